Background: an optimization exercise with open tools, aiming at small area, a short achievable clock period and few clock cycles. Do not read the settings as production practice. In this exercise RTL edits were held to simulation tests only and were not proved equivalent to the original. Runs are listed by start time; runs that overlapped did not see each other's results, and the first one shown may already differ from the original design. Not every run is shown, and edits may drop behaviour that the tests do not exercise.

File: flow/design.v
module dec_unit (
    input  wire         clk,
    input  wire         rst,
    input  wire         start,
    input  wire [2:0]   op,
    input  wire [4:0]   n,
    input  wire [127:0] kd,
    input  wire [127:0] ks,
    input  wire [63:0]  ds,
    output wire         ready,
    output reg          done,
    output reg  [127:0] k_out,
    output reg  [63:0]  d_out,
    output reg          flag_n,
    output reg          flag_z,
    output reg          flag_v,
    output reg          exc
);
    localparam [2:0] OP_DADD = 3'd0,
                     OP_DSUB = 3'd1,
                     OP_DCMP = 3'd2,
                     OP_DSHL = 3'd3,
                     OP_DSHR = 3'd4,
                     OP_CVBD = 3'd5,
                     OP_CVDB = 3'd6;
    localparam [3:0] SIGN_PLUS  = 4'hC,
                     SIGN_MINUS = 4'hD;
    localparam integer MB = 9, KB = 7, PB = 64 - MB * KB;
    localparam integer KD = 7, LD = 31 - 4 * KD;
    reg         v1;
    reg [2:0]   op_r;
    reg [4:0]   n_r;
    reg [127:0] a_r;
    reg [127:0] b_r;
    reg [63:0]  d_r;
    reg       busy;        
    reg       cv_db;       
    reg       cv_neg;      
    reg       cv_hi;       
    reg [2:0] cnt;         
    wire v1_cv = v1 && (op_r == OP_CVBD || op_r == OP_CVDB);
    assign ready = !v1_cv && !(busy && cnt != 3'd0);
    always @(posedge clk) begin
        if (rst)
            v1 <= 1'b0;
        else
            v1 <= start && ready;
        op_r <= op;
        n_r  <= n;
        a_r  <= kd;
        b_r  <= ks;
        d_r  <= ds;
    end
    wire [123:0] a_mag = a_r[127:4];
    wire [123:0] b_mag = b_r[127:4];
    wire a_ok  = dec_ok(a_r);
    wire b_ok  = dec_ok(b_r);
    wire a_neg = sign_neg(a_r[3:0]);
    wire b_neg = sign_neg(b_r[3:0]);
    wire is_sub  = (op_r == OP_DSUB) || (op_r == OP_DCMP);
    wire eff_sub = a_neg ^ b_neg ^ is_sub;
    wire [123:0] as_mag;
    wire         as_swap, as_cout;
    bcd_addsub u_as (.a(a_mag), .b(b_mag), .sub(eff_sub),
                     .r(as_mag), .swap(as_swap), .cout(as_cout));
    wire as_neg = a_neg ^ as_swap;
    wire as_ovf = !eff_sub && as_cout;
    wire is_shl = (op_r == OP_DSHL);
    wire is_sh  = (op_r == OP_DSHL) || (op_r == OP_DSHR);
    wire [4:0] rot = is_shl ? ~n_r : n_r;      
    wire [123:0] rs [0:5];
    assign rs[0] = a_mag;
    genvar gl, gd;
    generate
        for (gl = 0; gl < 5; gl = gl + 1) begin : g_rot
            for (gd = 0; gd < 31; gd = gd + 1) begin : g_d
                assign rs[gl+1][4*gd +: 4] = rot[gl] ? rs[gl][4*((gd + (1 << gl)) % 31) +: 4]
                                                     : rs[gl][4*gd +: 4];
            end
        end
    endgenerate
    wire [123:0] rt = rs[5];
    reg [30:0]  th;         
    reg [123:0] sh_mag;
    reg         shl_v;
    integer i;
    always @(*) begin
        for (i = 0; i < 31; i = i + 1)
            th[i] = ({1'b0, n_r} <= i);
        shl_v = 1'b0;
        for (i = 0; i < 31; i = i + 1) begin
            sh_mag[4*i +: 4] = rt[4*i +: 4] & {4{is_shl ? th[i] : th[30-i]}};
            if ((a_mag[4*i +: 4] != 4'd0) && !th[30-i])
                shl_v = 1'b1;
        end
    end
    wire [123:0] s_mag  = is_sh ? sh_mag : as_mag;
    wire         s_zero = (s_mag == 124'd0);
    wire         s_neg  = is_sh ? a_neg : as_neg;
    wire         s_n    = s_neg && !s_zero;
    wire [63:0] ds_mag = neg64(d_r);
    reg [75:0] bd_bcd0;
    reg [63:0] bd_bin0;
    reg [75:0] dd_bcd;
    reg [63:0] dd_bin;
    integer s;
    always @(*) begin
        bd_bcd0 = 76'd0;
        bd_bin0 = ds_mag;
        for (s = 0; s < PB; s = s + 1) begin
            bd_bcd0 = dd_step(bd_bcd0, bd_bin0[63]);
            bd_bin0 = {bd_bin0[62:0], 1'b0};
        end
        dd_bcd = k_out[79:4];
        dd_bin = d_out;
        for (s = 0; s < MB; s = s + 1) begin
            dd_bcd = dd_step(dd_bcd, dd_bin[63]);
            dd_bin = {dd_bin[62:0], 1'b0};
        end
    end
    wire [13:0] db_v0 = dig_val({{(16-4*LD){1'b0}}, b_r[127:128-4*LD]});
    wire [63:0] db_first = sgn_chunk(db_v0, b_neg);
    wire [63:0] db_t  = sgn_chunk(dig_val(k_out[127:112]), cv_neg);
    wire [63:0] h_a   = {d_out[50:0], 13'd0};
    wire [63:0] h_b   = {d_out[52:0], 11'd0};
    wire [63:0] h_c   = {d_out[59:0], 4'd0};
    wire [63:0] h_d   = ~{d_out[55:0], 8'd0};
    wire [63:0] s1 = h_a ^ h_b ^ h_c;
    wire [63:0] c1 = {((h_a & h_b) | (h_a & h_c) | (h_b & h_c)), 1'b0} ;
    wire [63:0] s2 = s1 ^ c1 ^ h_d;
    wire [63:0] c2 = {((s1 & c1) | (s1 & h_d) | (c1 & h_d)), 1'b0};
    wire [63:0] s3 = s2 ^ c2 ^ db_t;
    wire [63:0] c3 = {((s2 & c2) | (s2 & db_t) | (c2 & db_t)), 1'b0};
    wire [63:0] db_next;
    add64 u_h (.x(s3), .y(c3), .ci(1'b1), .s(db_next));
    wire        db_zero = (db_next == 64'd0);
    wire        db_ovf  = cv_hi || (cv_neg ? (!db_next[63] && !db_zero) : db_next[63]);
    always @(posedge clk) begin
        if (rst) begin
            busy <= 1'b0;
            done <= 1'b0;
        end else begin
            done <= 1'b0;
            if (busy) begin
                cnt <= cnt - 3'd1;
                if (cnt == 3'd0) begin
                    busy <= 1'b0;
                    done <= 1'b1;
                end
            end else if (v1) begin
                case (op_r)
                    OP_CVBD: begin
                        busy  <= 1'b1;
                        cv_db <= 1'b0;
                        cnt   <= KB - 1;
                    end
                    OP_CVDB: begin
                        busy  <= 1'b1;
                        cv_db <= 1'b1;
                        cnt   <= KD - 1;
                    end
                    default:
                        done  <= 1'b1;
                endcase
            end
        end
    end
    always @(posedge clk) begin
        if (busy) begin
            if (cv_db) begin
                d_out  <= db_next;
                k_out  <= {k_out[111:0], 16'd0};
                flag_n <= db_next[63];
                flag_z <= db_zero;
                flag_v <= db_ovf;
            end else begin
                d_out       <= dd_bin;
                k_out[79:4] <= dd_bcd;
            end
        end else begin
            case (op_r)
                OP_CVBD: begin
                    exc    <= 1'b0;
                    k_out  <= {48'd0, bd_bcd0, d_r[63] ? SIGN_MINUS : SIGN_PLUS};
                    d_out  <= bd_bin0;
                    flag_n <= d_r[63];
                    flag_z <= (d_r == 64'd0);
                    flag_v <= 1'b0;
                end
                OP_CVDB: begin
                    exc    <= !b_ok;
                    k_out  <= {b_r[127-4*LD:4], {(4*LD+4){1'b0}}};
                    d_out  <= db_first;
                    cv_neg <= b_neg;
                    cv_hi  <= (b_r[127:80] != 48'd0);
                end
                default: begin
                    exc    <= !(a_ok && (is_sh || b_ok));
                    k_out  <= {s_mag, s_n ? SIGN_MINUS : SIGN_PLUS};
                    if (op_r == OP_DCMP) begin
                        flag_n <= as_neg && (!s_zero || as_ovf);
                        flag_z <= s_zero && !as_ovf;
                        flag_v <= 1'b0;
                    end else begin
                        flag_n <= s_n;
                        flag_z <= s_zero;
                        flag_v <= is_sh ? (is_shl && shl_v) : as_ovf;
                    end
                end
            endcase
        end
    end
    function dec_ok(input [127:0] x);
        integer k;
        begin
            dec_ok = x[3] && (x[2] || x[1]);
            for (k = 1; k < 32; k = k + 1)
                if (x[4*k+3] && (x[4*k+2] || x[4*k+1]))
                    dec_ok = 1'b0;
        end
    endfunction
    function sign_neg(input [3:0] x);
        sign_neg = x[0] && (x[2] ^ x[1]);
    endfunction
    function [75:0] dd_step(input [75:0] x, input b);
        integer k;
        reg [3:0] d;
        reg       c;
        begin
            c = b;
            for (k = 0; k < 19; k = k + 1) begin
                d = x[4*k +: 4];
                dd_step[4*k+3] = (d[2] && !d[1] && !d[0]) || (d[3] && d[0]);
                dd_step[4*k+2] = (!d[2] && d[1]) || (d[2] && d[1] && d[0]) || (d[3] && !d[0]);
                dd_step[4*k+1] = (!d[3] && !d[2] && d[0]) || (d[2] && d[1] && !d[0]) || (d[3] && !d[0]);
                dd_step[4*k]   = c;
                c = d[3] || (d[2] && (d[1] || d[0]));
            end
        end
    endfunction
    function [13:0] dig_val(input [15:0] x);
        dig_val = ((x[15:12] * 14'd10 + x[11:8]) * 14'd10 + x[7:4]) * 14'd10 + x[3:0];
    endfunction
    function [63:0] sgn_chunk(input [13:0] v, input ng);
        reg [13:0] m;
        begin
            m = 14'd0 - v;
            sgn_chunk = ng ? {{50{v != 14'd0}}, m} : {50'd0, v};
        end
    endfunction
    function [63:0] neg64(input [63:0] x);
        integer k, q;
        reg [7:0] grp;       
        reg [7:0] below;     
        reg       acc;
        begin
            for (q = 0; q < 8; q = q + 1)
                grp[q] = (x[8*q +: 8] != 8'd0);
            below[0] = 1'b0;
            for (q = 1; q < 8; q = q + 1)
                below[q] = below[q-1] | grp[q-1];
            for (q = 0; q < 8; q = q + 1) begin
                acc = below[q];
                for (k = 0; k < 8; k = k + 1) begin
                    neg64[8*q+k] = x[8*q+k] ^ (x[63] & acc);
                    acc = acc | x[8*q+k];
                end
            end
        end
    endfunction
endmodule
module bcd_addsub (
    input  wire [123:0] a,
    input  wire [123:0] b,
    input  wire         sub,
    output wire [123:0] r,
    output wire         swap,
    output wire         cout
);
    wire [123:0] p, g;
    wire [30:0]  gn, pn;
    genvar d;
    generate
        for (d = 0; d < 31; d = d + 1) begin : g_dig
            wire [3:0] bi = b[4*d +: 4];
            wire [3:0] yi = sub ? ~bi : {bi[3] | bi[2] | bi[1], ~(bi[2] ^ bi[1]), ~bi[1], bi[0]};
            wire [3:0] pi = a[4*d +: 4] ^ yi;
            wire [3:0] gi = a[4*d +: 4] & yi;
            assign p[4*d +: 4] = pi;
            assign g[4*d +: 4] = gi;
            assign gn[d] = gi[3] | (pi[3] & (gi[2] | (pi[2] & (gi[1] | (pi[1] & gi[0])))));
            assign pn[d] = &pi;
        end
    endgenerate
    reg [30:0] G, P;
    integer l, i, k;
    always @(*) begin
        G = gn;
        P = pn;
        for (l = 0; l < 5; l = l + 1)
            for (i = 0; i < 31; i = i + 1)
                if ((i >> l) & 1) begin
                    k = ((i >> l) << l) - 1;
                    G[i] = G[i] | (P[i] & G[k]);
                    P[i] = P[i] & P[k];
                end
    end
    wire cin = sub & (G[30] | P[30]);     
    assign swap = sub & ~cin;
    assign cout = G[30];
    generate
        for (d = 0; d < 31; d = d + 1) begin : g_out
            wire       ci = (d == 0) ? cin : (G[d-1] | (P[d-1] & cin));
            wire [3:0] pi = p[4*d +: 4];
            wire [3:0] gi = g[4*d +: 4];
            wire       c1 = gi[0] | (pi[0] & ci);
            wire       c2 = gi[1] | (pi[1] & c1);
            wire       c3 = gi[2] | (pi[2] & c2);
            wire       ko = gn[d] | (pn[d] & ci);
            wire [3:0] t  = pi ^ {c3, c2, c1, ci} ^ {4{swap}};
            wire       cr = ~(ko ^ swap);       
            assign r[4*d +: 4] = cr ? {~(t[3] ^ (t[2] & t[1])), t[2] ^ t[1], ~t[1], t[0]} : t;
        end
    endgenerate
endmodule
module add64 (
    input  wire [63:0] x,
    input  wire [63:0] y,
    input  wire        ci,
    output wire [63:0] s
);
    wire [63:0] p = x ^ y;
    wire [63:0] g = x & y;
    reg  [7:0]  bg, bp;
    reg  [8:0]  bc;
    reg  [63:0] c;
    integer q, k;
    always @(*) begin
        for (q = 0; q < 8; q = q + 1) begin
            bg[q] = 1'b0;
            bp[q] = 1'b1;
            for (k = 0; k < 8; k = k + 1) begin
                bg[q] = g[8*q+k] | (p[8*q+k] & bg[q]);
                bp[q] = bp[q] & p[8*q+k];
            end
        end
        bc[0] = ci;
        for (q = 0; q < 8; q = q + 1)
            bc[q+1] = bg[q] | (bp[q] & bc[q]);
        for (q = 0; q < 8; q = q + 1) begin
            c[8*q] = bc[q];
            for (k = 1; k < 8; k = k + 1)
                c[8*q+k] = g[8*q+k-1] | (p[8*q+k-1] & c[8*q+k-1]);
        end
    end
    assign s = p ^ c;
endmodule
File: flow/run.sh
#!/bin/bash
# synth_recipe.tcl (not shown) runs the flow's synth.tcl, then flattens the netlist and writes it again
# the make line also repeats each setting of config.mk as NAME=value (left out here)
make -C /OpenROAD-flow-scripts/flow DESIGN_CONFIG=/design/flow/config.mk WORK_HOME=/design/flow/orfs CLKGATE_MAP_FILE= SYNTH_SCRIPT=/design/flow/synth_recipe.tcl finish
File: flow/config.mk
export PLATFORM = sky130hd
export DESIGN_NAME = dec_unit
export DESIGN_NICKNAME = dec_unit
export VERILOG_FILES = /design/flow/design.v
export SDC_FILE = /design/flow/constraint.sdc
export NUM_CORES = 4
export LEC_CHECK = 0
export ABC_AREA = 1
export CAP_MARGIN = 20
export CORE_MARGIN = 2
export CORE_UTILIZATION = 40
export PLACE_DENSITY = 0.6
export SLEW_MARGIN = 20
File: flow/constraint.sdc
create_clock -name core_clock -period 55.0 [get_ports {clk}]
set_input_delay 11.0000 -clock core_clock [delete_from_list [all_inputs] [get_ports {clk}]]
set_output_delay 11.0000 -clock core_clock [all_outputs]
set_load 0.01 [all_outputs]
==> impl_metrics.ini, run 1 <==
[status]
outcome = finished clean

[sta]
min_period_over_period = 0.2546
relSlewSlack = 0.2245
tns_ns = 0
setup_viol = 0
hold_viol = 0
clock_skew_ns = 0.05132
tightest_slew_ns = 1.151
period_minus_slack_ns = 14.01
rsz0062_at_grt = false
max_freq_mhz = 71.40
slew_viol_final = 0

[synthesis]
synth_most_common_cell = nand2_1
synth_top_area_frac = 0.1477
synth_area_um2 = 60750
synthCells = 9280
synth-seq-cells = 531
synth_cell_types = 86
syn_area_per_cell_um2 = 6.546
yosys.area.top_type = nand2_1
synth_top_flop_cell = dfxtp_1
ys_warn_count = 3
ys_async_sr_fraction = 0
synth_commonest_cells = 2390 x nand2_1, 1341 x inv_1, 782 x nor2_1, 644 x nand3_1, 530 x o21ai_0
seq_area_frac_synth = 0.1954
synth_area_leaders = nand2_1 15%, dfxtp_1 13%, fa_1 10%, inv_1 8.3%, ha_1 6.7%
synth_edf_count = 124

[global_route]
first_global_vias = 61512
antenna_found_initial = 15
gr-total-overflow = 0
grt_max_degree = 162
grt_pass1_wl_um = 424000
grt_use_total = 0.3756

[routing]
dr.pass1.iters = 6
drtIter0Drc = 7633
ant_nets = 0
routed_wl_um = 301500
vias = 66331
via_per_inst = 5.643
wl_per_cell_um = 25.65
drc_errors = 0

[placement]
io_buffers = 527
placed_cell_area_um2 = 67970
place_congestion = 1.057
dp_hpwl_um = 249600

[clocking]
cts_hold_buf = 0
path_clk_slew_ns = 0.06
cts_setup_buffers = 0
cts.sinks = 531
cts_buffers = 66
htree_levels = 3
tritoncts = done
clockBufferDepth = 3
clock_latency_ns = 0.74
cts_resized = 0
clock_tree.root_cell = clkbuf_16

[finish]
n_fill_cell = 15704
final_area_um2 = 70370
nets = 10633
area_growth_pct = 15.83
drive_gt1_frac = 0.06999
final_core_util = 0.4649

[floorplanning]
num_rows = 143
die_h_um = 393.7
io_pins = 529
die-area_um2 = 155000
start_util = 0.4013
dieWidth_um = 393.7
coreArea_um2 = 151400

[worst_setup_path]
arrival_ns = 3.01
crit_required_ns = 44.00
rr_worst_depth = 62
critPathMaxFanout = 15
critical_path_class = flip-flop to output pin
worstSetupEndpointType = output pin
start_kind = flip-flop

[worst_hold_path]
min_path_type = flip-flop to flip-flop
holdPathStages = 2

[job]
cap_viol_max_count = 0
==> layout make-up <==
| class | count | area [um^2] | area share |
|---|---|---|---|
| Multi-Input combinational cell | 6961 | 42080 | 0.5981 |
| Sequential cell | 531 | 11870 | 0.1687 |
| Timing Repair Buffer | 598 | 5833 | 0.08290 |
| Inverter | 1504 | 5649 | 0.08028 |
| Tap cell | 2030 | 2540 | 0.03610 |
| Clock buffer | 92 | 1944 | 0.02763 |
| Clock inverter | 30 | 421.7 | 0.005992 |
| Antenna cell | 8 | 20.02 | 0.0002845 |
==> worst max-delay path, stage by stage (launching register included) <==
cell and delay (ns):
dfxtp_1 0.37, inv_1 0.07, nor2_1 0.09, inv_1 0.07
nor2_2 0.56, nor2_1 0.13, inv_1 0.23, nand2_1 0.11
inv_1 0.09, a21oi_1 0.07, clkdlybuf4s50_1 0.52
==> per-stage QoR <==
stage                     instances  setup slack (ns)  hold slack (ns)
after floorplan                9280             42.15           0.4403
after global placement        11624             41.51           0.5250
after detailed placement      11624             41.35           0.5244
after CTS                     11746             40.65           0.5362
after global routing          11749             40.28           0.5589
final                         11754             40.99           0.5302
==> state kept, by name, summed over array words and instances, names as in the netlist <==
register / flops
d_r: 64
d_out: 64
cv_db: 1
flag_n: 1
flag_z: 1
v1: 1
n_r: 5
b_r: 128
op_r: 3
busy: 1
done: 1
flag_v: 1
k_out: 126
exc: 1
a_r: 128
cnt: 3
cv_neg: 1
cv_hi: 1
==> cells by family after synthesis <==
kind of cell,after synthesis,share of synthesized area
simple gates,4323,0.3045
flops,531,0.1954
xor+xnor,240,0.03473
mux,75,0.01244
other cells,1,0.00006173
compound gates,1682,0.1683
fa+ha+maj,640,0.1707
buf+inv,1788,0.1139
==> path summary, 6_finish.rpt <==
check	start	endpoint	slack (ns)
worst min register to register	b_r[34]	k_out[46]	0.53
worst max-delay path	op_r[1]	ready	40.99
worst min-delay path	b_r[34]	k_out[46]	0.53
worst max register to register	k_out[125]	flag_v	41.42
==> cells in the final DEF (no fill, tap or decap), types with 163 or more instances in the layout <==
| master | n |
|---|---|
| nor2_1 | 777 |
| nand3_1 | 644 |
| dfxtp_1 | 405 |
| o21ai_0 | 528 |
| xor2_1 | 163 |
| ha_1 | 325 |
| fa_1 | 315 |
| nand2_1 | 2388 |
| a21oi_1 | 415 |
| clkdlybuf4s50_1 | 527 |
| inv_1 | 1338 |
==> per-layer routing <==
metal	part of all wire	global-route usage	up-vias
met3	0.087	0.05849	718
met1	0.40	0.4803	31345
met5	0.00024	0	-
met4	0.083	0.2659	12
met2	0.43	0.5787	3347
li1	-	-	30909
Testbench counts, summed over its fixed seeds: cycles 29,425.
Power of run 1 is left out: the tool's default activity adds up to more than one toggle a clock period on the data nets, which glitch-free logic cannot reach.
==> run 2, diff against run 1 <==
==> flow/design.v (replaced) <==
module dec_unit (
    input  wire         clk,
    input  wire         rst,
    input  wire         start,
    input  wire [2:0]   op,
    input  wire [4:0]   n,
    input  wire [127:0] kd,
    input  wire [127:0] ks,
    input  wire [63:0]  ds,
    output wire         ready,
    output reg          done,
    output reg  [127:0] k_out,
    output reg  [63:0]  d_out,
    output reg          flag_n,
    output reg          flag_z,
    output reg          flag_v,
    output reg          exc
);
    localparam [2:0] OP_DADD = 3'd0,
                     OP_DSUB = 3'd1,
                     OP_DCMP = 3'd2,
                     OP_DSHL = 3'd3,
                     OP_DSHR = 3'd4,
                     OP_CVBD = 3'd5,
                     OP_CVDB = 3'd6;
    localparam [3:0] SIGN_PLUS  = 4'hC,
                     SIGN_MINUS = 4'hD;
    localparam integer SB = 15, PB = 64 - 4 * SB;
    reg         v1;        
    reg [2:0]   op_r;
    reg [4:0]   n_r;
    reg [127:0] a_r;
    reg [127:0] b_r;       
    reg [3:0]   bs_r;      
    reg [63:0]  d_r;
    reg       first;       
    reg       it_bd;       
    reg       it_db;       
    reg [1:0] cnt;         
    reg       b_negr;      
    reg       d_negr;      
    reg       cv_hi;       
    wire last = (it_bd || it_db) && (cnt == 2'd0);
    assign ready = !(it_bd || it_db) || last;
    wire go = start && ready;
    wire [123:0] a_mag = a_r[127:4];
    wire [123:0] b_mag = b_r[123:0];
    wire a_ok  = dec_ok(a_r);
    wire b_ok  = dec_ok({b_mag, bs_r});
    wire a_neg = sign_neg(a_r[3:0]);
    wire b_neg = b_negr;
    wire is_sub  = (op_r == OP_DSUB) || (op_r == OP_DCMP);
    wire eff_sub = a_neg ^ b_neg ^ is_sub;
    wire [123:0] as_mag;
    wire         as_swap, as_cout;
    bcd_addsub u_as (.a(a_mag), .b(b_mag), .sub(eff_sub),
                     .r(as_mag), .swap(as_swap), .cout(as_cout));
    wire as_neg = a_neg ^ as_swap;
    wire as_ovf = !eff_sub && as_cout;
    wire is_shl = (op_r == OP_DSHL);
    wire is_sh  = (op_r == OP_DSHL) || (op_r == OP_DSHR);
    wire [4:0] rot = is_shl ? ~n_r : n_r;      
    wire [123:0] rs [0:5];
    assign rs[0] = a_mag;
    genvar gl, gd;
    generate
        for (gl = 0; gl < 5; gl = gl + 1) begin : g_rot
            for (gd = 0; gd < 31; gd = gd + 1) begin : g_d
                assign rs[gl+1][4*gd +: 4] = rot[gl] ? rs[gl][4*((gd + (1 << gl)) % 31) +: 4]
                                                     : rs[gl][4*gd +: 4];
            end
        end
    endgenerate
    wire [123:0] rt = rs[5];
    reg [30:0]  th;         
    reg [123:0] sh_mag;
    reg         shl_v;
    integer i;
    always @(*) begin
        for (i = 0; i < 31; i = i + 1)
            th[i] = ({1'b0, n_r} <= i);
        shl_v = 1'b0;
        for (i = 0; i < 31; i = i + 1) begin
            sh_mag[4*i +: 4] = rt[4*i +: 4] & {4{is_shl ? th[i] : th[30-i]}};
            if ((a_mag[4*i +: 4] != 4'd0) && !th[30-i])
                shl_v = 1'b1;
        end
    end
    wire [123:0] s_mag  = is_sh ? sh_mag : as_mag;
    wire         s_zero = (s_mag == 124'd0);
    wire         s_neg  = is_sh ? a_neg : as_neg;
    wire         s_n    = s_neg && !s_zero;
    wire [63:0] ds_mag = neg64(d_r);
    wire [63:0] bd_bin_in = first ? {ds_mag[63-PB:0], {PB{1'b0}}} : d_r;
    wire [75:0] bd_bcd_in = first ? {{(76-PB){1'b0}}, ds_mag[63:64-PB]} : k_out[79:4];
    reg [75:0] dd_bcd;
    reg [63:0] dd_bin;
    integer s;
    always @(*) begin
        dd_bcd = bd_bcd_in;
        dd_bin = bd_bin_in;
        for (s = 0; s < SB; s = s + 1) begin
            dd_bcd = dd_step(dd_bcd, dd_bin[63]);
            dd_bin = {dd_bin[62:0], 1'b0};
        end
    end
    wire [63:0] acc    = first ? 64'd0 : d_out;
    wire [63:0] db_next;
    wire        db_zero;
    horner8 u_h (.acc(acc), .dig(b_r[127:96]), .neg(b_negr), .out(db_next), .zero(db_zero));
    wire        db_ovf  = cv_hi || (b_negr ? (!db_next[63] && !db_zero) : db_next[63]);
    wire op_cv = (op == OP_CVBD) || (op == OP_CVDB);
    always @(posedge clk) begin
        if (rst) begin
            v1    <= 1'b0;
            first <= 1'b0;
            it_bd <= 1'b0;
            it_db <= 1'b0;
            done  <= 1'b0;
        end else begin
            v1    <= go && !op_cv;
            first <= go && op_cv;
            it_bd <= (go && op == OP_CVBD) || (it_bd && !last);
            it_db <= (go && op == OP_CVDB) || (it_db && !last);
            done  <= v1 || last;
        end
        cnt <= go ? 2'd3 : cnt - 2'd1;
    end
    always @(posedge clk) begin
        op_r <= op;
        n_r  <= n;
        a_r  <= kd;
        if (it_db && !last)
            b_r <= {b_r[95:0], 32'd0};
        else begin
            b_r    <= {4'd0, ks[127:4]};
            bs_r   <= ks[3:0];
            b_negr <= sign_neg(ks[3:0]);
        end
        if (it_bd && !last)
            d_r <= dd_bin;
        else begin
            d_r    <= ds;
            d_negr <= ds[63];
        end
        if (first)
            cv_hi <= (b_r[123:76] != 48'd0);
    end
    always @(posedge clk) begin
        d_out <= db_next;
        if (it_bd)
            k_out <= {48'd0, dd_bcd, d_negr ? SIGN_MINUS : SIGN_PLUS};
        else
            k_out <= {s_mag, s_n ? SIGN_MINUS : SIGN_PLUS};
        if (it_db) begin
            flag_n <= db_next[63];
            flag_z <= db_zero;
            flag_v <= db_ovf;
            if (first)
                exc <= !b_ok;
        end else if (it_bd) begin
            if (first) begin
                exc    <= 1'b0;
                flag_n <= d_negr;
                flag_z <= (d_r == 64'd0);
                flag_v <= 1'b0;
            end
        end else begin
            exc <= !(a_ok && (is_sh || b_ok));
            if (op_r == OP_DCMP) begin
                flag_n <= as_neg && (!s_zero || as_ovf);
                flag_z <= s_zero && !as_ovf;
                flag_v <= 1'b0;
            end else begin
                flag_n <= s_n;
                flag_z <= s_zero;
                flag_v <= is_sh ? (is_shl && shl_v) : as_ovf;
            end
        end
    end
    function dec_ok(input [127:0] x);
        integer k;
        begin
            dec_ok = x[3] && (x[2] || x[1]);
            for (k = 1; k < 32; k = k + 1)
                if (x[4*k+3] && (x[4*k+2] || x[4*k+1]))
                    dec_ok = 1'b0;
        end
    endfunction
    function sign_neg(input [3:0] x);
        sign_neg = x[0] && (x[2] ^ x[1]);
    endfunction
    function [75:0] dd_step(input [75:0] x, input b);
        integer k;
        reg [3:0] d;
        reg       c;
        begin
            c = b;
            for (k = 0; k < 19; k = k + 1) begin
                d = x[4*k +: 4];
                dd_step[4*k+3] = (d[2] && !d[1] && !d[0]) || (d[3] && d[0]);
                dd_step[4*k+2] = (!d[2] && d[1]) || (d[2] && d[1] && d[0]) || (d[3] && !d[0]);
                dd_step[4*k+1] = (!d[3] && !d[2] && d[0]) || (d[2] && d[1] && !d[0]) || (d[3] && !d[0]);
                dd_step[4*k]   = c;
                c = d[3] || (d[2] && (d[1] || d[0]));
            end
        end
    endfunction
    function [63:0] neg64(input [63:0] x);
        integer k, q;
        reg [7:0] grp;       
        reg [7:0] below;     
        reg       acc;
        begin
            for (q = 0; q < 8; q = q + 1)
                grp[q] = (x[8*q +: 8] != 8'd0);
            below[0] = 1'b0;
            for (q = 1; q < 8; q = q + 1)
                below[q] = below[q-1] | grp[q-1];
            for (q = 0; q < 8; q = q + 1) begin
                acc = below[q];
                for (k = 0; k < 8; k = k + 1) begin
                    neg64[8*q+k] = x[8*q+k] ^ (x[63] & acc);
                    acc = acc | x[8*q+k];
                end
            end
        end
    endfunction
endmodule
module bcd_addsub (
    input  wire [123:0] a,
    input  wire [123:0] b,
    input  wire         sub,
    output wire [123:0] r,
    output wire         swap,
    output wire         cout
);
    wire [123:0] p, g;
    wire [30:0]  gn, pn;
    genvar d;
    generate
        for (d = 0; d < 31; d = d + 1) begin : g_dig
            wire [3:0] bi = b[4*d +: 4];
            wire [3:0] yi = sub ? ~bi : {bi[3] | bi[2] | bi[1], ~(bi[2] ^ bi[1]), ~bi[1], bi[0]};
            wire [3:0] pi = a[4*d +: 4] ^ yi;
            wire [3:0] gi = a[4*d +: 4] & yi;
            assign p[4*d +: 4] = pi;
            assign g[4*d +: 4] = gi;
            assign gn[d] = gi[3] | (pi[3] & (gi[2] | (pi[2] & (gi[1] | (pi[1] & gi[0])))));
            assign pn[d] = &pi;
        end
    endgenerate
    reg [30:0] G, P;
    integer l, i, k;
    always @(*) begin
        G = gn;
        P = pn;
        for (l = 0; l < 5; l = l + 1)
            for (i = 0; i < 31; i = i + 1)
                if ((i >> l) & 1) begin
                    k = ((i >> l) << l) - 1;
                    G[i] = G[i] | (P[i] & G[k]);
                    P[i] = P[i] & P[k];
                end
    end
    wire cin = sub & (G[30] | P[30]);     
    assign swap = sub & ~cin;
    assign cout = G[30];
    generate
        for (d = 0; d < 31; d = d + 1) begin : g_out
            wire       ci = (d == 0) ? cin : (G[d-1] | (P[d-1] & cin));
            wire [3:0] pi = p[4*d +: 4];
            wire [3:0] gi = g[4*d +: 4];
            wire       c1 = gi[0] | (pi[0] & ci);
            wire       c2 = gi[1] | (pi[1] & c1);
            wire       c3 = gi[2] | (pi[2] & c2);
            wire       ko = gn[d] | (pn[d] & ci);
            wire [3:0] t  = pi ^ {c3, c2, c1, ci} ^ {4{swap}};
            wire       cr = ~(ko ^ swap);       
            assign r[4*d +: 4] = cr ? {~(t[3] ^ (t[2] & t[1])), t[2] ^ t[1], ~t[1], t[0]} : t;
        end
    endgenerate
endmodule
module add64 (
    input  wire [63:0] x,
    input  wire [63:0] y,
    input  wire        ci,
    output wire [63:0] s
);
    wire [63:0] p = x ^ y;
    wire [63:0] g = x & y;
    reg  [15:0] G, P;      
    reg  [63:0] c;
    integer j, l, k;
    always @(*) begin
        for (j = 0; j < 16; j = j + 1) begin
            G[j] = g[4*j+3] | (p[4*j+3] & g[4*j+2]) | (p[4*j+3] & p[4*j+2] & g[4*j+1])
                 | (p[4*j+3] & p[4*j+2] & p[4*j+1] & g[4*j]);
            P[j] = &p[4*j +: 4];
        end
        for (l = 0; l < 4; l = l + 1)
            for (j = 0; j < 16; j = j + 1)
                if ((j >> l) & 1) begin
                    k = ((j >> l) << l) - 1;
                    G[j] = G[j] | (P[j] & G[k]);
                    P[j] = P[j] & P[k];
                end
        for (j = 0; j < 16; j = j + 1) begin
            c[4*j] = (j == 0) ? ci : (G[j-1] | (P[j-1] & ci));
            c[4*j+1] = g[4*j] | (p[4*j] & c[4*j]);
            c[4*j+2] = g[4*j+1] | (p[4*j+1] & g[4*j]) | (p[4*j+1] & p[4*j] & c[4*j]);
            c[4*j+3] = g[4*j+2] | (p[4*j+2] & g[4*j+1]) | (p[4*j+2] & p[4*j+1] & g[4*j])
                     | (p[4*j+2] & p[4*j+1] & p[4*j] & c[4*j]);
        end
    end
    assign s = p ^ c;
endmodule
module horner8 (
    input  wire [63:0] acc,
    input  wire [31:0] dig,
    input  wire        neg,
    output wire [63:0] out,
    output wire        zero
);
    wire [31:0] xn = dig ^ {32{neg}};
    wire t1 = xn[1] ^ xn[4] ^ neg;
    wire t2 = (xn[1] & xn[4]) | (xn[1] & neg) | (xn[4] & neg);
    wire t3 = xn[2] ^ xn[5] ^ xn[8];
    wire t4 = (xn[2] & xn[5]) | (xn[2] & xn[8]) | (xn[5] & xn[8]);
    wire t5 = xn[3] ^ xn[6] ^ xn[4];
    wire t6 = (xn[3] & xn[6]) | (xn[3] & xn[4]) | (xn[6] & xn[4]);
    wire t7 = xn[7] ^ xn[5] ^ xn[10];
    wire t8 = (xn[7] & xn[5]) | (xn[7] & xn[10]) | (xn[5] & xn[10]);
    wire t9 = xn[13] ^ xn[16] ^ neg;
    wire t10 = (xn[13] & xn[16]) | (xn[13] & neg) | (xn[16] & neg);
    wire t11 = xn[6] ^ xn[11] ^ ~xn[8];
    wire t12 = (xn[6] & xn[11]) | (xn[6] & ~xn[8]) | (xn[11] & ~xn[8]);
    wire t13 = xn[14] ^ ~xn[12] ^ xn[17];
    wire t14 = (xn[14] & ~xn[12]) | (xn[14] & xn[17]) | (~xn[12] & xn[17]);
    wire t15 = xn[7] ^ ~xn[9] ^ xn[15];
    wire t16 = (xn[7] & ~xn[9]) | (xn[7] & xn[15]) | (~xn[9] & xn[15]);
    wire t17 = ~xn[13] ^ xn[18] ^ xn[21];
    wire t18 = (~xn[13] & xn[18]) | (~xn[13] & xn[21]) | (xn[18] & xn[21]);
    wire t19 = ~xn[10] ^ xn[8] ^ ~xn[14];
    wire t20 = (~xn[10] & xn[8]) | (~xn[10] & ~xn[14]) | (xn[8] & ~xn[14]);
    wire t21 = xn[19] ^ xn[22] ^ xn[20];
    wire t22 = (xn[19] & xn[22]) | (xn[19] & xn[20]) | (xn[22] & xn[20]);
    wire t23 = xn[25] ^ xn[28] ^ neg;
    wire t24 = (xn[25] & xn[28]) | (xn[25] & neg) | (xn[28] & neg);
    wire t25 = acc[0] ^ ~xn[11] ^ xn[9];
    wire t26 = (acc[0] & ~xn[11]) | (acc[0] & xn[9]) | (~xn[11] & xn[9]);
    wire t27 = ~xn[15] ^ ~xn[16] ^ xn[23];
    wire t28 = (~xn[15] & ~xn[16]) | (~xn[15] & xn[23]) | (~xn[16] & xn[23]);
    wire t29 = xn[21] ^ xn[26] ^ xn[29];
    wire t30 = (xn[21] & xn[26]) | (xn[21] & xn[29]) | (xn[26] & xn[29]);
    wire t31 = acc[1] ^ xn[10] ^ ~xn[17];
    wire t32 = (acc[1] & xn[10]) | (acc[1] & ~xn[17]) | (xn[10] & ~xn[17]);
    wire t33 = xn[22] ^ ~xn[20] ^ xn[27];
    wire t34 = (xn[22] & ~xn[20]) | (xn[22] & xn[27]) | (~xn[20] & xn[27]);
    wire t35 = xn[24] ^ xn[30] ^ ~xn[28];
    wire t36 = (xn[24] & xn[30]) | (xn[24] & ~xn[28]) | (xn[30] & ~xn[28]);
    wire t37 = acc[2] ^ xn[11] ^ xn[12];
    wire t38 = (acc[2] & xn[11]) | (acc[2] & xn[12]) | (xn[11] & xn[12]);
    wire t39 = ~xn[18] ^ xn[23] ^ ~xn[21];
    wire t40 = (~xn[18] & xn[23]) | (~xn[18] & ~xn[21]) | (xn[23] & ~xn[21]);
    wire t41 = xn[25] ^ xn[31] ^ ~xn[29];
    wire t42 = (xn[25] & xn[31]) | (xn[25] & ~xn[29]) | (xn[31] & ~xn[29]);
    wire t43 = acc[3] ^ xn[13] ^ ~xn[19];
    wire t44 = (acc[3] & xn[13]) | (acc[3] & ~xn[19]) | (xn[13] & ~xn[19]);
    wire t45 = xn[16] ^ ~xn[22] ^ xn[20];
    wire t46 = (xn[16] & ~xn[22]) | (xn[16] & xn[20]) | (~xn[22] & xn[20]);
    wire t47 = xn[26] ^ ~xn[30] ^ ~xn[28];
    wire t48 = (xn[26] & ~xn[30]) | (xn[26] & ~xn[28]) | (~xn[30] & ~xn[28]);
    wire t49 = acc[4] ^ xn[14] ^ xn[17];
    wire t50 = (acc[4] & xn[14]) | (acc[4] & xn[17]) | (xn[14] & xn[17]);
    wire t51 = ~xn[23] ^ xn[21] ^ xn[27];
    wire t52 = (~xn[23] & xn[21]) | (~xn[23] & xn[27]) | (xn[21] & xn[27]);
    wire t53 = ~xn[31] ^ ~xn[29] ^ 1'b1;
    wire t54 = (~xn[31] & ~xn[29]) | (~xn[31] & 1'b1) | (~xn[29] & 1'b1);
    wire t55 = acc[5] ^ ~acc[0] ^ xn[15];
    wire t56 = (acc[5] & ~acc[0]) | (acc[5] & xn[15]) | (~acc[0] & xn[15]);
    wire t57 = xn[18] ^ xn[16] ^ xn[22];
    wire t58 = (xn[18] & xn[16]) | (xn[18] & xn[22]) | (xn[16] & xn[22]);
    wire t59 = ~xn[30] ^ xn[28] ^ neg;
    wire t60 = (~xn[30] & xn[28]) | (~xn[30] & neg) | (xn[28] & neg);
    wire t61 = acc[6] ^ ~acc[1] ^ xn[19];
    wire t62 = (acc[6] & ~acc[1]) | (acc[6] & xn[19]) | (~acc[1] & xn[19]);
    wire t63 = xn[17] ^ xn[23] ^ xn[24];
    wire t64 = (xn[17] & xn[23]) | (xn[17] & xn[24]) | (xn[23] & xn[24]);
    wire t65 = ~xn[31] ^ xn[29] ^ ~neg;
    wire t66 = (~xn[31] & xn[29]) | (~xn[31] & ~neg) | (xn[29] & ~neg);
    wire t67 = acc[7] ^ ~acc[2] ^ xn[18];
    wire t68 = (acc[7] & ~acc[2]) | (acc[7] & xn[18]) | (~acc[2] & xn[18]);
    wire t69 = ~xn[20] ^ xn[25] ^ xn[30];
    wire t70 = (~xn[20] & xn[25]) | (~xn[20] & xn[30]) | (xn[25] & xn[30]);
    wire t71 = acc[8] ^ ~acc[3] ^ xn[19];
    wire t72 = (acc[8] & ~acc[3]) | (acc[8] & xn[19]) | (~acc[3] & xn[19]);
    wire t73 = ~xn[21] ^ xn[26] ^ ~xn[24];
    wire t74 = (~xn[21] & xn[26]) | (~xn[21] & ~xn[24]) | (xn[26] & ~xn[24]);
    wire t75 = xn[31] ^ xn[29] ^ neg;
    wire t76 = (xn[31] & xn[29]) | (xn[31] & neg) | (xn[29] & neg);
    wire t77 = acc[9] ^ ~acc[4] ^ ~acc[0];
    wire t78 = (acc[9] & ~acc[4]) | (acc[9] & ~acc[0]) | (~acc[4] & ~acc[0]);
    wire t79 = ~xn[22] ^ xn[20] ^ xn[27];
    wire t80 = (~xn[22] & xn[20]) | (~xn[22] & xn[27]) | (xn[20] & xn[27]);
    wire t81 = ~xn[25] ^ xn[30] ^ 1'b1;
    wire t82 = (~xn[25] & xn[30]) | (~xn[25] & 1'b1) | (xn[30] & 1'b1);
    wire t83 = acc[10] ^ ~acc[5] ^ ~acc[1];
    wire t84 = (acc[10] & ~acc[5]) | (acc[10] & ~acc[1]) | (~acc[5] & ~acc[1]);
    wire t85 = ~xn[23] ^ xn[21] ^ ~xn[26];
    wire t86 = (~xn[23] & xn[21]) | (~xn[23] & ~xn[26]) | (xn[21] & ~xn[26]);
    wire t87 = acc[11] ^ ~acc[6] ^ ~acc[2];
    wire t88 = (acc[11] & ~acc[6]) | (acc[11] & ~acc[2]) | (~acc[6] & ~acc[2]);
    wire t89 = ~acc[0] ^ xn[22] ^ ~xn[27];
    wire t90 = (~acc[0] & xn[22]) | (~acc[0] & ~xn[27]) | (xn[22] & ~xn[27]);
    wire t91 = acc[12] ^ ~acc[7] ^ ~acc[3];
    wire t92 = (acc[12] & ~acc[7]) | (acc[12] & ~acc[3]) | (~acc[7] & ~acc[3]);
    wire t93 = ~acc[1] ^ xn[23] ^ xn[24];
    wire t94 = (~acc[1] & xn[23]) | (~acc[1] & xn[24]) | (xn[23] & xn[24]);
    wire t95 = acc[13] ^ ~acc[8] ^ ~acc[4];
    wire t96 = (acc[13] & ~acc[8]) | (acc[13] & ~acc[4]) | (~acc[8] & ~acc[4]);
    wire t97 = ~acc[2] ^ xn[25] ^ ~xn[30];
    wire t98 = (~acc[2] & xn[25]) | (~acc[2] & ~xn[30]) | (xn[25] & ~xn[30]);
    wire t99 = acc[14] ^ ~acc[9] ^ ~acc[5];
    wire t100 = (acc[14] & ~acc[9]) | (acc[14] & ~acc[5]) | (~acc[9] & ~acc[5]);
    wire t101 = ~acc[3] ^ xn[26] ^ ~xn[31];
    wire t102 = (~acc[3] & xn[26]) | (~acc[3] & ~xn[31]) | (xn[26] & ~xn[31]);
    wire t103 = acc[15] ^ ~acc[10] ^ ~acc[6];
    wire t104 = (acc[15] & ~acc[10]) | (acc[15] & ~acc[6]) | (~acc[10] & ~acc[6]);
    wire t105 = ~acc[4] ^ xn[27] ^ xn[30];
    wire t106 = (~acc[4] & xn[27]) | (~acc[4] & xn[30]) | (xn[27] & xn[30]);
    wire t107 = acc[16] ^ ~acc[11] ^ ~acc[7];
    wire t108 = (acc[16] & ~acc[11]) | (acc[16] & ~acc[7]) | (~acc[11] & ~acc[7]);
    wire t109 = ~acc[5] ^ xn[31] ^ xn[29];
    wire t110 = (~acc[5] & xn[31]) | (~acc[5] & xn[29]) | (xn[31] & xn[29]);
    wire t111 = acc[17] ^ ~acc[12] ^ ~acc[8];
    wire t112 = (acc[17] & ~acc[12]) | (acc[17] & ~acc[8]) | (~acc[12] & ~acc[8]);
    wire t113 = ~acc[6] ^ ~acc[0] ^ xn[30];
    wire t114 = (~acc[6] & ~acc[0]) | (~acc[6] & xn[30]) | (~acc[0] & xn[30]);
    wire t115 = acc[18] ^ ~acc[13] ^ ~acc[9];
    wire t116 = (acc[18] & ~acc[13]) | (acc[18] & ~acc[9]) | (~acc[13] & ~acc[9]);
    wire t117 = ~acc[7] ^ ~acc[1] ^ xn[31];
    wire t118 = (~acc[7] & ~acc[1]) | (~acc[7] & xn[31]) | (~acc[1] & xn[31]);
    wire t119 = acc[19] ^ ~acc[14] ^ ~acc[10];
    wire t120 = (acc[19] & ~acc[14]) | (acc[19] & ~acc[10]) | (~acc[14] & ~acc[10]);
    wire t121 = ~acc[8] ^ ~acc[2] ^ acc[0];
    wire t122 = (~acc[8] & ~acc[2]) | (~acc[8] & acc[0]) | (~acc[2] & acc[0]);
    wire t123 = acc[20] ^ ~acc[15] ^ ~acc[11];
    wire t124 = (acc[20] & ~acc[15]) | (acc[20] & ~acc[11]) | (~acc[15] & ~acc[11]);
    wire t125 = ~acc[9] ^ ~acc[3] ^ acc[1];
    wire t126 = (~acc[9] & ~acc[3]) | (~acc[9] & acc[1]) | (~acc[3] & acc[1]);
    wire t127 = acc[21] ^ ~acc[16] ^ ~acc[12];
    wire t128 = (acc[21] & ~acc[16]) | (acc[21] & ~acc[12]) | (~acc[16] & ~acc[12]);
    wire t129 = ~acc[10] ^ ~acc[4] ^ acc[2];
    wire t130 = (~acc[10] & ~acc[4]) | (~acc[10] & acc[2]) | (~acc[4] & acc[2]);
    wire t131 = acc[22] ^ ~acc[17] ^ ~acc[13];
    wire t132 = (acc[22] & ~acc[17]) | (acc[22] & ~acc[13]) | (~acc[17] & ~acc[13]);
    wire t133 = ~acc[11] ^ ~acc[5] ^ acc[3];
    wire t134 = (~acc[11] & ~acc[5]) | (~acc[11] & acc[3]) | (~acc[5] & acc[3]);
    wire t135 = acc[23] ^ ~acc[18] ^ ~acc[14];
    wire t136 = (acc[23] & ~acc[18]) | (acc[23] & ~acc[14]) | (~acc[18] & ~acc[14]);
    wire t137 = ~acc[12] ^ ~acc[6] ^ acc[4];
    wire t138 = (~acc[12] & ~acc[6]) | (~acc[12] & acc[4]) | (~acc[6] & acc[4]);
    wire t139 = acc[24] ^ ~acc[19] ^ ~acc[15];
    wire t140 = (acc[24] & ~acc[19]) | (acc[24] & ~acc[15]) | (~acc[19] & ~acc[15]);
    wire t141 = ~acc[13] ^ ~acc[7] ^ acc[5];
    wire t142 = (~acc[13] & ~acc[7]) | (~acc[13] & acc[5]) | (~acc[7] & acc[5]);
    wire t143 = acc[25] ^ ~acc[20] ^ ~acc[16];
    wire t144 = (acc[25] & ~acc[20]) | (acc[25] & ~acc[16]) | (~acc[20] & ~acc[16]);
    wire t145 = ~acc[14] ^ ~acc[8] ^ acc[6];
    wire t146 = (~acc[14] & ~acc[8]) | (~acc[14] & acc[6]) | (~acc[8] & acc[6]);
    wire t147 = acc[26] ^ ~acc[21] ^ ~acc[17];
    wire t148 = (acc[26] & ~acc[21]) | (acc[26] & ~acc[17]) | (~acc[21] & ~acc[17]);
    wire t149 = ~acc[15] ^ ~acc[9] ^ acc[7];
    wire t150 = (~acc[15] & ~acc[9]) | (~acc[15] & acc[7]) | (~acc[9] & acc[7]);
    wire t151 = acc[27] ^ ~acc[22] ^ ~acc[18];
    wire t152 = (acc[27] & ~acc[22]) | (acc[27] & ~acc[18]) | (~acc[22] & ~acc[18]);
    wire t153 = ~acc[16] ^ ~acc[10] ^ acc[8];
    wire t154 = (~acc[16] & ~acc[10]) | (~acc[16] & acc[8]) | (~acc[10] & acc[8]);
    wire t155 = acc[28] ^ ~acc[23] ^ ~acc[19];
    wire t156 = (acc[28] & ~acc[23]) | (acc[28] & ~acc[19]) | (~acc[23] & ~acc[19]);
    wire t157 = ~acc[17] ^ ~acc[11] ^ acc[9];
    wire t158 = (~acc[17] & ~acc[11]) | (~acc[17] & acc[9]) | (~acc[11] & acc[9]);
    wire t159 = acc[29] ^ ~acc[24] ^ ~acc[20];
    wire t160 = (acc[29] & ~acc[24]) | (acc[29] & ~acc[20]) | (~acc[24] & ~acc[20]);
    wire t161 = ~acc[18] ^ ~acc[12] ^ acc[10];
    wire t162 = (~acc[18] & ~acc[12]) | (~acc[18] & acc[10]) | (~acc[12] & acc[10]);
    wire t163 = acc[30] ^ ~acc[25] ^ ~acc[21];
    wire t164 = (acc[30] & ~acc[25]) | (acc[30] & ~acc[21]) | (~acc[25] & ~acc[21]);
    wire t165 = ~acc[19] ^ ~acc[13] ^ acc[11];
    wire t166 = (~acc[19] & ~acc[13]) | (~acc[19] & acc[11]) | (~acc[13] & acc[11]);
    wire t167 = acc[31] ^ ~acc[26] ^ ~acc[22];
    wire t168 = (acc[31] & ~acc[26]) | (acc[31] & ~acc[22]) | (~acc[26] & ~acc[22]);
    wire t169 = ~acc[20] ^ ~acc[14] ^ acc[12];
    wire t170 = (~acc[20] & ~acc[14]) | (~acc[20] & acc[12]) | (~acc[14] & acc[12]);
    wire t171 = acc[32] ^ ~acc[27] ^ ~acc[23];
    wire t172 = (acc[32] & ~acc[27]) | (acc[32] & ~acc[23]) | (~acc[27] & ~acc[23]);
    wire t173 = ~acc[21] ^ ~acc[15] ^ acc[13];
    wire t174 = (~acc[21] & ~acc[15]) | (~acc[21] & acc[13]) | (~acc[15] & acc[13]);
    wire t175 = acc[33] ^ ~acc[28] ^ ~acc[24];
    wire t176 = (acc[33] & ~acc[28]) | (acc[33] & ~acc[24]) | (~acc[28] & ~acc[24]);
    wire t177 = ~acc[22] ^ ~acc[16] ^ acc[14];
    wire t178 = (~acc[22] & ~acc[16]) | (~acc[22] & acc[14]) | (~acc[16] & acc[14]);
    wire t179 = acc[34] ^ ~acc[29] ^ ~acc[25];
    wire t180 = (acc[34] & ~acc[29]) | (acc[34] & ~acc[25]) | (~acc[29] & ~acc[25]);
    wire t181 = ~acc[23] ^ ~acc[17] ^ acc[15];
    wire t182 = (~acc[23] & ~acc[17]) | (~acc[23] & acc[15]) | (~acc[17] & acc[15]);
    wire t183 = acc[35] ^ ~acc[30] ^ ~acc[26];
    wire t184 = (acc[35] & ~acc[30]) | (acc[35] & ~acc[26]) | (~acc[30] & ~acc[26]);
    wire t185 = ~acc[24] ^ ~acc[18] ^ acc[16];
    wire t186 = (~acc[24] & ~acc[18]) | (~acc[24] & acc[16]) | (~acc[18] & acc[16]);
    wire t187 = acc[36] ^ ~acc[31] ^ ~acc[27];
    wire t188 = (acc[36] & ~acc[31]) | (acc[36] & ~acc[27]) | (~acc[31] & ~acc[27]);
    wire t189 = ~acc[25] ^ ~acc[19] ^ acc[17];
    wire t190 = (~acc[25] & ~acc[19]) | (~acc[25] & acc[17]) | (~acc[19] & acc[17]);
    wire t191 = acc[37] ^ ~acc[32] ^ ~acc[28];
    wire t192 = (acc[37] & ~acc[32]) | (acc[37] & ~acc[28]) | (~acc[32] & ~acc[28]);
    wire t193 = ~acc[26] ^ ~acc[20] ^ acc[18];
    wire t194 = (~acc[26] & ~acc[20]) | (~acc[26] & acc[18]) | (~acc[20] & acc[18]);
    wire t195 = acc[38] ^ ~acc[33] ^ ~acc[29];
    wire t196 = (acc[38] & ~acc[33]) | (acc[38] & ~acc[29]) | (~acc[33] & ~acc[29]);
    wire t197 = ~acc[27] ^ ~acc[21] ^ acc[19];
    wire t198 = (~acc[27] & ~acc[21]) | (~acc[27] & acc[19]) | (~acc[21] & acc[19]);
    wire t199 = acc[39] ^ ~acc[34] ^ ~acc[30];
    wire t200 = (acc[39] & ~acc[34]) | (acc[39] & ~acc[30]) | (~acc[34] & ~acc[30]);
    wire t201 = ~acc[28] ^ ~acc[22] ^ acc[20];
    wire t202 = (~acc[28] & ~acc[22]) | (~acc[28] & acc[20]) | (~acc[22] & acc[20]);
    wire t203 = acc[40] ^ ~acc[35] ^ ~acc[31];
    wire t204 = (acc[40] & ~acc[35]) | (acc[40] & ~acc[31]) | (~acc[35] & ~acc[31]);
    wire t205 = ~acc[29] ^ ~acc[23] ^ acc[21];
    wire t206 = (~acc[29] & ~acc[23]) | (~acc[29] & acc[21]) | (~acc[23] & acc[21]);
    wire t207 = acc[41] ^ ~acc[36] ^ ~acc[32];
    wire t208 = (acc[41] & ~acc[36]) | (acc[41] & ~acc[32]) | (~acc[36] & ~acc[32]);
    wire t209 = ~acc[30] ^ ~acc[24] ^ acc[22];
    wire t210 = (~acc[30] & ~acc[24]) | (~acc[30] & acc[22]) | (~acc[24] & acc[22]);
    wire t211 = acc[42] ^ ~acc[37] ^ ~acc[33];
    wire t212 = (acc[42] & ~acc[37]) | (acc[42] & ~acc[33]) | (~acc[37] & ~acc[33]);
    wire t213 = ~acc[31] ^ ~acc[25] ^ acc[23];
    wire t214 = (~acc[31] & ~acc[25]) | (~acc[31] & acc[23]) | (~acc[25] & acc[23]);
    wire t215 = acc[43] ^ ~acc[38] ^ ~acc[34];
    wire t216 = (acc[43] & ~acc[38]) | (acc[43] & ~acc[34]) | (~acc[38] & ~acc[34]);
    wire t217 = ~acc[32] ^ ~acc[26] ^ acc[24];
    wire t218 = (~acc[32] & ~acc[26]) | (~acc[32] & acc[24]) | (~acc[26] & acc[24]);
    wire t219 = acc[44] ^ ~acc[39] ^ ~acc[35];
    wire t220 = (acc[44] & ~acc[39]) | (acc[44] & ~acc[35]) | (~acc[39] & ~acc[35]);
    wire t221 = ~acc[33] ^ ~acc[27] ^ acc[25];
    wire t222 = (~acc[33] & ~acc[27]) | (~acc[33] & acc[25]) | (~acc[27] & acc[25]);
    wire t223 = acc[45] ^ ~acc[40] ^ ~acc[36];
    wire t224 = (acc[45] & ~acc[40]) | (acc[45] & ~acc[36]) | (~acc[40] & ~acc[36]);
    wire t225 = ~acc[34] ^ ~acc[28] ^ acc[26];
    wire t226 = (~acc[34] & ~acc[28]) | (~acc[34] & acc[26]) | (~acc[28] & acc[26]);
    wire t227 = acc[46] ^ ~acc[41] ^ ~acc[37];
    wire t228 = (acc[46] & ~acc[41]) | (acc[46] & ~acc[37]) | (~acc[41] & ~acc[37]);
    wire t229 = ~acc[35] ^ ~acc[29] ^ acc[27];
    wire t230 = (~acc[35] & ~acc[29]) | (~acc[35] & acc[27]) | (~acc[29] & acc[27]);
    wire t231 = acc[47] ^ ~acc[42] ^ ~acc[38];
    wire t232 = (acc[47] & ~acc[42]) | (acc[47] & ~acc[38]) | (~acc[42] & ~acc[38]);
    wire t233 = ~acc[36] ^ ~acc[30] ^ acc[28];
    wire t234 = (~acc[36] & ~acc[30]) | (~acc[36] & acc[28]) | (~acc[30] & acc[28]);
    wire t235 = acc[48] ^ ~acc[43] ^ ~acc[39];
    wire t236 = (acc[48] & ~acc[43]) | (acc[48] & ~acc[39]) | (~acc[43] & ~acc[39]);
    wire t237 = ~acc[37] ^ ~acc[31] ^ acc[29];
    wire t238 = (~acc[37] & ~acc[31]) | (~acc[37] & acc[29]) | (~acc[31] & acc[29]);
    wire t239 = acc[49] ^ ~acc[44] ^ ~acc[40];
    wire t240 = (acc[49] & ~acc[44]) | (acc[49] & ~acc[40]) | (~acc[44] & ~acc[40]);
    wire t241 = ~acc[38] ^ ~acc[32] ^ acc[30];
    wire t242 = (~acc[38] & ~acc[32]) | (~acc[38] & acc[30]) | (~acc[32] & acc[30]);
    wire t243 = acc[50] ^ ~acc[45] ^ ~acc[41];
    wire t244 = (acc[50] & ~acc[45]) | (acc[50] & ~acc[41]) | (~acc[45] & ~acc[41]);
    wire t245 = ~acc[39] ^ ~acc[33] ^ acc[31];
    wire t246 = (~acc[39] & ~acc[33]) | (~acc[39] & acc[31]) | (~acc[33] & acc[31]);
    wire t247 = acc[51] ^ ~acc[46] ^ ~acc[42];
    wire t248 = (acc[51] & ~acc[46]) | (acc[51] & ~acc[42]) | (~acc[46] & ~acc[42]);
    wire t249 = ~acc[40] ^ ~acc[34] ^ acc[32];
    wire t250 = (~acc[40] & ~acc[34]) | (~acc[40] & acc[32]) | (~acc[34] & acc[32]);
    wire t251 = acc[52] ^ ~acc[47] ^ ~acc[43];
    wire t252 = (acc[52] & ~acc[47]) | (acc[52] & ~acc[43]) | (~acc[47] & ~acc[43]);
    wire t253 = ~acc[41] ^ ~acc[35] ^ acc[33];
    wire t254 = (~acc[41] & ~acc[35]) | (~acc[41] & acc[33]) | (~acc[35] & acc[33]);
    wire t255 = acc[53] ^ ~acc[48] ^ ~acc[44];
    wire t256 = (acc[53] & ~acc[48]) | (acc[53] & ~acc[44]) | (~acc[48] & ~acc[44]);
    wire t257 = ~acc[42] ^ ~acc[36] ^ acc[34];
    wire t258 = (~acc[42] & ~acc[36]) | (~acc[42] & acc[34]) | (~acc[36] & acc[34]);
    wire t259 = acc[54] ^ ~acc[49] ^ ~acc[45];
    wire t260 = (acc[54] & ~acc[49]) | (acc[54] & ~acc[45]) | (~acc[49] & ~acc[45]);
    wire t261 = ~acc[43] ^ ~acc[37] ^ acc[35];
    wire t262 = (~acc[43] & ~acc[37]) | (~acc[43] & acc[35]) | (~acc[37] & acc[35]);
    wire t263 = acc[55] ^ ~acc[50] ^ ~acc[46];
    wire t265 = ~acc[44] ^ ~acc[38] ^ acc[36];
    wire t267 = t2 ^ t3 ^ neg;
    wire t268 = (t2 & t3) | (t2 & neg) | (t3 & neg);
    wire t269 = t4 ^ t5 ^ xn[9];
    wire t270 = (t4 & t5) | (t4 & xn[9]) | (t5 & xn[9]);
    wire t271 = t6 ^ t7 ^ t9;
    wire t272 = (t6 & t7) | (t6 & t9) | (t7 & t9);
    wire t273 = t8 ^ t10 ^ t11;
    wire t274 = (t8 & t10) | (t8 & t11) | (t10 & t11);
    wire t275 = t12 ^ t14 ^ t15;
    wire t276 = (t12 & t14) | (t12 & t15) | (t14 & t15);
    wire t277 = t17 ^ xn[24] ^ ~neg;
    wire t278 = (t17 & xn[24]) | (t17 & ~neg) | (xn[24] & ~neg);
    wire t279 = t16 ^ t18 ^ t19;
    wire t280 = (t16 & t18) | (t16 & t19) | (t18 & t19);
    wire t281 = t20 ^ t22 ^ t24;
    wire t282 = (t20 & t22) | (t20 & t24) | (t22 & t24);
    wire t283 = t25 ^ t27 ^ t29;
    wire t284 = (t25 & t27) | (t25 & t29) | (t27 & t29);
    wire t285 = t26 ^ t28 ^ t30;
    wire t286 = (t26 & t28) | (t26 & t30) | (t28 & t30);
    wire t287 = t31 ^ t33 ^ t35;
    wire t288 = (t31 & t33) | (t31 & t35) | (t33 & t35);
    wire t289 = t32 ^ t34 ^ t36;
    wire t290 = (t32 & t34) | (t32 & t36) | (t34 & t36);
    wire t291 = t37 ^ t39 ^ t41;
    wire t292 = (t37 & t39) | (t37 & t41) | (t39 & t41);
    wire t293 = t38 ^ t40 ^ t42;
    wire t294 = (t38 & t40) | (t38 & t42) | (t40 & t42);
    wire t295 = t43 ^ t45 ^ t47;
    wire t296 = (t43 & t45) | (t43 & t47) | (t45 & t47);
    wire t297 = t44 ^ t46 ^ t48;
    wire t298 = (t44 & t46) | (t44 & t48) | (t46 & t48);
    wire t299 = t49 ^ t51 ^ t53;
    wire t300 = (t49 & t51) | (t49 & t53) | (t51 & t53);
    wire t301 = t50 ^ t52 ^ t54;
    wire t302 = (t50 & t52) | (t50 & t54) | (t52 & t54);
    wire t303 = t55 ^ t57 ^ t59;
    wire t304 = (t55 & t57) | (t55 & t59) | (t57 & t59);
    wire t305 = t56 ^ t58 ^ t60;
    wire t306 = (t56 & t58) | (t56 & t60) | (t58 & t60);
    wire t307 = t61 ^ t63 ^ t65;
    wire t308 = (t61 & t63) | (t61 & t65) | (t63 & t65);
    wire t309 = t62 ^ t64 ^ t66;
    wire t310 = (t62 & t64) | (t62 & t66) | (t64 & t66);
    wire t311 = t67 ^ t69 ^ xn[28];
    wire t312 = (t67 & t69) | (t67 & xn[28]) | (t69 & xn[28]);
    wire t313 = t68 ^ t70 ^ t71;
    wire t314 = (t68 & t70) | (t68 & t71) | (t70 & t71);
    wire t315 = t72 ^ t74 ^ t76;
    wire t316 = (t72 & t74) | (t72 & t76) | (t74 & t76);
    wire t317 = t77 ^ t79 ^ t81;
    wire t318 = (t77 & t79) | (t77 & t81) | (t79 & t81);
    wire t319 = t78 ^ t80 ^ t82;
    wire t320 = (t78 & t80) | (t78 & t82) | (t80 & t82);
    wire t321 = t83 ^ t85 ^ xn[31];
    wire t322 = (t83 & t85) | (t83 & xn[31]) | (t85 & xn[31]);
    wire t323 = t84 ^ t86 ^ t87;
    wire t324 = (t84 & t86) | (t84 & t87) | (t86 & t87);
    wire t325 = t89 ^ ~xn[28] ^ 1'b1;
    wire t326 = (t89 & ~xn[28]) | (t89 & 1'b1) | (~xn[28] & 1'b1);
    wire t327 = t88 ^ t90 ^ t91;
    wire t328 = (t88 & t90) | (t88 & t91) | (t90 & t91);
    wire t329 = t93 ^ ~xn[29] ^ ~neg;
    wire t330 = (t93 & ~xn[29]) | (t93 & ~neg) | (~xn[29] & ~neg);
    wire t331 = t92 ^ t94 ^ t95;
    wire t332 = (t92 & t94) | (t92 & t95) | (t94 & t95);
    wire t333 = t97 ^ xn[28] ^ ~neg;
    wire t334 = (t97 & xn[28]) | (t97 & ~neg) | (xn[28] & ~neg);
    wire t335 = t96 ^ t98 ^ t99;
    wire t336 = (t96 & t98) | (t96 & t99) | (t98 & t99);
    wire t337 = t101 ^ xn[29] ^ ~neg;
    wire t338 = (t101 & xn[29]) | (t101 & ~neg) | (xn[29] & ~neg);
    wire t339 = t100 ^ t102 ^ t103;
    wire t340 = (t100 & t102) | (t100 & t103) | (t102 & t103);
    wire t341 = t105 ^ xn[28] ^ neg;
    wire t342 = (t105 & xn[28]) | (t105 & neg) | (xn[28] & neg);
    wire t343 = t104 ^ t106 ^ t107;
    wire t344 = (t104 & t106) | (t104 & t107) | (t106 & t107);
    wire t345 = t108 ^ t110 ^ t111;
    wire t346 = (t108 & t110) | (t108 & t111) | (t110 & t111);
    wire t347 = t112 ^ t114 ^ t115;
    wire t348 = (t112 & t114) | (t112 & t115) | (t114 & t115);
    wire t349 = t116 ^ t118 ^ t119;
    wire t350 = (t116 & t118) | (t116 & t119) | (t118 & t119);
    wire t351 = t120 ^ t122 ^ t123;
    wire t352 = (t120 & t122) | (t120 & t123) | (t122 & t123);
    wire t353 = t124 ^ t126 ^ t127;
    wire t354 = (t124 & t126) | (t124 & t127) | (t126 & t127);
    wire t355 = t128 ^ t130 ^ t131;
    wire t356 = (t128 & t130) | (t128 & t131) | (t130 & t131);
    wire t357 = t132 ^ t134 ^ t135;
    wire t358 = (t132 & t134) | (t132 & t135) | (t134 & t135);
    wire t359 = t136 ^ t138 ^ t139;
    wire t360 = (t136 & t138) | (t136 & t139) | (t138 & t139);
    wire t361 = t140 ^ t142 ^ t143;
    wire t362 = (t140 & t142) | (t140 & t143) | (t142 & t143);
    wire t363 = t144 ^ t146 ^ t147;
    wire t364 = (t144 & t146) | (t144 & t147) | (t146 & t147);
    wire t365 = t148 ^ t150 ^ t151;
    wire t366 = (t148 & t150) | (t148 & t151) | (t150 & t151);
    wire t367 = t152 ^ t154 ^ t155;
    wire t368 = (t152 & t154) | (t152 & t155) | (t154 & t155);
    wire t369 = t156 ^ t158 ^ t159;
    wire t370 = (t156 & t158) | (t156 & t159) | (t158 & t159);
    wire t371 = t160 ^ t162 ^ t163;
    wire t372 = (t160 & t162) | (t160 & t163) | (t162 & t163);
    wire t373 = t164 ^ t166 ^ t167;
    wire t374 = (t164 & t166) | (t164 & t167) | (t166 & t167);
    wire t375 = t168 ^ t170 ^ t171;
    wire t376 = (t168 & t170) | (t168 & t171) | (t170 & t171);
    wire t377 = t172 ^ t174 ^ t175;
    wire t378 = (t172 & t174) | (t172 & t175) | (t174 & t175);
    wire t379 = t176 ^ t178 ^ t179;
    wire t380 = (t176 & t178) | (t176 & t179) | (t178 & t179);
    wire t381 = t180 ^ t182 ^ t183;
    wire t382 = (t180 & t182) | (t180 & t183) | (t182 & t183);
    wire t383 = t184 ^ t186 ^ t187;
    wire t384 = (t184 & t186) | (t184 & t187) | (t186 & t187);
    wire t385 = t188 ^ t190 ^ t191;
    wire t386 = (t188 & t190) | (t188 & t191) | (t190 & t191);
    wire t387 = t192 ^ t194 ^ t195;
    wire t388 = (t192 & t194) | (t192 & t195) | (t194 & t195);
    wire t389 = t196 ^ t198 ^ t199;
    wire t390 = (t196 & t198) | (t196 & t199) | (t198 & t199);
    wire t391 = t200 ^ t202 ^ t203;
    wire t392 = (t200 & t202) | (t200 & t203) | (t202 & t203);
    wire t393 = t204 ^ t206 ^ t207;
    wire t394 = (t204 & t206) | (t204 & t207) | (t206 & t207);
    wire t395 = t208 ^ t210 ^ t211;
    wire t396 = (t208 & t210) | (t208 & t211) | (t210 & t211);
    wire t397 = t212 ^ t214 ^ t215;
    wire t398 = (t212 & t214) | (t212 & t215) | (t214 & t215);
    wire t399 = t216 ^ t218 ^ t219;
    wire t400 = (t216 & t218) | (t216 & t219) | (t218 & t219);
    wire t401 = t220 ^ t222 ^ t223;
    wire t402 = (t220 & t222) | (t220 & t223) | (t222 & t223);
    wire t403 = t224 ^ t226 ^ t227;
    wire t404 = (t224 & t226) | (t224 & t227) | (t226 & t227);
    wire t405 = t228 ^ t230 ^ t231;
    wire t406 = (t228 & t230) | (t228 & t231) | (t230 & t231);
    wire t407 = t232 ^ t234 ^ t235;
    wire t408 = (t232 & t234) | (t232 & t235) | (t234 & t235);
    wire t409 = t236 ^ t238 ^ t239;
    wire t410 = (t236 & t238) | (t236 & t239) | (t238 & t239);
    wire t411 = t240 ^ t242 ^ t243;
    wire t412 = (t240 & t242) | (t240 & t243) | (t242 & t243);
    wire t413 = t244 ^ t246 ^ t247;
    wire t414 = (t244 & t246) | (t244 & t247) | (t246 & t247);
    wire t415 = t248 ^ t250 ^ t251;
    wire t416 = (t248 & t250) | (t248 & t251) | (t250 & t251);
    wire t417 = t252 ^ t254 ^ t255;
    wire t418 = (t252 & t254) | (t252 & t255) | (t254 & t255);
    wire t419 = t256 ^ t258 ^ t259;
    wire t420 = (t256 & t258) | (t256 & t259) | (t258 & t259);
    wire t421 = t260 ^ t262 ^ t263;
    wire t423 = t268 ^ t269 ^ xn[12];
    wire t424 = (t268 & t269) | (t268 & xn[12]) | (t269 & xn[12]);
    wire t425 = t272 ^ t273 ^ t13;
    wire t426 = (t272 & t273) | (t272 & t13) | (t273 & t13);
    wire t427 = t274 ^ t275 ^ t277;
    wire t428 = (t274 & t275) | (t274 & t277) | (t275 & t277);
    wire t429 = t276 ^ t278 ^ t279;
    wire t430 = (t276 & t278) | (t276 & t279) | (t278 & t279);
    wire t431 = t280 ^ t281 ^ t283;
    wire t432 = (t280 & t281) | (t280 & t283) | (t281 & t283);
    wire t433 = t282 ^ t284 ^ t285;
    wire t434 = (t282 & t284) | (t282 & t285) | (t284 & t285);
    wire t435 = t286 ^ t288 ^ t289;
    wire t436 = (t286 & t288) | (t286 & t289) | (t288 & t289);
    wire t437 = t290 ^ t292 ^ t293;
    wire t438 = (t290 & t292) | (t290 & t293) | (t292 & t293);
    wire t439 = t294 ^ t296 ^ t297;
    wire t440 = (t294 & t296) | (t294 & t297) | (t296 & t297);
    wire t441 = t298 ^ t300 ^ t301;
    wire t442 = (t298 & t300) | (t298 & t301) | (t300 & t301);
    wire t443 = t302 ^ t304 ^ t305;
    wire t444 = (t302 & t304) | (t302 & t305) | (t304 & t305);
    wire t445 = t306 ^ t308 ^ t309;
    wire t446 = (t306 & t308) | (t306 & t309) | (t308 & t309);
    wire t447 = t310 ^ t312 ^ t313;
    wire t448 = (t310 & t312) | (t310 & t313) | (t312 & t313);
    wire t449 = t314 ^ t315 ^ t317;
    wire t450 = (t314 & t315) | (t314 & t317) | (t315 & t317);
    wire t451 = t316 ^ t318 ^ t319;
    wire t452 = (t316 & t318) | (t316 & t319) | (t318 & t319);
    wire t453 = t320 ^ t322 ^ t323;
    wire t454 = (t320 & t322) | (t320 & t323) | (t322 & t323);
    wire t455 = t324 ^ t326 ^ t327;
    wire t456 = (t324 & t326) | (t324 & t327) | (t326 & t327);
    wire t457 = t328 ^ t330 ^ t331;
    wire t458 = (t328 & t330) | (t328 & t331) | (t330 & t331);
    wire t459 = t332 ^ t334 ^ t335;
    wire t460 = (t332 & t334) | (t332 & t335) | (t334 & t335);
    wire t461 = t336 ^ t338 ^ t339;
    wire t462 = (t336 & t338) | (t336 & t339) | (t338 & t339);
    wire t463 = t340 ^ t342 ^ t343;
    wire t464 = (t340 & t342) | (t340 & t343) | (t342 & t343);
    wire t465 = t344 ^ t345 ^ t113;
    wire t466 = (t344 & t345) | (t344 & t113) | (t345 & t113);
    wire t467 = t346 ^ t347 ^ t117;
    wire t468 = (t346 & t347) | (t346 & t117) | (t347 & t117);
    wire t469 = t348 ^ t349 ^ t121;
    wire t470 = (t348 & t349) | (t348 & t121) | (t349 & t121);
    wire t471 = t350 ^ t351 ^ t125;
    wire t472 = (t350 & t351) | (t350 & t125) | (t351 & t125);
    wire t473 = t352 ^ t353 ^ t129;
    wire t474 = (t352 & t353) | (t352 & t129) | (t353 & t129);
    wire t475 = t354 ^ t355 ^ t133;
    wire t476 = (t354 & t355) | (t354 & t133) | (t355 & t133);
    wire t477 = t356 ^ t357 ^ t137;
    wire t478 = (t356 & t357) | (t356 & t137) | (t357 & t137);
    wire t479 = t358 ^ t359 ^ t141;
    wire t480 = (t358 & t359) | (t358 & t141) | (t359 & t141);
    wire t481 = t360 ^ t361 ^ t145;
    wire t482 = (t360 & t361) | (t360 & t145) | (t361 & t145);
    wire t483 = t362 ^ t363 ^ t149;
    wire t484 = (t362 & t363) | (t362 & t149) | (t363 & t149);
    wire t485 = t364 ^ t365 ^ t153;
    wire t486 = (t364 & t365) | (t364 & t153) | (t365 & t153);
    wire t487 = t366 ^ t367 ^ t157;
    wire t488 = (t366 & t367) | (t366 & t157) | (t367 & t157);
    wire t489 = t368 ^ t369 ^ t161;
    wire t490 = (t368 & t369) | (t368 & t161) | (t369 & t161);
    wire t491 = t370 ^ t371 ^ t165;
    wire t492 = (t370 & t371) | (t370 & t165) | (t371 & t165);
    wire t493 = t372 ^ t373 ^ t169;
    wire t494 = (t372 & t373) | (t372 & t169) | (t373 & t169);
    wire t495 = t374 ^ t375 ^ t173;
    wire t496 = (t374 & t375) | (t374 & t173) | (t375 & t173);
    wire t497 = t376 ^ t377 ^ t177;
    wire t498 = (t376 & t377) | (t376 & t177) | (t377 & t177);
    wire t499 = t378 ^ t379 ^ t181;
    wire t500 = (t378 & t379) | (t378 & t181) | (t379 & t181);
    wire t501 = t380 ^ t381 ^ t185;
    wire t502 = (t380 & t381) | (t380 & t185) | (t381 & t185);
    wire t503 = t382 ^ t383 ^ t189;
    wire t504 = (t382 & t383) | (t382 & t189) | (t383 & t189);
    wire t505 = t384 ^ t385 ^ t193;
    wire t506 = (t384 & t385) | (t384 & t193) | (t385 & t193);
    wire t507 = t386 ^ t387 ^ t197;
    wire t508 = (t386 & t387) | (t386 & t197) | (t387 & t197);
    wire t509 = t388 ^ t389 ^ t201;
    wire t510 = (t388 & t389) | (t388 & t201) | (t389 & t201);
    wire t511 = t390 ^ t391 ^ t205;
    wire t512 = (t390 & t391) | (t390 & t205) | (t391 & t205);
    wire t513 = t392 ^ t393 ^ t209;
    wire t514 = (t392 & t393) | (t392 & t209) | (t393 & t209);
    wire t515 = t394 ^ t395 ^ t213;
    wire t516 = (t394 & t395) | (t394 & t213) | (t395 & t213);
    wire t517 = t396 ^ t397 ^ t217;
    wire t518 = (t396 & t397) | (t396 & t217) | (t397 & t217);
    wire t519 = t398 ^ t399 ^ t221;
    wire t520 = (t398 & t399) | (t398 & t221) | (t399 & t221);
    wire t521 = t400 ^ t401 ^ t225;
    wire t522 = (t400 & t401) | (t400 & t225) | (t401 & t225);
    wire t523 = t402 ^ t403 ^ t229;
    wire t524 = (t402 & t403) | (t402 & t229) | (t403 & t229);
    wire t525 = t404 ^ t405 ^ t233;
    wire t526 = (t404 & t405) | (t404 & t233) | (t405 & t233);
    wire t527 = t406 ^ t407 ^ t237;
    wire t528 = (t406 & t407) | (t406 & t237) | (t407 & t237);
    wire t529 = t408 ^ t409 ^ t241;
    wire t530 = (t408 & t409) | (t408 & t241) | (t409 & t241);
    wire t531 = t410 ^ t411 ^ t245;
    wire t532 = (t410 & t411) | (t410 & t245) | (t411 & t245);
    wire t533 = t412 ^ t413 ^ t249;
    wire t534 = (t412 & t413) | (t412 & t249) | (t413 & t249);
    wire t535 = t414 ^ t415 ^ t253;
    wire t536 = (t414 & t415) | (t414 & t253) | (t415 & t253);
    wire t537 = t416 ^ t417 ^ t257;
    wire t538 = (t416 & t417) | (t416 & t257) | (t417 & t257);
    wire t539 = t418 ^ t419 ^ t261;
    wire t540 = (t418 & t419) | (t418 & t261) | (t419 & t261);
    wire t541 = t420 ^ t421 ^ t265;
    wire t543 = t424 ^ t270 ^ t271;
    wire t544 = (t424 & t270) | (t424 & t271) | (t270 & t271);
    wire t545 = t428 ^ t429 ^ t21;
    wire t546 = (t428 & t429) | (t428 & t21) | (t429 & t21);
    wire t547 = t430 ^ t431 ^ 1'b1;
    wire t548 = (t430 & t431) | (t430 & 1'b1) | (t431 & 1'b1);
    wire t549 = t432 ^ t433 ^ t287;
    wire t550 = (t432 & t433) | (t432 & t287) | (t433 & t287);
    wire t551 = t434 ^ t435 ^ t291;
    wire t552 = (t434 & t435) | (t434 & t291) | (t435 & t291);
    wire t553 = t436 ^ t437 ^ t295;
    wire t554 = (t436 & t437) | (t436 & t295) | (t437 & t295);
    wire t555 = t438 ^ t439 ^ t299;
    wire t556 = (t438 & t439) | (t438 & t299) | (t439 & t299);
    wire t557 = t440 ^ t441 ^ t303;
    wire t558 = (t440 & t441) | (t440 & t303) | (t441 & t303);
    wire t559 = t442 ^ t443 ^ t307;
    wire t560 = (t442 & t443) | (t442 & t307) | (t443 & t307);
    wire t561 = t444 ^ t445 ^ t311;
    wire t562 = (t444 & t445) | (t444 & t311) | (t445 & t311);
    wire t563 = t446 ^ t447 ^ t73;
    wire t564 = (t446 & t447) | (t446 & t73) | (t447 & t73);
    wire t565 = t450 ^ t451 ^ t321;
    wire t566 = (t450 & t451) | (t450 & t321) | (t451 & t321);
    wire t567 = t452 ^ t453 ^ t325;
    wire t568 = (t452 & t453) | (t452 & t325) | (t453 & t325);
    wire t569 = t454 ^ t455 ^ t329;
    wire t570 = (t454 & t455) | (t454 & t329) | (t455 & t329);
    wire t571 = t456 ^ t457 ^ t333;
    wire t572 = (t456 & t457) | (t456 & t333) | (t457 & t333);
    wire t573 = t458 ^ t459 ^ t337;
    wire t574 = (t458 & t459) | (t458 & t337) | (t459 & t337);
    wire t575 = t460 ^ t461 ^ t341;
    wire t576 = (t460 & t461) | (t460 & t341) | (t461 & t341);
    wire t577 = t462 ^ t463 ^ t109;
    wire t578 = (t462 & t463) | (t462 & t109) | (t463 & t109);
    wire t579 = t464 ^ t465 ^ neg;
    wire t580 = (t464 & t465) | (t464 & neg) | (t465 & neg);
    wire t581 = t466 ^ t467 ^ neg;
    wire t582 = (t466 & t467) | (t466 & neg) | (t467 & neg);
    wire t583 = t470 ^ t471 ^ neg;
    wire t584 = (t470 & t471) | (t470 & neg) | (t471 & neg);
    wire t585 = t472 ^ t473 ^ neg;
    wire t586 = (t472 & t473) | (t472 & neg) | (t473 & neg);
    wire t587 = t474 ^ t475 ^ neg;
    wire t588 = (t474 & t475) | (t474 & neg) | (t475 & neg);
    wire t589 = t476 ^ t477 ^ neg;
    wire t590 = (t476 & t477) | (t476 & neg) | (t477 & neg);
    wire t591 = t478 ^ t479 ^ neg;
    wire t592 = (t478 & t479) | (t478 & neg) | (t479 & neg);
    wire t593 = t480 ^ t481 ^ neg;
    wire t594 = (t480 & t481) | (t480 & neg) | (t481 & neg);
    wire t595 = t482 ^ t483 ^ neg;
    wire t596 = (t482 & t483) | (t482 & neg) | (t483 & neg);
    wire t597 = t484 ^ t485 ^ neg;
    wire t598 = (t484 & t485) | (t484 & neg) | (t485 & neg);
    wire t599 = t486 ^ t487 ^ neg;
    wire t600 = (t486 & t487) | (t486 & neg) | (t487 & neg);
    wire t601 = t488 ^ t489 ^ neg;
    wire t602 = (t488 & t489) | (t488 & neg) | (t489 & neg);
    wire t603 = t490 ^ t491 ^ neg;
    wire t604 = (t490 & t491) | (t490 & neg) | (t491 & neg);
    wire t605 = t492 ^ t493 ^ neg;
    wire t606 = (t492 & t493) | (t492 & neg) | (t493 & neg);
    wire t607 = t494 ^ t495 ^ neg;
    wire t608 = (t494 & t495) | (t494 & neg) | (t495 & neg);
    wire t609 = t496 ^ t497 ^ neg;
    wire t610 = (t496 & t497) | (t496 & neg) | (t497 & neg);
    wire t611 = t498 ^ t499 ^ neg;
    wire t612 = (t498 & t499) | (t498 & neg) | (t499 & neg);
    wire t613 = t500 ^ t501 ^ neg;
    wire t614 = (t500 & t501) | (t500 & neg) | (t501 & neg);
    wire t615 = t502 ^ t503 ^ neg;
    wire t616 = (t502 & t503) | (t502 & neg) | (t503 & neg);
    wire t617 = t504 ^ t505 ^ neg;
    wire t618 = (t504 & t505) | (t504 & neg) | (t505 & neg);
    wire t619 = t506 ^ t507 ^ neg;
    wire t620 = (t506 & t507) | (t506 & neg) | (t507 & neg);
    wire t621 = t508 ^ t509 ^ neg;
    wire t622 = (t508 & t509) | (t508 & neg) | (t509 & neg);
    wire t623 = t510 ^ t511 ^ neg;
    wire t624 = (t510 & t511) | (t510 & neg) | (t511 & neg);
    wire t625 = t512 ^ t513 ^ neg;
    wire t626 = (t512 & t513) | (t512 & neg) | (t513 & neg);
    wire t627 = t514 ^ t515 ^ neg;
    wire t628 = (t514 & t515) | (t514 & neg) | (t515 & neg);
    wire t629 = t516 ^ t517 ^ neg;
    wire t630 = (t516 & t517) | (t516 & neg) | (t517 & neg);
    wire t631 = t518 ^ t519 ^ neg;
    wire t632 = (t518 & t519) | (t518 & neg) | (t519 & neg);
    wire t633 = t520 ^ t521 ^ neg;
    wire t634 = (t520 & t521) | (t520 & neg) | (t521 & neg);
    wire t635 = t522 ^ t523 ^ neg;
    wire t636 = (t522 & t523) | (t522 & neg) | (t523 & neg);
    wire t637 = t524 ^ t525 ^ neg;
    wire t638 = (t524 & t525) | (t524 & neg) | (t525 & neg);
    wire t639 = t526 ^ t527 ^ neg;
    wire t640 = (t526 & t527) | (t526 & neg) | (t527 & neg);
    wire t641 = t528 ^ t529 ^ neg;
    wire t642 = (t528 & t529) | (t528 & neg) | (t529 & neg);
    wire t643 = t530 ^ t531 ^ neg;
    wire t644 = (t530 & t531) | (t530 & neg) | (t531 & neg);
    wire t645 = t532 ^ t533 ^ neg;
    wire t646 = (t532 & t533) | (t532 & neg) | (t533 & neg);
    wire t647 = t534 ^ t535 ^ neg;
    wire t648 = (t534 & t535) | (t534 & neg) | (t535 & neg);
    wire t649 = t536 ^ t537 ^ neg;
    wire t650 = (t536 & t537) | (t536 & neg) | (t537 & neg);
    wire t651 = t538 ^ t539 ^ neg;
    wire t652 = (t538 & t539) | (t538 & neg) | (t539 & neg);
    wire t653 = t540 ^ t541 ^ neg;
    wire t655 = t544 ^ t425 ^ xn[20];
    wire t656 = (t544 & t425) | (t544 & xn[20]) | (t425 & xn[20]);
    wire t657 = t548 ^ t549 ^ neg;
    wire t658 = (t548 & t549) | (t548 & neg) | (t549 & neg);
    wire t659 = t550 ^ t551 ^ neg;
    wire t660 = (t550 & t551) | (t550 & neg) | (t551 & neg);
    wire t661 = t552 ^ t553 ^ ~neg;
    wire t662 = (t552 & t553) | (t552 & ~neg) | (t553 & ~neg);
    wire t663 = t560 ^ t561 ^ 1'b1;
    wire t664 = (t560 & t561) | (t560 & 1'b1) | (t561 & 1'b1);
    wire t665 = t562 ^ t563 ^ t75;
    wire t666 = (t562 & t563) | (t562 & t75) | (t563 & t75);
    wire t667 = t564 ^ t448 ^ t449;
    wire t668 = (t564 & t448) | (t564 & t449) | (t448 & t449);
    wire t669 = t576 ^ t577 ^ 1'b1;
    wire t670 = (t576 & t577) | (t576 & 1'b1) | (t577 & 1'b1);
    wire t671 = t582 ^ t468 ^ t469;
    wire t672 = (t582 & t468) | (t582 & t469) | (t468 & t469);
    wire t673 = t656 ^ t426 ^ t427;
    wire t674 = (t656 & t426) | (t656 & t427) | (t426 & t427);
    wire t675 = t662 ^ t554 ^ t555;
    wire t676 = (t662 & t554) | (t662 & t555) | (t554 & t555);
    wire t677 = t670 ^ t578 ^ t579;
    wire t678 = (t670 & t578) | (t670 & t579) | (t578 & t579);
    wire t679 = t674 ^ t545 ^ t23;
    wire t680 = (t674 & t545) | (t674 & t23) | (t545 & t23);
    wire t681 = t676 ^ t556 ^ t557;
    wire t682 = (t676 & t556) | (t676 & t557) | (t556 & t557);
    wire t683 = t678 ^ t580 ^ t581;
    wire t684 = (t678 & t580) | (t678 & t581) | (t580 & t581);
    wire t685 = t680 ^ t546 ^ t547;
    wire t686 = (t680 & t546) | (t680 & t547) | (t546 & t547);
    wire t687 = t682 ^ t558 ^ t559;
    wire t688 = (t682 & t558) | (t682 & t559) | (t558 & t559);
    wire [63:0] r0 = {t652, t650, t648, t646, t644, t642, t640, t638, t636, t634, t632, t630, t628, t626, t624, t622, t620, t618, t616, t614, t612, t610, t608, t606, t604, t602, t600, t598, t596, t594, t592, t590, t588, t586, t584, t672, t684, t683, t677, t669, t574, t572, t570, t568, t566, t668, t666, t664, t688, t687, t681, t675, t660, t658, t686, t685, t679, t673, t655, t543, t423, t267, t1, xn[0]};
    wire [63:0] r1 = {t653, t651, t649, t647, t645, t643, t641, t639, t637, t635, t633, t631, t629, t627, t625, t623, t621, t619, t617, t615, t613, t611, t609, t607, t605, t603, t601, t599, t597, t595, t593, t591, t589, t587, t585, t583, t671, 1'b0, 1'b0, 1'b0, t575, t573, t571, t569, t567, t565, t667, t665, t663, 1'b0, 1'b0, 1'b0, t661, t659, t657, 1'b0, 1'b0, 1'b0, 1'b0, 1'b0, 1'b0, 1'b0, 1'b0, neg};
    add64 u_add (.x(r0), .y(r1), .ci(1'b0), .s(out));
    assign zero = ((r0 ^ r1) == {r0[62:0] | r1[62:0], 1'b0});
endmodule
==> run 2 against run 1 <==
Sequential share of layout area shrank 3.3 points. Routed wire length grew 14%. Die area grew 14%. Sequential cell count grew 3. Cell count grew 19%. Highest routed layer unchanged.
==> impl_metrics.ini, run 2 <==
[status]
outcome = finished clean

[floorplanning]
die_h_um = 421.2
coreArea_um2 = 173400
num_rows = 153
io_pins = 529
die-area_um2 = 177400
start_util = 0.4014
dieWidth_um = 421.2

[worst_setup_path]
critPathMaxFanout = 70
critical_path_class = flip-flop to output pin
rr_worst_depth = 54
crit_required_ns = 44.00
crit_family = flip-flops
arrival_ns = 2.67
r2r_end = flag_n
slowest_delay_ns = 0.86
worstSetupEndpointType = output pin
start_kind = flip-flop
worstSetupEndpoint = ready
cp.buffers_inverters = 2
slowest_stage = dfxtp_4
crit_chain = nor2_1, inv_1, nand2_1, clkdlybuf4s50_1
r2r_slack_ns = 42.16
cp-startpoint = it_bd
cp.depth = 4
r2r_start = b_negr

[global_route]
grt_pass1_wl_um = 484500
grt_use_total = 0.3745
grt_max_degree = 177
gr-total-overflow = 0
antenna_found_initial = 30
first_global_vias = 71313

[worst_hold_path]
min_path_type = flip-flop to flip-flop
min_from = cnt[0]

[finish]
nets = 12665
area_growth_pct = 14.55
layout_common_cells = 2924 x nand2_1, 1746 x inv_1, 1164 x nor2_1, 706 x o21ai_0, 611 x nand3_1
n_fill_cell = 18052
regArea_um2 = 10800
reg_top3 = a_r: 128 flops, b_r: 128 flops, k_out: 125 flops
final_core_util = 0.4598
final_common_cell = nand2_1
multi_input_area_um2 = 50310
drive_gt1_frac = 0.07409

[synthesis]
ys_async_sr_fraction = 0
seq_area_frac_synth = 0.1550
syn_area_per_cell_um2 = 6.203
ys_warn_count = 3
synth_edf_count = 10
synth-seq-cells = 534
yosys.area.top_type = nand2_1
synth_top_area_frac = 0.1578
synthCells = 11222
synth_cell_types = 83
synth_most_common_cell = nand2_1
synth_top_flop_cell = dfxtp_1
synth_commonest_cells = 2926 x nand2_1, 1751 x inv_1, 1168 x nor2_1, 711 x o21ai_0, 611 x nand3_1
synth_area_um2 = 69620
synth_area_leaders = nand2_1 16%, dfxtp_1 15%, fa_1 12%, inv_1 9.4%, nor2_1 6.3%

[clocking]
cts.sinks = 534
cts_resized = 0
clock_latency_ns = 0.76
clock_tree.root_cell = clkbuf_16
htree_levels = 3
clockBufferDepth = 3
tritoncts = done
path_clk_slew_ns = 0.06
cts_buffers = 66
cts_setup_buffers = 0
cts_hold_buf = 0

[placement]
dp_hpwl_um = 293400
io_buffers = 525
place_congestion = 1.180

[sta]
clock_skew_ns = 0.05294
slew_viol_final = 0
max_freq_mhz = 73.16
relSlewSlack = 0.1670
tightest_slew_ns = 1.236
min_period_over_period = 0.2485
rsz0062_at_grt = false
period_minus_slack_ns = 13.67
setup_viol = 0
hold_viol = 0
tns_ns = 0

[routing]
ant_nets = 0
via_per_inst = 5.437
routed_wl_um = 344700
drtIter0Drc = 8037
wl_per_cell_um = 24.63
vias = 76092
dr.pass1.iters = 7
drc_errors = 0

[job]
cap_viol_max_count = 0
## run 2: changes by cell type after synthesis, sizes merged, moves of 53 or more
cell    delta
dfxtp    +117
xor2     +110
nand2    +610
nor2     +389
o21a      +82
fa        +99
mux2i     -53
inv      +485
xnor2     +60
edfxtp   -114
a22oi     -98
a21oi     +61
o21ai    +261
## run 2: kinds of logic (layout without fill, tap and decap cells)
logic type | after synthesis | after routing | share of synthesized area
and+or+nand+nor | 5237 | 5237 | 0.3151
buffers and inverters | 2275 | 2713 | 0.1243
AOI/OAI and AO/OA | 2004 | 2004 | 0.1733
adders and majority gates | 726 | 726 | 0.1751
DFF | 534 | 534 | 0.1550
xor gates and xnor gates | 410 | 410 | 0.05185
muxes | 34 | 34 | 0.005176
other | 2 | 13 | 0.0001079
## run 2: layout make-up
cell class | count | share of cell area
diodes | 10 | 0.0003138
clock inverters | 37 | 0.006574
inverters | 1987 | 0.09364
well taps | 2325 | 0.03648
repair buffers | 605 | 0.07406
flip-flops and latches | 534 | 0.1354
clock buffers | 84 | 0.02256
multi-input cells | 8414 | 0.6310
## run 2: worst register-to-register path, delay by kind of cell, from the launching register on
| family | cells | cell delay (ns) |
|---|---|---|
| buffers and inverters | 10 | 2.28 |
| flip-flops | 1 | 0.32 |
| XOR/XNOR | 2 | 0.37 |
| adder cells (fa/ha/maj) | 5 | 1.59 |
| AO/OA/AOI/OAI | 15 | 3.81 |
| AND/OR/NAND/NOR | 22 | 4.23 |
## run 2: stage by stage
step | hold WS [ns] | instance area [um^2] | setup WS [ns] | std cells
finish | 0.4001 | 79740 | 41.33 | 13996
global route | 0.4053 | 79730 | 41.23 | 13990
CTS | 0.3937 | 79720 | 41.28 | 13986
detailed placement | 0.3784 | 77390 | 42.08 | 13865
global placement | 0.3747 | 77380 | 42.14 | 13864
floorplan | 0.3656 | 69620 | 43.32 | 11223
## run 2: metal layers
layer	wire [um]	up-vias	GRT usage
met1	139100	35610	0.4681
met5	228	-	0
met4	30540	30	0.2809
met3	28250	821	0.07208
li1	-	36301	-
met2	146500	3330	0.5713
## run 2: how the worst min path moves through the flow
stage | cells after the start | endpoint | slack [ns]
after floorplan | 1 | cnt[0] | 0.37
after global placement | 1 | cnt[0] | 0.37
after detailed placement | 1 | cnt[0] | 0.38
after CTS | 1 | cnt[0] | 0.39
after global routing | 1 | cnt[0] | 0.41
final | 1 | cnt[0] | 0.40
Testbench counts for the RTL of run 2, summed over its fixed seeds: cycles 19,477.
Power of run 2 is left out for the same reason.
==> run 3, diff against run 2 <==
--- a/flow/design.v
+++ b/flow/design.v
@@ -9,3 +9,3 @@
     input  wire [63:0]  ds,
-    output wire         ready,
+    output reg          ready,
     output reg          done,
@@ -29,4 +29,5 @@
     reg         v1;        
-    reg [2:0]   op_r;
     reg [4:0]   n_r;
+    reg [4:0]   rot_r;     
+    reg         eff_sub_r, is_sh_r, is_shl_r, is_cmp_r;
     reg [127:0] a_r;
@@ -43,4 +44,3 @@
     wire last = (it_bd || it_db) && (cnt == 2'd0);
-    assign ready = !(it_bd || it_db) || last;
-    wire go = start && ready;
+    wire go   = start && ready;
     wire [123:0] a_mag = a_r[127:4];
@@ -51,13 +51,11 @@
     wire b_neg = b_negr;
-    wire is_sub  = (op_r == OP_DSUB) || (op_r == OP_DCMP);
-    wire eff_sub = a_neg ^ b_neg ^ is_sub;
     wire [123:0] as_mag;
-    wire         as_swap, as_cout;
-    bcd_addsub u_as (.a(a_mag), .b(b_mag), .sub(eff_sub),
-                     .r(as_mag), .swap(as_swap), .cout(as_cout));
+    wire         as_swap, as_cout, as_zero;
+    bcd_addsub u_as (.a(a_mag), .b(b_mag), .sub(eff_sub_r),
+                     .r(as_mag), .swap(as_swap), .cout(as_cout), .zero(as_zero));
     wire as_neg = a_neg ^ as_swap;
-    wire as_ovf = !eff_sub && as_cout;
-    wire is_shl = (op_r == OP_DSHL);
-    wire is_sh  = (op_r == OP_DSHL) || (op_r == OP_DSHR);
-    wire [4:0] rot = is_shl ? ~n_r : n_r;      
+    wire as_ovf = !eff_sub_r && as_cout;
+    wire is_shl = is_shl_r;
+    wire is_sh  = is_sh_r;
+    wire [4:0] rot = rot_r;                    
     wire [123:0] rs [0:5];
@@ -89,3 +87,3 @@
     wire [123:0] s_mag  = is_sh ? sh_mag : as_mag;
-    wire         s_zero = (s_mag == 124'd0);
+    wire         s_zero = is_sh ? (sh_mag == 124'd0) : as_zero;
     wire         s_neg  = is_sh ? a_neg : as_neg;
@@ -94,3 +92,3 @@
     wire [63:0] bd_bin_in = first ? {ds_mag[63-PB:0], {PB{1'b0}}} : d_r;
-    wire [75:0] bd_bcd_in = first ? {{(76-PB){1'b0}}, ds_mag[63:64-PB]} : k_out[79:4];
+    wire [75:0] bd_bcd_in = first ? {{(76-PB){1'b0}}, ds_mag[63:64-PB]} : {16'd0, a_r[59:0]};
     reg [75:0] dd_bcd;
@@ -102,3 +100,3 @@
         for (s = 0; s < SB; s = s + 1) begin
-            dd_bcd = dd_step(dd_bcd, dd_bin[63]);
+            dd_bcd = dd_step(dd_bcd, dd_bin[63]) & dd_mask(s);
             dd_bin = {dd_bin[62:0], 1'b0};
@@ -106,3 +104,3 @@
     end
-    wire [63:0] acc    = first ? 64'd0 : d_out;
+    wire [63:0] acc    = first ? 64'd0 : d_r;
     wire [63:0] db_next;
@@ -119,2 +117,3 @@
             done  <= 1'b0;
+            ready <= 1'b1;
         end else begin
@@ -125,2 +124,3 @@
             done  <= v1 || last;
+            ready <= !((go && op_cv) || ((it_bd || it_db) && cnt[1]));
         end
@@ -129,5 +129,12 @@
     always @(posedge clk) begin
-        op_r <= op;
         n_r  <= n;
-        a_r  <= kd;
+        rot_r     <= (op == OP_DSHL) ? ~n : n;
+        eff_sub_r <= sign_neg(kd[3:0]) ^ sign_neg(ks[3:0]) ^ (op == OP_DSUB || op == OP_DCMP);
+        is_sh_r   <= (op == OP_DSHL) || (op == OP_DSHR);
+        is_shl_r  <= (op == OP_DSHL);
+        is_cmp_r  <= (op == OP_DCMP);
+        if (it_bd && !last)
+            a_r[75:0] <= dd_bcd;
+        else
+            a_r <= kd;
         if (it_db && !last)
@@ -141,2 +148,4 @@
             d_r <= dd_bin;
+        else if (it_db && !last)
+            d_r <= db_next;
         else begin
@@ -169,3 +178,3 @@
             exc <= !(a_ok && (is_sh || b_ok));
-            if (op_r == OP_DCMP) begin
+            if (is_cmp_r) begin
                 flag_n <= as_neg && (!s_zero || as_ovf);
@@ -208,2 +217,15 @@
     endfunction
+    function [75:0] dd_mask(input integer s);
+        integer nd;
+        begin
+            case (s)
+                0:                nd = 15;
+                1, 2, 3, 4:       nd = 16;
+                5, 6, 7:          nd = 17;
+                8, 9, 10:         nd = 18;
+                default:          nd = 19;
+            endcase
+            dd_mask = {76{1'b1}} >> (4 * (19 - nd));
+        end
+    endfunction
     function [63:0] neg64(input [63:0] x);
@@ -235,3 +257,4 @@
     output wire         swap,
-    output wire         cout
+    output wire         cout,
+    output wire         zero
 );
@@ -266,2 +289,3 @@
     wire cin = sub & (G[30] | P[30]);     
+    assign zero = sub ? P[30] : (r == 124'd0);
     assign swap = sub & ~cin;
==> run 3 against run 2 <==
Via count fell by 2.0%. Utilization barely moved. Count of clock-buffer cells in the layout rose by 11. Synthesized area fell by 1.3%. Cell area fell by 1.3%. Die area fell by 1.3%. Largest cell class unchanged. Highest routed layer unchanged.
==> impl_metrics.ini, run 3 <==
[floorplanning]
die-area_um2 = 175100
num_rows = 152
io_pins = 529
dieWidth_um = 418.4
coreArea_um2 = 171200
start_util = 0.4013
die_h_um = 418.4

[job]
cap_viol_max_count = 0

[routing]
routed_wl_um = 335600
drtIter0Drc = 7399
via_per_inst = 5.516
wl_per_cell_um = 24.82
drc_errors = 0
ant_nets = 0
dr.pass1.iters = 6
vias = 74604

[sta]
clock_skew_ns = 0.04428
relSlewSlack = 0.1388
hold_viol = 0
period_minus_slack_ns = 12.91
rsz0062_at_grt = false
max_freq_mhz = 77.47
tightest_slew_ns = 1.278
setup_viol = 0
slew_viol_final = 0
min_period_over_period = 0.2347
tns_ns = 0

[clocking]
tritoncts = done
cts_hold_buf = 0
cts_setup_buffers = 0
cts.sinks = 541
cts_buffers = 70
clock_latency_ns = 0.75
htree_levels = 3
cts_resized = 0
clockBufferDepth = 3
path_clk_slew_ns = 0.06
clock_tree.root_cell = clkbuf_16

[global_route]
first_global_vias = 71607
gr-total-overflow = 0
grt_max_degree = 109
antenna_found_initial = 17
grt_pass1_wl_um = 478000
grt_use_total = 0.3754

[synthesis]
ys_warn_count = 3
ys_async_sr_fraction = 0
synth_commonest_cells = 3007 x nand2_1, 1443 x inv_1, 893 x nor2_1, 852 x o21ai_0, 714 x nand3_1
synth_edf_count = 62
synth_area_leaders = nand2_1 16%, dfxtp_1 14%, fa_1 12%, inv_1 7.9%, o21ai_0 6.2%
seq_area_frac_synth = 0.1667
synthCells = 10853
synth_top_flop_cell = dfxtp_1
syn_area_per_cell_um2 = 6.329
synth_most_common_cell = nand2_1
synth_top_area_frac = 0.1643
yosys.area.top_type = nand2_1
synth_area_um2 = 68690
synth-seq-cells = 541
synth_cell_types = 77

[worst_setup_path]
crit_chain = clkdlybuf4s50_1
critPathMaxFanout = 1
start_kind = flip-flop
slowest_delay_ns = 0.62
worstSetupEndpointType = output pin
arrival_ns = 1.91
crit_family = buffers and inverters
slowest_stage = clkdlybuf4s50_1
critical_path_class = flip-flop to output pin
cp.buffers_inverters = 1
crit_required_ns = 44.00

[finish]
final_common_cell = nand2_1
reg_top3 = a_r: 128 flops, b_r: 128 flops, k_out: 125 flops
nets = 12273
area_growth_pct = 14.58
layout_common_cells = 3007 x nand2_1, 1439 x inv_1, 890 x nor2_1, 830 x o21ai_0, 714 x nand3_1
drive_gt1_frac = 0.07480

[placement]
io_buffers = 525
place_congestion = 1.112
dp_hpwl_um = 282900

[status]
outcome = finished clean

[worst_hold_path]
min_path_type = flip-flop to flip-flop
==> run 3: final timing paths <==
check / startpoint / end / slack (ns) / cells past startpoint
setup reg to reg: eff_sub_r / flag_n / 42.30 / 51
hold reg to reg: cnt[0] / cnt[0] / 0.40 / 1
setup / recovery: flag_n / flag_n / 42.09 / 1
hold / removal: cnt[0] / cnt[0] / 0.40 / 1
==> run 3: per-layer routing <==
layer  global-route usage  wire, um  vias to the layer above
met5                    0        92                        -
met4               0.2762     29330                       10
met3              0.05087     22070                      773
met2               0.6066    150700                     3133
met1               0.4567    133400                    35257
li1                     -         -                    35431
==> run 3: metrics by stage <==
stage | util | setup WS (ns) | instances | cell area (um^2) | hold WS (ns)
floorplan | - | 43.09 | 10854 | 68690 | 0.3663
global placement | 0.4457 | 42.39 | 13385 | 76290 | 0.3767
detailed placement | 0.4458 | 42.38 | 13387 | 76310 | 0.3775
CTS | 0.4597 | 42.08 | 13516 | 78690 | 0.4040
global route | 0.4597 | 41.79 | 13517 | 78690 | 0.4127
finish | 0.4598 | 42.09 | 13524 | 78710 | 0.4000
==> run 3: area by class of cell <==
class / instances / area (um^2)
clock inverter: 34 / 382.9
sequential: 541 / 11480
clock buffer: 95 / 1989
inverter: 1682 / 6330
fill: 17799 / 92460
tap: 2233 / 2794
multi-input combinational: 8307 / 49660
timing repair buffer: 625 / 6053
antenna: 7 / 17.52
==> run 3: kinds of logic after synthesis <==
logic type      synth area share
flops                     0.1667
fa+ha+maj                 0.1744
mux                      0.02117
xor+xnor                 0.05661
buf+inv                   0.1108
other cells            0.0001093
simple gates              0.3156
compound gates            0.1546
Testbench counts for the RTL of run 3, summed over its fixed seeds: cycles 19,477.
Power of run 3 is left out for the same reason.
==> run 4, diff against run 3 <==
--- a/flow/design.v
+++ b/flow/design.v
@@ -29,8 +29,8 @@
     reg         v1;        
-    reg [4:0]   n_r;
     reg [4:0]   rot_r;     
-    reg         eff_sub_r, is_sh_r, is_shl_r, is_cmp_r;
+    reg         is_sh_r, is_shl_r, is_cmp_r;
+    reg [2:0]   eff_sub_r;  
     reg [127:0] a_r;
     reg [127:0] b_r;       
-    reg [3:0]   bs_r;      
+    reg         b_sok;     
     reg [63:0]  d_r;
@@ -44,7 +44,8 @@
     wire last = (it_bd || it_db) && (cnt == 2'd0);
-    wire go   = start && ready;
+    reg  busy_n;           
+    wire go   = start && !busy_n;
     wire [123:0] a_mag = a_r[127:4];
     wire [123:0] b_mag = b_r[123:0];
-    wire a_ok  = dec_ok(a_r);
-    wire b_ok  = dec_ok({b_mag, bs_r});
+    wire a_ok  = a_r[3] && (a_r[2] || a_r[1]) && dig_ok(a_mag);
+    wire b_ok  = b_sok && dig_ok(b_mag);
     wire a_neg = sign_neg(a_r[3:0]);
@@ -56,3 +57,3 @@
     wire as_neg = a_neg ^ as_swap;
-    wire as_ovf = !eff_sub_r && as_cout;
+    wire as_ovf = !eff_sub_r[0] && as_cout;
     wire is_shl = is_shl_r;
@@ -78,7 +79,7 @@
         for (i = 0; i < 31; i = i + 1)
-            th[i] = ({1'b0, n_r} <= i);
+            th[i] = ({1'b0, rot} <= i);
         shl_v = 1'b0;
         for (i = 0; i < 31; i = i + 1) begin
-            sh_mag[4*i +: 4] = rt[4*i +: 4] & {4{is_shl ? th[i] : th[30-i]}};
-            if ((a_mag[4*i +: 4] != 4'd0) && !th[30-i])
+            sh_mag[4*i +: 4] = rt[4*i +: 4] & {4{th[30-i] ^ is_shl}};
+            if ((a_mag[4*i +: 4] != 4'd0) && th[i])
                 shl_v = 1'b1;
@@ -117,3 +118,4 @@
             done  <= 1'b0;
-            ready <= 1'b1;
+            ready  <= 1'b1;
+            busy_n <= 1'b0;
         end else begin
@@ -124,3 +126,4 @@
             done  <= v1 || last;
-            ready <= !((go && op_cv) || ((it_bd || it_db) && cnt[1]));
+            ready  <= !((go && op_cv) || ((it_bd || it_db) && cnt[1]));
+            busy_n <= (go && op_cv) || ((it_bd || it_db) && cnt[1]);
         end
@@ -129,5 +132,6 @@
     always @(posedge clk) begin
-        n_r  <= n;
         rot_r     <= (op == OP_DSHL) ? ~n : n;
-        eff_sub_r <= sign_neg(kd[3:0]) ^ sign_neg(ks[3:0]) ^ (op == OP_DSUB || op == OP_DCMP);
+        eff_sub_r[0] <= (sign_neg(kd[3:0]) ^ sign_neg(ks[3:0])) ^ (op == OP_DSUB || op == OP_DCMP);
+        eff_sub_r[1] <= sign_neg(kd[3:0]) ^ (sign_neg(ks[3:0]) ^ (op == OP_DSUB || op == OP_DCMP));
+        eff_sub_r[2] <= (sign_neg(kd[3:0]) ^ (op == OP_DSUB || op == OP_DCMP)) ^ sign_neg(ks[3:0]);
         is_sh_r   <= (op == OP_DSHL) || (op == OP_DSHR);
@@ -143,3 +147,3 @@
             b_r    <= {4'd0, ks[127:4]};
-            bs_r   <= ks[3:0];
+            b_sok  <= ks[3] && (ks[2] || ks[1]);
             b_negr <= sign_neg(ks[3:0]);
@@ -189,9 +193,9 @@
     end
-    function dec_ok(input [127:0] x);
+    function dig_ok(input [123:0] x);
         integer k;
         begin
-            dec_ok = x[3] && (x[2] || x[1]);
-            for (k = 1; k < 32; k = k + 1)
+            dig_ok = 1'b1;
+            for (k = 0; k < 31; k = k + 1)
                 if (x[4*k+3] && (x[4*k+2] || x[4*k+1]))
-                    dec_ok = 1'b0;
+                    dig_ok = 1'b0;
         end
@@ -254,3 +258,3 @@
     input  wire [123:0] b,
-    input  wire         sub,
+    input  wire [2:0]   sub,       
     output wire [123:0] r,
@@ -266,3 +270,4 @@
             wire [3:0] bi = b[4*d +: 4];
-            wire [3:0] yi = sub ? ~bi : {bi[3] | bi[2] | bi[1], ~(bi[2] ^ bi[1]), ~bi[1], bi[0]};
+            wire       sd = sub[d / 11];
+            wire [3:0] yi = sd ? ~bi : {bi[3] | bi[2] | bi[1], ~(bi[2] ^ bi[1]), ~bi[1], bi[0]};
             wire [3:0] pi = a[4*d +: 4] ^ yi;
@@ -288,5 +293,5 @@
     end
-    wire cin = sub & (G[30] | P[30]);     
-    assign zero = sub ? P[30] : (r == 124'd0);
-    assign swap = sub & ~cin;
+    wire cin = sub[0] & (G[30] | P[30]);     
+    assign zero = sub[0] ? P[30] : (r == 124'd0);
+    assign swap = sub[0] & ~cin;
     assign cout = G[30];
==> run 4 against run 3 <==
Maximum frequency increased by 1.2%. Non-clock buffer count increased by 6. Cell count decreased by 0.74%. Register-to-register slack improved by 1.5 ns. Critical path depth unchanged. Critical path type unchanged.
==> impl_metrics.ini, run 4 <==
[status]
outcome = finished clean

[global_route]
grt_max_degree = 127
antenna_found_initial = 10
grt_use_total = 0.3798
first_global_vias = 70739
gr-total-overflow = 0
grt_pass1_wl_um = 480300

[sta]
clock_skew_ns = 0.05319
slew_viol_final = 0
hold_viol = 0
hold_slack_ns = 0.3935
tns_ns = 0
period_minus_slack_ns = 12.76
relSlewSlack = 0.1467
rsz0062_at_grt = false
max_freq_mhz = 78.37
min_period_over_period = 0.2320
tightest_slew_ns = 1.280
setup_viol = 0

[floorplanning]
num_rows = 151
coreArea_um2 = 169800
dieWidth_um = 417.9
io_pins = 529
die_h_um = 417.9
start_util = 0.4035
die-area_um2 = 174700

[routing]
vias = 74024
routed_wl_um = 341300
met3_length_um = 24060
wl_per_cell_um = 25.43
wl_met2_um = 153600
drc_errors = 0
routed.top_layer = met5
via_per_inst = 5.514
dr.pass1.iters = 8
ant_nets = 0
m1WireLength_um = 136200
drtIter0Drc = 7017

[worst_setup_path]
crit_required_ns = 44.00
critPathMaxFanout = 1
slowest_stage = clkdlybuf4s50_1
cp.buffers_inverters = 1
arrival_ns = 1.76
cp.depth = 1
worstSetupEndpointType = output pin
critical_path_class = flip-flop to output pin
slowest_delay_ns = 0.59
rr_worst_depth = 41
crit_family = buffers and inverters
crit_chain = clkdlybuf4s50_1
start_kind = flip-flop

[finish]
nets = 12193
instances_no_fill = 13424
final_common_cell = nand2_1
final_area_um2 = 78410
layout_common_cells = 2922 x nand2_1, 1517 x inv_1, 865 x nor2_1, 829 x o21ai_0, 718 x nand3_1
reg_top3 = a_r: 128 flops, b_r: 128 flops, k_out: 125 flops
area_growth_pct = 14.40
drive_gt1_frac = 0.06920

[worst_hold_path]
holdPathStages = 1
min_path_type = flip-flop to flip-flop

[synthesis]
synth_most_common_cell = nand2_1
synth_top_flop_cell = dfxtp_1
yosys.area.top_type = nand2_1
ys_warn_count = 3
seq_area_frac_synth = 0.1656
synth-seq-cells = 537
synth_commonest_cells = 2922 x nand2_1, 1518 x inv_1, 868 x nor2_1, 844 x o21ai_0, 718 x nand3_1
syn_area_per_cell_um2 = 6.365
synth_top_area_frac = 0.1600
synth_edf_count = 60
ys_async_sr_fraction = 0
synth_area_um2 = 68540
synth_cell_types = 94
synthCells = 10767
synth_area_leaders = nand2_1 16%, dfxtp_1 14%, fa_1 12%, inv_1 8.3%, o21ai_0 6.2%

[clocking]
clock_latency_ns = 0.73
cts_hold_buf = 0
cts_setup_buffers = 0
clock_tree.root_cell = clkbuf_16
cts_resized = 0
htree_levels = 3
cts_buffers = 67
cts.sinks = 537
tritoncts = done
clockBufferDepth = 3
path_clk_slew_ns = 0.06

[placement]
io_buffers = 525
place_congestion = 1.077
dp_hpwl_um = 289900
placed_cell_area_um2 = 76180
dp_cells = 13295

[job]
cap_viol_max_count = 0
==> run 4: metrics by stage <==
stage	util	worst slack, ns
after CTS	0.4615	42.20
after global routing	0.4616	42.22
after global placement	0.4485	42.31
after detailed placement	0.4485	42.28
final	0.4616	42.24
after floorplan	-	43.09
==> run 4: path summary, 6_finish.rpt <==
| kind | from | endpoint | slack (ns) |
|---|---|---|---|
| setup / recovery | flag_z | flag_z | 42.24 |
| setup reg to reg | b_negr | flag_v | 43.80 |
| hold / removal | cnt[0] | cnt[0] | 0.39 |
| hold reg to reg | cnt[0] | cnt[0] | 0.39 |
==> run 4: logic make-up after synthesis <==
| logic type | after synthesis | share of synthesized area |
|---|---|---|
| compound gates | 1831 | 0.1527 |
| xor+xnor | 464 | 0.05957 |
| other cells | 2 | 0.0001096 |
| fa+ha+maj | 718 | 0.1751 |
| simple gates | 5044 | 0.3122 |
| mux | 150 | 0.02202 |
| flops | 537 | 0.1656 |
| buf+inv | 2021 | 0.1127 |
==> run 4: area by class of cell <==
class	count	area (um^2)
clock buffer	97	1889
sequential	537	11380
clock inverter	26	319.1
antenna	6	15.01
inverter	1699	6392
timing repair buffer	631	6113
fill	17725	91440
multi-input combinational	8210	49530
tap	2218	2775
==> run 4: metal layers <==
| layer | up-vias | GRT usage |
|---|---|---|
| met2 | 2928 | 0.6152 |
| met5 | - | 0.002501 |
| met4 | 8 | 0.2605 |
| met1 | 35194 | 0.4613 |
| li1 | 35207 | - |
| met3 | 687 | 0.06223 |
Testbench counts for the RTL of run 4, summed over its fixed seeds: cycles 19,477.
Power of run 4 is left out for the same reason.
==> run 5, diff against run 4 <==
--- a/flow/config.mk
+++ b/flow/config.mk
@@ -10,4 +10,4 @@
 export CORE_MARGIN = 2
-export CORE_UTILIZATION = 40
-export PLACE_DENSITY = 0.6
+export CORE_UTILIZATION = 50
+export PLACE_DENSITY = 0.65
 export SLEW_MARGIN = 20
==> run 5 against run 4 <==
Critical path depth is the same. Sequential cell count unchanged. Global-route usage rose by 6.2 points. Die area down 20%. Clock skew increased by 0.018 ns. Sequential share of layout area grew 0.14 points. Still clean on timing, DRC and antenna. Utilization rose by 11 points.
==> impl_metrics.ini, run 5 <==
[status]
outcome = finished clean

[clocking]
cts_buffers = 60
tritoncts = done
htree_levels = 2
cts.sinks = 537
clockBufferDepth = 3
cts_hold_buf = 0
clock_tree.root_cell = clkbuf_16
cts_setup_buffers = 0
cts_resized = 0
clock_latency_ns = 0.75
path_clk_slew_ns = 0.08

[worst_setup_path]
rr_worst_depth = 44
worstSetupEndpointType = output pin
cp.buffers_inverters = 1
cp-startpoint = exc
critical_path_class = flip-flop to output pin
slowest_delay_ns = 0.57
slowest_stage = clkdlybuf4s50_1
crit_family = buffers and inverters
r2r_end = flag_n
crit_required_ns = 44.00
r2r_start = eff_sub_r[0]
critPathMaxFanout = 1
arrival_ns = 1.63
start_kind = flip-flop
r2r_slack_ns = 42.70
crit_chain = clkdlybuf4s50_1

[routing]
ant_nets = 0
wl_per_cell_um = 24.66
vias = 75869
drtIter0Drc = 9543
via_per_inst = 5.849
dr.pass1.iters = 7
drc_errors = 0
routed_wl_um = 319800

[floorplanning]
die_h_um = 374.2
io_pins = 529
start_util = 0.5047
dieWidth_um = 374.2
coreArea_um2 = 135800
die-area_um2 = 140100
num_rows = 135

[placement]
io_buffers = 525
dp_hpwl_um = 269400
place_congestion = 1.131

[global_route]
antenna_found_initial = 20
gr-total-overflow = 0
first_global_vias = 71076
grt_max_degree = 115
grt_use_total = 0.4417
grt_pass1_wl_um = 458500

[sta]
relSlewSlack = 0.1475
clock_skew_ns = 0.07124
hold_viol = 0
period_minus_slack_ns = 12.63
tns_ns = 0
slew_viol_final = 0
setup_viol = 0
tightest_slew_ns = 1.274
max_freq_mhz = 79.15
min_period_over_period = 0.2297
rsz0062_at_grt = false

[synthesis]
synth_top_area_frac = 0.1600
synth_edf_count = 60
synth_most_common_cell = nand2_1
synthCells = 10767
synth_area_leaders = nand2_1 16%, dfxtp_1 14%, fa_1 12%, inv_1 8.3%, o21ai_0 6.2%
synth_cell_types = 94
synth_top_flop_cell = dfxtp_1
seq_area_frac_synth = 0.1656
synth_commonest_cells = 2922 x nand2_1, 1518 x inv_1, 868 x nor2_1, 844 x o21ai_0, 718 x nand3_1
ys_warn_count = 3
ys_async_sr_fraction = 0
synth-seq-cells = 537
synth_area_um2 = 68540
syn_area_per_cell_um2 = 6.365
yosys.area.top_type = nand2_1

[job]
cap_viol_max_count = 0

[finish]
multi_input_area_um2 = 49550
reg_top3 = a_r: 128 flops, b_r: 128 flops, k_out: 125 flops
drive_gt1_frac = 0.06921
layout_common_cells = 2922 x nand2_1, 1517 x inv_1, 865 x nor2_1, 836 x o21ai_0, 718 x nand3_1
nets = 12180
n_fill_cell = 13147
area_growth_pct = 13.33
regArea_um2 = 11380
final_common_cell = nand2_1
final_core_util = 0.5719

[worst_hold_path]
min_path_type = flip-flop to flip-flop
min_from = cnt[0]
holdPathStages = 1
whs_endpoint = cnt[0]
## run 5: cell counts after synthesis
Identical to the previous run, type by type.
## run 5: per-stage QoR
stage | cell area [um^2] | hold slack, ns | cells | setup slack (ns)
floorplan | 68540 | 0.3663 | 10768 | 43.09
global placement | 75490 | 0.3739 | 12848 | 42.29
detailed placement | 75530 | 0.3915 | 12849 | 42.28
CTS | 77610 | 0.4077 | 12962 | 42.33
global route | 77660 | 0.4304 | 12965 | 42.35
finish | 77670 | 0.4047 | 12972 | 42.37
## run 5: how the worst max path moves through the flow
stage | depth (start not counted) | end | slack [ns]
3_3_place_gp | 7 | eff_sub_r[0] | 42.29
3_5_place_dp | 4 | rot_r[1] | 42.28
6_report | 1 | exc | 42.37
2_1_floorplan | 3 | is_sh_r | 43.09
4_1_cts | 1 | k_out[32] | 42.33
5_1_grt | 1 | k_out[32] | 42.35
## run 5: metal layers
metal	routed length, um	global-route usage
met1	121500	0.5424
met2	137600	0.6883
met3	30900	0.08031
met4	29750	0.3367
met5	37	0
## run 5: final cells by class
| type | instances | share of cell area |
|---|---|---|
| diodes | 7 | 0.0002255 |
| clock buffers | 73 | 0.02062 |
| flip-flops and latches | 537 | 0.1465 |
| well taps | 1781 | 0.02869 |
| inverters | 1699 | 0.08230 |
| multi-input cells | 8210 | 0.6380 |
| repair buffers | 625 | 0.07751 |
| clock inverters | 40 | 0.006186 |
## run 5: kinds of logic after synthesis
kind of cell / share of synthesized area
adders and majority gates: 0.1751
other: 0.0001096
muxes: 0.02202
AOI/OAI and AO/OA: 0.1527
DFF: 0.1656
and+or+nand+nor: 0.3122
xor gates and xnor gates: 0.05957
buffers and inverters: 0.1127
## run 5: worst register-to-register path, delay by kind of cell, from the launching register on
family / cells / cell delay (ns)
buf+inv: 6 / 1.77
simple gates: 17 / 3.28
compound gates: 14 / 3.84
flops: 1 / 0.67
fa+ha+maj: 5 / 2.11
xor+xnor: 2 / 0.39
Power of run 5 is left out for the same reason.
==> run 6, diff against run 5 <==
--- a/flow/design.v
+++ b/flow/design.v
@@ -42,3 +42,3 @@
     reg       d_negr;      
-    reg       cv_hi;       
+    reg       cv_hz;       
     wire last = (it_bd || it_db) && (cnt == 2'd0);
@@ -109,3 +109,3 @@
     horner8 u_h (.acc(acc), .dig(b_r[127:96]), .neg(b_negr), .out(db_next), .zero(db_zero));
-    wire        db_ovf  = cv_hi || (b_negr ? (!db_next[63] && !db_zero) : db_next[63]);
+    wire        db_ovf  = cv_hz || (b_negr ? (!db_next[63] && !db_zero) : db_next[63]);
     wire op_cv = (op == OP_CVBD) || (op == OP_CVDB);
@@ -159,3 +159,3 @@
         if (first)
-            cv_hi <= (b_r[123:76] != 48'd0);
+            cv_hz <= it_db ? (b_r[123:76] != 48'd0) : (d_r == 64'd0);
     end
@@ -174,8 +174,6 @@
         end else if (it_bd) begin
-            if (first) begin
-                exc    <= 1'b0;
-                flag_n <= d_negr;
-                flag_z <= (d_r == 64'd0);
-                flag_v <= 1'b0;
-            end
+            exc    <= 1'b0;
+            flag_n <= d_negr;
+            flag_z <= cv_hz;
+            flag_v <= 1'b0;
         end else begin
--- a/flow/config.mk
+++ b/flow/config.mk
@@ -10,4 +10,4 @@
 export CORE_MARGIN = 2
-export CORE_UTILIZATION = 50
-export PLACE_DENSITY = 0.65
+export CORE_UTILIZATION = 40
+export PLACE_DENSITY = 0.6
 export SLEW_MARGIN = 20
==> run 6 against run 5 <==
Hold slack worse by 0.0053 ns. Critical path type unchanged. Clock skew down 0.0095 ns. Critical path depth unchanged. Register-to-register slack better by 0.48 ns. First-iteration DRC count down 33%. Count of clock-buffer cells in the layout up 13. Sequential share of layout area down 0.25 points. Utilization down 11 points. Setup slack worse by 0.16 ns. Synthesized cell count down 0.66%. Die area up 25%.
==> impl_metrics.ini, run 6 <==
[synthesis]
synth_top_flop_cell = dfxtp_1
synthCells = 10696
synth_edf_count = 57
seq_area_frac_synth = 0.1644
syn_area_per_cell_um2 = 6.438
synth_top_area_frac = 0.1544
synth_commonest_cells = 2833 x nand2_1, 1416 x inv_1, 853 x nor2_1, 840 x o21ai_0, 713 x nand3_1
ys_warn_count = 3
yosys.area.top_type = nand2_1
synth_cell_types = 86
synth-seq-cells = 537
synth_area_leaders = nand2_1 15%, dfxtp_1 14%, fa_1 12%, inv_1 7.7%, o21ai_0 6.1%
ys_async_sr_fraction = 0
synth_area_um2 = 68860
synth_most_common_cell = nand2_1

[worst_hold_path]
holdPathStages = 1
whs_endpoint = cnt[0]
min_path_type = flip-flop to flip-flop
min_from = cnt[0]

[global_route]
antenna_found_initial = 24
grt_pass1_wl_um = 474100
grt_max_degree = 113
grt_use_total = 0.3733
first_global_vias = 70049
gr-total-overflow = 0

[routing]
via_per_inst = 5.433
wl_per_cell_um = 24.89
drtIter0Drc = 6440
routed_wl_um = 335000
dr.pass1.iters = 9
ant_nets = 0
drc_errors = 0
vias = 73111

[worst_setup_path]
crit_required_ns = 44.00
start_kind = flip-flop
r2r_start = eff_sub_r[0]
slowest_delay_ns = 0.59
critical_path_class = flip-flop to output pin
r2r_slack_ns = 43.18
slowest_stage = clkdlybuf4s50_1
r2r_end = flag_n
worstSetupEndpointType = output pin
arrival_ns = 1.80
crit_family = buffers and inverters
cp.buffers_inverters = 1
crit_chain = clkdlybuf4s50_1
critPathMaxFanout = 1
rr_worst_depth = 49

[sta]
period_minus_slack_ns = 12.80
min_period_over_period = 0.2326
clock_skew_ns = 0.06169
tightest_slew_ns = 1.294
rsz0062_at_grt = false
tns_ns = 0
relSlewSlack = 0.1130
max_freq_mhz = 78.15
setup_viol = 0
hold_viol = 0
slew_viol_final = 0

[floorplanning]
die-area_um2 = 175500
die_h_um = 418.9
num_rows = 152
start_util = 0.4019
coreArea_um2 = 171400
io_pins = 529
dieWidth_um = 418.9

[finish]
final_common_cell = nand2_1
n_fill_cell = 17886
layout_common_cells = 2833 x nand2_1, 1412 x inv_1, 850 x nor2_1, 826 x o21ai_0, 713 x nand3_1
nets = 12127
reg_top3 = a_r: 128 flops, b_r: 128 flops, k_out: 125 flops
area_growth_pct = 14.49
drive_gt1_frac = 0.08435

[clocking]
clock_latency_ns = 0.75
clockBufferDepth = 3
htree_levels = 3
clock_tree.root_cell = clkbuf_16
cts_buffers = 67
cts_resized = 0
cts_hold_buf = 0
cts_setup_buffers = 0
cts.sinks = 537
path_clk_slew_ns = 0.08
tritoncts = done

[placement]
io_buffers = 525
dp_hpwl_um = 285400
place_congestion = 1.071

[status]
outcome = finished clean

[job]
cap_viol_max_count = 0
==> run 6: cell types whose count changed in the layout (fill, tap and decap cells not counted), sizes merged, moves of 17 or more <==
cell   before   now
nand2    3024  2968
xnor2     137   101
inv      1695  1660
xor2      327   358
diode       7    26
o21ai    1077  1095
o22ai      81    98
==> run 6: worst max path at each step <==
stage                start           end  slack, ns  cells past startpoint
CTS                 flag_z        flag_z      42.15                      1
floorplan            op[1]       is_sh_r      43.09                      3
global route        flag_z        flag_z      42.19                      1
finish              flag_z        flag_z      42.20                      1
detailed placement   kd[2]  eff_sub_r[0]      42.30                      6
global placement     kd[1]  eff_sub_r[0]      42.30                      6
==> run 6: through the flow <==
| step | setup slack (ns) | instance area (um^2) | cells | hold WS [ns] | utilization |
|---|---|---|---|---|---|
| 5_1_grt | 42.19 | 78820 | 13450 | 0.4166 | 0.4600 |
| 4_1_cts | 42.15 | 78770 | 13430 | 0.3961 | 0.4597 |
| 3_5_place_dp | 42.30 | 76500 | 13309 | 0.3813 | 0.4464 |
| 3_3_place_gp | 42.30 | 76480 | 13309 | 0.3774 | 0.4463 |
| 2_1_floorplan | 43.09 | 68870 | 10697 | 0.3663 | - |
| 6_report | 42.20 | 78840 | 13456 | 0.3994 | 0.4601 |
==> run 6: logic make-up after synthesis <==
family / after synthesis / synth area share
and+or+nand+nor: 5003 / 0.3123
buffers and inverters: 1985 / 0.1108
AOI/OAI and AO/OA: 1821 / 0.1528
adders and majority gates: 728 / 0.1775
DFF: 537 / 0.1644
xor gates and xnor gates: 459 / 0.05849
muxes: 161 / 0.02364
other: 2 / 0.0001091
==> run 6: per-layer routing <==
metal / routed length (um) / GRT usage
met1: 135000 / 0.4496
met3: 20350 / 0.05694
met5: 71 / 0
met2: 154500 / 0.6135
met4: 25040 / 0.2527
==> run 6: area by class of cell <==
type                    count  area (um^2)  area share
diodes                     26        65.06   0.0008253
inverters                1665         6267     0.07949
flip-flops and latches    537        11350      0.1440
multi-input cells        8175        49980      0.6340
repair buffers            622         6008     0.07621
clock buffers              86         1871     0.02373
clock inverters            35        405.4    0.005142
well taps                2310         2890     0.03666
Testbench counts for the RTL of run 6, summed over its fixed seeds: cycles 19,477.
Power of run 6 is left out for the same reason.
==> run 7, diff against run 6 <==
--- a/flow/config.mk
+++ b/flow/config.mk
@@ -10,4 +10,4 @@
 export CORE_MARGIN = 2
-export CORE_UTILIZATION = 40
-export PLACE_DENSITY = 0.6
+export CORE_UTILIZATION = 50
+export PLACE_DENSITY = 0.65
 export SLEW_MARGIN = 20
==> run 7 against run 6 <==
Utilization increased by 11 points. Sequential cell count unchanged. Via count rose by 1.5%. Synthesized cell count stayed put. Register-to-register slack improved by 0.02 ns. Routed wire length fell by 9.3%. Critical endpoint is now flag_n. Largest cell class unchanged.
==> impl_metrics.ini, run 7 <==
[synthesis]
ys_warn_count = 3
synth_area_leaders = nand2_1 15%, dfxtp_1 14%, fa_1 12%, inv_1 7.7%, o21ai_0 6.1%
synth_most_common_cell = nand2_1
synth_area_um2 = 68860
synth_commonest_cells = 2833 x nand2_1, 1416 x inv_1, 853 x nor2_1, 840 x o21ai_0, 713 x nand3_1
yosys.area.top_type = nand2_1
seq_area_frac_synth = 0.1644
synth_cell_types = 86
synthAdderAreaFrac = 0.1775
synth_top_flop_cell = dfxtp_1
synth_edf_count = 57
synthCells = 10696
synth_compound_area_frac = 0.1528
synth_mux_area_frac = 0.02364
synth_top_area_frac = 0.1544
ys_async_sr_fraction = 0
syn_area_per_cell_um2 = 6.438
synth-seq-cells = 537
synth_comb_area_leader = simple AND/OR/NAND/NOR gates
yosys.area_share.simple = 0.3123
synth-xor-area-share = 0.05849

[worst_setup_path]
crit_required_ns = 44.00
cp.buffers_inverters = 1
critPathMaxFanout = 1
crit_family = buffers and inverters
critical_path_class = flip-flop to output pin
slowest_delay_ns = 0.60
arrival_ns = 1.79
worstSetupEndpointType = output pin
start_kind = flip-flop
slowest_stage = clkdlybuf4s50_1
crit_chain = clkdlybuf4s50_1

[finish]
reg_top3 = a_r: 128 flops, b_r: 128 flops, k_out: 125 flops
drive_gt1_frac = 0.08225
nets = 12110
layout_common_cells = 2833 x nand2_1, 1412 x inv_1, 850 x nor2_1, 824 x o21ai_0, 713 x nand3_1
final_common_cell = nand2_1
final_area_um2 = 77840
area_growth_pct = 13.03

[placement]
io_buffers = 525
dp_hpwl_um = 255300
place_congestion = 1.103
placed_cell_area_um2 = 75720

[routing]
routed_wl_um = 303900
drc_errors = 0
vias = 74184
dr.pass1.iters = 7
ant_nets = 0
via_per_inst = 5.749
drtIter0Drc = 8094
wl_per_cell_um = 23.56

[sta]
period_minus_slack_ns = 12.79
relSlewSlack = 0.1217
slew_viol_final = 0
max_freq_mhz = 78.17
min_period_over_period = 0.2326
hold_slack_ns = 0.4285
rsz0062_at_grt = false
tightest_slew_ns = 1.304
setup_viol = 0
clock_skew_ns = 0.05832
tns_ns = 0
hold_viol = 0

[global_route]
antenna_found_initial = 19
grt_pass1_wl_um = 442700
grt_max_degree = 132
grt_use_total = 0.4210
gr-total-overflow = 0
first_global_vias = 70661

[clocking]
cts.sinks = 537
clock_tree.root_cell = clkbuf_16
cts_hold_buf = 0
htree_levels = 2
cts_resized = 0
cts_buffers = 60
tritoncts = done
path_clk_slew_ns = 0.07
clockBufferDepth = 3
clock_latency_ns = 0.72
cts_setup_buffers = 0

[worst_hold_path]
min_path_type = flip-flop to flip-flop

[floorplanning]
start_util = 0.5021
die-area_um2 = 140700
die_h_um = 375.1
io_pins = 529
coreArea_um2 = 137200
dieWidth_um = 375.1
num_rows = 136

[job]
cap_viol_max_count = 0

[status]
outcome = finished clean
run 7: path summary, 6_finish.rpt:
check / from / to / slack, ns / cells past startpoint
setup / recovery: flag_n / flag_n / 42.21 / 1
hold / removal: cnt[0] / cnt[0] / 0.43 / 1
setup reg to reg: eff_sub_r[0] / flag_n / 43.20 / 51
hold reg to reg: cnt[0] / cnt[0] / 0.43 / 1
run 7: through the flow:
stage                     instances  setup WS [ns]  utilization
after floorplan               10697          43.09            -
after global placement        12783          42.18       0.5521
after detailed placement      12783          42.16       0.5521
after CTS                     12894          42.17       0.5672
after global routing          12898          42.20       0.5674
final                         12903          42.21       0.5675
run 7: kinds of logic (layout without fill, tap and decap cells):
| group | count (synthesis) | in the layout |
|---|---|---|
| fa+ha+maj | 728 | 728 |
| simple gates | 5003 | 5003 |
| xor+xnor | 459 | 459 |
| mux | 161 | 161 |
| compound gates | 1821 | 1821 |
| buf+inv | 1985 | 2388 |
| other cells | 2 | 12 |
| flops | 537 | 537 |
run 7: cell type report:
class                           instances  area, um^2
Multi-Input combinational cell       8175       49970
Clock buffer                           79        1685
Timing Repair Buffer                  612        5912
Clock inverter                         32       381.6
Tap cell                             1794        2245
Antenna cell                            9       22.52
Inverter                             1665        6266
Sequential cell                       537       11350
Fill cell                           13279       59320
run 7: layer usage:
layer / global-route usage / share of wire / vias up / wire length [um]
li1: - / - / 34976 / -
met1: 0.5100 / 0.38 / 34757 / 116900
met2: 0.6592 / 0.43 / 3606 / 131700
met3: 0.09818 / 0.098 / 827 / 29760
met4: 0.2965 / 0.084 / 18 / 25460
met5: 0 / 0.00039 / - / 120
Power of run 7 is left out for the same reason.
==> run 8, diff against run 7 <==
--- a/flow/design.v
+++ b/flow/design.v
@@ -108,3 +108,4 @@
     wire        db_zero;
-    horner8 u_h (.acc(acc), .dig(b_r[127:96]), .neg(b_negr), .out(db_next), .zero(db_zero));
+    horner8 u_h (.acc(acc), .dig(b_r[127:96]), .neg(b_negr), .out(db_next));
+    assign db_zero = (db_next == 64'd0);
     wire        db_ovf  = cv_hz || (b_negr ? (!db_next[63] && !db_zero) : db_next[63]);
@@ -348,4 +349,3 @@
     input  wire        neg,
-    output wire [63:0] out,
-    output wire        zero
+    output wire [63:0] out
 );
@@ -1038,3 +1038,2 @@
     add64 u_add (.x(r0), .y(r1), .ci(1'b0), .s(out));
-    assign zero = ((r0 ^ r1) == {r0[62:0] | r1[62:0], 1'b0});
 endmodule
==> run 8 against run 7 <==
Via count up 1.3%. Die area fell by 2.1%. Maximum frequency decreased by 7.2%. Critical path depth is 52 higher. Hold slack got worse by 0.034 ns. Highest routed layer unchanged. Sequential share of layout area up 0.21 points. Synthesized cell count shrank 1.4%. Synthesized area decreased by 2.1%. Non-clock buffer count is 6 higher. Critical path type is now flip-flop to flip-flop. Cell area is 1.4% lower. Still clean on timing, DRC and antenna.
==> impl_metrics.ini, run 8 <==
[job]
cap_viol_max_count = 0

[clocking]
cts_buffers = 66
cts.sinks = 537
cts_resized = 0
cts_hold_buf = 0
tritoncts = done
htree_levels = 3
clockBufferDepth = 3
clock_tree.root_cell = clkbuf_16
cts_setup_buffers = 0
path_clk_slew_ns = 0.06
clock_latency_ns = 0.74

[synthesis]
yosys.area.top_type = nand2_1
synth_area_leaders = nand2_1 16%, dfxtp_1 14%, fa_1 12%, inv_1 7.6%, o21ai_0 6.5%
synth_top_flop_cell = dfxtp_1
synth_edf_count = 57
synth_top_area_frac = 0.1611
ys_async_sr_fraction = 0
syn_area_per_cell_um2 = 6.394
synth_area_um2 = 67410
synth_commonest_cells = 2893 x nand2_1, 1367 x inv_1, 872 x o21ai_0, 861 x nor2_1, 663 x nand3_1
synth-seq-cells = 537
synth_most_common_cell = nand2_1
ys_warn_count = 3
synthCells = 10544
synth_cell_types = 83
seq_area_frac_synth = 0.1679

[global_route]
first_global_vias = 71056
grt_use_total = 0.4566
antenna_found_initial = 26
grt_max_degree = 140
gr-total-overflow = 0
grt_pass1_wl_um = 459200

[sta]
clock_skew_ns = 0.07327
tns_ns = 0
slew_viol_final = 0
rsz0062_at_grt = false
setup_viol = 0
relSlewSlack = 0.1195
period_minus_slack_ns = 13.79
min_period_over_period = 0.2508
max_freq_mhz = 72.50
tightest_slew_ns = 1.307
hold_viol = 0

[routing]
routed_wl_um = 323000
wl_per_cell_um = 25.34
vias = 75123
drc_errors = 0
via_per_inst = 5.894
drtIter0Drc = 9052
ant_nets = 0
dr.pass1.iters = 7

[placement]
place_congestion = 1.103
dp_hpwl_um = 268900
io_buffers = 525

[worst_setup_path]
start_kind = flip-flop
crit_top_cell = nand2_1
critical_path_class = flip-flop to flip-flop
arrival_ns = 14.38
slowest_delay_ns = 0.77
r2r_slack_ns = 41.21
crit_required_ns = 55.59
slowest_stage = buf_4
worstSetupEndpointType = flip-flop
critPathMaxFanout = 49

[floorplanning]
dieWidth_um = 371.2
die_h_um = 371.2
start_util = 0.5045
coreArea_um2 = 133600
die-area_um2 = 137800
num_rows = 134
io_pins = 529

[finish]
reg_top3 = a_r: 128 flops, b_r: 128 flops, k_out: 125 flops
area_growth_pct = 13.80
drive_gt1_frac = 0.08574
final_common_cell = nand2_1
n_fill_cell = 12664
layout_common_cells = 2893 x nand2_1, 1366 x inv_1, 858 x nor2_1, 858 x o21ai_0, 663 x nand3_1
nets = 11913

[worst_hold_path]
min_path_type = flip-flop to flip-flop

[status]
outcome = finished clean
-- run 8: cell count changes after synthesis, moves of 13 or more --
| cell | previous run | this run |
|---|---|---|
| nand2_1 | 2833 | 2893 |
| nand3_1 | 713 | 663 |
| nor3_1 | 66 | 53 |
| inv_2 | 236 | 257 |
| ha_1 | 313 | 252 |
| o21ai_1 | 198 | 212 |
| a21oi_1 | 397 | 354 |
| xor2_1 | 357 | 309 |
| nand2_2 | 120 | 107 |
| o21ai_0 | 840 | 872 |
| inv_1 | 1416 | 1367 |
-- run 8: final cells by class --
cell class                      instances  area, um^2  share of cell area
Inverter                             1636        6158             0.08028
Tap cell                             1768        2212             0.02884
Clock buffer                           87        1884             0.02456
Timing Repair Buffer                  618        5978             0.07793
Multi-Input combinational cell       8056       48650              0.6342
Antenna cell                           14       35.03           0.0004567
Sequential cell                       537       11350              0.1479
Clock inverter                         30       447.9            0.005839
-- run 8: worst max-delay path, delay by kind of cell, from the launching register on --
kind / cells / cell delay, ns
simple gates: 30 / 5.54
fa+ha+maj: 10 / 4.42
buf+inv: 5 / 1.70
compound gates: 6 / 1.07
xor+xnor: 2 / 0.61
flops: 1 / 0.32
-- run 8: cell families (layout without fill, tap and decap cells) --
kind of cell    count (synthesis)  count (layout)  share of synthesized area
simple gates                 5007            5007                     0.3173
buf+inv                      1952            2371                     0.1113
compound gates               1798            1798                     0.1542
fa+ha+maj                     667             667                     0.1700
flops                         537             537                     0.1679
xor+xnor                      409             409                    0.05342
mux                           172             172                    0.02576
other cells                     2              17                  0.0001114
-- run 8: path summary, 6_finish.rpt --
path / startpoint / endpoint / cells past startpoint
max: b_negr / flag_v / 53
min: cnt[0] / cnt[0] / 1
max reg2reg: b_negr / flag_v / 53
min reg2reg: cnt[0] / cnt[0] / 1
-- run 8: metrics by stage --
stage / area [um^2] / hold WS, ns / util / std cells / setup slack (ns)
2_1_floorplan: 67420 / 0.3663 / - / 10545 / 42.46
3_3_place_gp: 74340 / 0.3777 / 0.5563 / 12615 / 41.60
3_5_place_dp: 74340 / 0.3814 / 0.5564 / 12615 / 41.49
4_1_cts: 76680 / 0.3960 / 0.5738 / 12732 / 41.46
5_1_grt: 76690 / 0.4239 / 0.5740 / 12738 / 40.71
6_report: 76710 / 0.3946 / 0.5741 / 12746 / 41.21
-- run 8: routing by layer --
| metal | vias up | wire (um) | GRT usage |
|---|---|---|---|
| met1 | 35170 | 119700 | 0.5388 |
| met3 | 1073 | 35330 | 0.1279 |
| met4 | 14 | 30190 | 0.3609 |
| met2 | 4381 | 137600 | 0.6976 |
| met5 | - | 102 | 0 |
| li1 | 34485 | - | - |
Testbench counts for the RTL of run 8, summed over its fixed seeds: cycles 19,477.
Power of run 8 is left out for the same reason.

-- port drivers added, routing unchanged --
In the flow no input, the clock included, has a driving cell. The finished layouts below were timed again as built, in two steps.
Step 1 assumes that a clkbuf_16 drives the clock port and a buf_2 every other input.
Step 2 times the ports against the registers' clock, not the clock port: input delays grow and output delays shrink by t, the midpoint of the rising clock arrivals with the driver on.
Three values: ideal, step 1, step 2; two values: the first two.
| run | t (ns) | setup WS [ns] | worst setup path at the end | latest minus earliest clock arrival (ns) | slew at the worst register clock pin (ns) |
|---|---|---|---|---|---|
| run 1 | 0.797 | 40.995 / 40.908 / 41.417 | register to register | 0.052 / 0.051 | 0.08 / 0.08 |
| run 2 | 0.829 | 41.331 / 41.235 / 42.064 | register to output | 0.053 / 0.053 | 0.07 / 0.07 |
| run 3 | 0.822 | 42.092 / 41.995 / 42.299 | register to register | 0.045 / 0.045 | 0.08 / 0.08 |
| run 4 | 0.804 | 42.240 / 42.146 / 42.257 | input to register | 0.059 / 0.058 | 0.07 / 0.07 |
| run 5 | 0.808 | 42.366 / 42.268 / 42.271 | input to register | 0.072 / 0.071 | 0.08 / 0.08 |
| run 6 | 0.813 | 42.204 / 42.114 / 42.285 | input to register | 0.062 / 0.062 | 0.08 / 0.08 |
| run 7 | 0.779 | 42.207 / 42.122 / 42.228 | input to register | 0.058 / 0.058 | 0.08 / 0.08 |
| run 8 | 0.793 | 41.208 / 41.208 / 41.208 | register to register | 0.076 / 0.075 | 0.08 / 0.08 |
After both steps every run listed still meets setup and hold. For run 5, which loses most, drivers alone change the setup slack by -0.098 ns; drivers and shift together by -0.095 ns.
